This design comes from an exercise in tuning for small area, a short achievable clock period and few clock cycles per item on the open sky130 flow, not from production work. RTL that was checked went through simulation tests only; none was proved equivalent to the original. The runs stand in the order in which they began. Some may have run side by side, so a run need not build on the results above it, and the first need not be the original design. Some runs may be left out. An edit can pass the tests and still lose a function that they never use. The RTL of runs 2, 4, 5 and 7 was laid out without a check of its function. Power and IR drop assume default switching activity.

===== flow/config.mk =====
export PLATFORM = sky130hd
export DESIGN_NAME = aes256_core
export DESIGN_NICKNAME = aes256_core
export VERILOG_FILES = /design/flow/design.v
export SDC_FILE = /design/flow/constraint.sdc
export NUM_CORES = 4
export LEC_CHECK = 0
export CAP_MARGIN = 20
export CELL_PAD_IN_SITES_DETAIL_PLACEMENT = 2
export CELL_PAD_IN_SITES_GLOBAL_PLACEMENT = 4
export CORE_MARGIN = 2
export CORE_UTILIZATION = 25
export PLACE_DENSITY = 0.4
export SLEW_MARGIN = 20

===== flow/constraint.sdc =====
create_clock -name core_clock -period 8.0 [get_ports {clk}]
set_input_delay 1.6000 -clock core_clock [delete_from_list [all_inputs] [get_ports {clk}]]
set_output_delay 1.6000 -clock core_clock [all_outputs]
set_load 0.01 [all_outputs]

===== flow/design.v =====
module aes256_sbox (
  input  wire [7:0] x,
  output reg  [7:0] y
);
  always @* begin
    case (x)
      8'h00: y = 8'h63;
      8'h01: y = 8'h7c;
      8'h02: y = 8'h77;
      8'h03: y = 8'h7b;
      8'h04: y = 8'hf2;
      8'h05: y = 8'h6b;
      8'h06: y = 8'h6f;
      8'h07: y = 8'hc5;
      8'h08: y = 8'h30;
      8'h09: y = 8'h01;
      8'h0a: y = 8'h67;
      8'h0b: y = 8'h2b;
      8'h0c: y = 8'hfe;
      8'h0d: y = 8'hd7;
      8'h0e: y = 8'hab;
      8'h0f: y = 8'h76;
      8'h10: y = 8'hca;
      8'h11: y = 8'h82;
      8'h12: y = 8'hc9;
      8'h13: y = 8'h7d;
      8'h14: y = 8'hfa;
      8'h15: y = 8'h59;
      8'h16: y = 8'h47;
      8'h17: y = 8'hf0;
      8'h18: y = 8'had;
      8'h19: y = 8'hd4;
      8'h1a: y = 8'ha2;
      8'h1b: y = 8'haf;
      8'h1c: y = 8'h9c;
      8'h1d: y = 8'ha4;
      8'h1e: y = 8'h72;
      8'h1f: y = 8'hc0;
      8'h20: y = 8'hb7;
      8'h21: y = 8'hfd;
      8'h22: y = 8'h93;
      8'h23: y = 8'h26;
      8'h24: y = 8'h36;
      8'h25: y = 8'h3f;
      8'h26: y = 8'hf7;
      8'h27: y = 8'hcc;
      8'h28: y = 8'h34;
      8'h29: y = 8'ha5;
      8'h2a: y = 8'he5;
      8'h2b: y = 8'hf1;
      8'h2c: y = 8'h71;
      8'h2d: y = 8'hd8;
      8'h2e: y = 8'h31;
      8'h2f: y = 8'h15;
      8'h30: y = 8'h04;
      8'h31: y = 8'hc7;
      8'h32: y = 8'h23;
      8'h33: y = 8'hc3;
      8'h34: y = 8'h18;
      8'h35: y = 8'h96;
      8'h36: y = 8'h05;
      8'h37: y = 8'h9a;
      8'h38: y = 8'h07;
      8'h39: y = 8'h12;
      8'h3a: y = 8'h80;
      8'h3b: y = 8'he2;
      8'h3c: y = 8'heb;
      8'h3d: y = 8'h27;
      8'h3e: y = 8'hb2;
      8'h3f: y = 8'h75;
      8'h40: y = 8'h09;
      8'h41: y = 8'h83;
      8'h42: y = 8'h2c;
      8'h43: y = 8'h1a;
      8'h44: y = 8'h1b;
      8'h45: y = 8'h6e;
      8'h46: y = 8'h5a;
      8'h47: y = 8'ha0;
      8'h48: y = 8'h52;
      8'h49: y = 8'h3b;
      8'h4a: y = 8'hd6;
      8'h4b: y = 8'hb3;
      8'h4c: y = 8'h29;
      8'h4d: y = 8'he3;
      8'h4e: y = 8'h2f;
      8'h4f: y = 8'h84;
      8'h50: y = 8'h53;
      8'h51: y = 8'hd1;
      8'h52: y = 8'h00;
      8'h53: y = 8'hed;
      8'h54: y = 8'h20;
      8'h55: y = 8'hfc;
      8'h56: y = 8'hb1;
      8'h57: y = 8'h5b;
      8'h58: y = 8'h6a;
      8'h59: y = 8'hcb;
      8'h5a: y = 8'hbe;
      8'h5b: y = 8'h39;
      8'h5c: y = 8'h4a;
      8'h5d: y = 8'h4c;
      8'h5e: y = 8'h58;
      8'h5f: y = 8'hcf;
      8'h60: y = 8'hd0;
      8'h61: y = 8'hef;
      8'h62: y = 8'haa;
      8'h63: y = 8'hfb;
      8'h64: y = 8'h43;
      8'h65: y = 8'h4d;
      8'h66: y = 8'h33;
      8'h67: y = 8'h85;
      8'h68: y = 8'h45;
      8'h69: y = 8'hf9;
      8'h6a: y = 8'h02;
      8'h6b: y = 8'h7f;
      8'h6c: y = 8'h50;
      8'h6d: y = 8'h3c;
      8'h6e: y = 8'h9f;
      8'h6f: y = 8'ha8;
      8'h70: y = 8'h51;
      8'h71: y = 8'ha3;
      8'h72: y = 8'h40;
      8'h73: y = 8'h8f;
      8'h74: y = 8'h92;
      8'h75: y = 8'h9d;
      8'h76: y = 8'h38;
      8'h77: y = 8'hf5;
      8'h78: y = 8'hbc;
      8'h79: y = 8'hb6;
      8'h7a: y = 8'hda;
      8'h7b: y = 8'h21;
      8'h7c: y = 8'h10;
      8'h7d: y = 8'hff;
      8'h7e: y = 8'hf3;
      8'h7f: y = 8'hd2;
      8'h80: y = 8'hcd;
      8'h81: y = 8'h0c;
      8'h82: y = 8'h13;
      8'h83: y = 8'hec;
      8'h84: y = 8'h5f;
      8'h85: y = 8'h97;
      8'h86: y = 8'h44;
      8'h87: y = 8'h17;
      8'h88: y = 8'hc4;
      8'h89: y = 8'ha7;
      8'h8a: y = 8'h7e;
      8'h8b: y = 8'h3d;
      8'h8c: y = 8'h64;
      8'h8d: y = 8'h5d;
      8'h8e: y = 8'h19;
      8'h8f: y = 8'h73;
      8'h90: y = 8'h60;
      8'h91: y = 8'h81;
      8'h92: y = 8'h4f;
      8'h93: y = 8'hdc;
      8'h94: y = 8'h22;
      8'h95: y = 8'h2a;
      8'h96: y = 8'h90;
      8'h97: y = 8'h88;
      8'h98: y = 8'h46;
      8'h99: y = 8'hee;
      8'h9a: y = 8'hb8;
      8'h9b: y = 8'h14;
      8'h9c: y = 8'hde;
      8'h9d: y = 8'h5e;
      8'h9e: y = 8'h0b;
      8'h9f: y = 8'hdb;
      8'ha0: y = 8'he0;
      8'ha1: y = 8'h32;
      8'ha2: y = 8'h3a;
      8'ha3: y = 8'h0a;
      8'ha4: y = 8'h49;
      8'ha5: y = 8'h06;
      8'ha6: y = 8'h24;
      8'ha7: y = 8'h5c;
      8'ha8: y = 8'hc2;
      8'ha9: y = 8'hd3;
      8'haa: y = 8'hac;
      8'hab: y = 8'h62;
      8'hac: y = 8'h91;
      8'had: y = 8'h95;
      8'hae: y = 8'he4;
      8'haf: y = 8'h79;
      8'hb0: y = 8'he7;
      8'hb1: y = 8'hc8;
      8'hb2: y = 8'h37;
      8'hb3: y = 8'h6d;
      8'hb4: y = 8'h8d;
      8'hb5: y = 8'hd5;
      8'hb6: y = 8'h4e;
      8'hb7: y = 8'ha9;
      8'hb8: y = 8'h6c;
      8'hb9: y = 8'h56;
      8'hba: y = 8'hf4;
      8'hbb: y = 8'hea;
      8'hbc: y = 8'h65;
      8'hbd: y = 8'h7a;
      8'hbe: y = 8'hae;
      8'hbf: y = 8'h08;
      8'hc0: y = 8'hba;
      8'hc1: y = 8'h78;
      8'hc2: y = 8'h25;
      8'hc3: y = 8'h2e;
      8'hc4: y = 8'h1c;
      8'hc5: y = 8'ha6;
      8'hc6: y = 8'hb4;
      8'hc7: y = 8'hc6;
      8'hc8: y = 8'he8;
      8'hc9: y = 8'hdd;
      8'hca: y = 8'h74;
      8'hcb: y = 8'h1f;
      8'hcc: y = 8'h4b;
      8'hcd: y = 8'hbd;
      8'hce: y = 8'h8b;
      8'hcf: y = 8'h8a;
      8'hd0: y = 8'h70;
      8'hd1: y = 8'h3e;
      8'hd2: y = 8'hb5;
      8'hd3: y = 8'h66;
      8'hd4: y = 8'h48;
      8'hd5: y = 8'h03;
      8'hd6: y = 8'hf6;
      8'hd7: y = 8'h0e;
      8'hd8: y = 8'h61;
      8'hd9: y = 8'h35;
      8'hda: y = 8'h57;
      8'hdb: y = 8'hb9;
      8'hdc: y = 8'h86;
      8'hdd: y = 8'hc1;
      8'hde: y = 8'h1d;
      8'hdf: y = 8'h9e;
      8'he0: y = 8'he1;
      8'he1: y = 8'hf8;
      8'he2: y = 8'h98;
      8'he3: y = 8'h11;
      8'he4: y = 8'h69;
      8'he5: y = 8'hd9;
      8'he6: y = 8'h8e;
      8'he7: y = 8'h94;
      8'he8: y = 8'h9b;
      8'he9: y = 8'h1e;
      8'hea: y = 8'h87;
      8'heb: y = 8'he9;
      8'hec: y = 8'hce;
      8'hed: y = 8'h55;
      8'hee: y = 8'h28;
      8'hef: y = 8'hdf;
      8'hf0: y = 8'h8c;
      8'hf1: y = 8'ha1;
      8'hf2: y = 8'h89;
      8'hf3: y = 8'h0d;
      8'hf4: y = 8'hbf;
      8'hf5: y = 8'he6;
      8'hf6: y = 8'h42;
      8'hf7: y = 8'h68;
      8'hf8: y = 8'h41;
      8'hf9: y = 8'h99;
      8'hfa: y = 8'h2d;
      8'hfb: y = 8'h0f;
      8'hfc: y = 8'hb0;
      8'hfd: y = 8'h54;
      8'hfe: y = 8'hbb;
      8'hff: y = 8'h16;
      default: y = 8'h00;
    endcase
  end
endmodule
module aes256_core (
  input  wire         clk,
  input  wire         rst,         
  input  wire         in_valid,
  output wire         in_ready,
  input  wire [255:0] in_key,
  input  wire [127:0] in_block,
  output reg          out_valid,
  input  wire         out_ready,
  output reg  [127:0] out_block
);
  reg         busy;
  reg [3:0]   round;       
  reg [127:0] state;
  reg [127:0] rk_prev;     
  reg [127:0] rk_cur;      
  assign in_ready = !busy && !out_valid;
  wire [127:0] sb;
  genvar i;
  generate
    for (i = 0; i < 16; i = i + 1) begin : g_sub
      aes256_sbox u_sbox (.x(state[127-8*i -: 8]), .y(sb[127-8*i -: 8]));
    end
  endgenerate
  wire [127:0] sr;
  generate
    for (i = 0; i < 16; i = i + 1) begin : g_shift
      localparam integer C = i / 4;
      localparam integer R = i % 4;
      localparam integer SRC = ((C + R) % 4) * 4 + R;
      assign sr[127-8*i -: 8] = sb[127-8*SRC -: 8];
    end
  endgenerate
  function [7:0] xtime(input [7:0] b);
    xtime = {b[6:0], 1'b0} ^ (b[7] ? 8'h1b : 8'h00);
  endfunction
  wire [127:0] mc;
  generate
    for (i = 0; i < 4; i = i + 1) begin : g_mix
      wire [7:0] a0 = sr[127-32*i -: 8];
      wire [7:0] a1 = sr[119-32*i -: 8];
      wire [7:0] a2 = sr[111-32*i -: 8];
      wire [7:0] a3 = sr[103-32*i -: 8];
      assign mc[127-32*i -: 8] = xtime(a0) ^ (xtime(a1) ^ a1) ^ a2 ^ a3;
      assign mc[119-32*i -: 8] = a0 ^ xtime(a1) ^ (xtime(a2) ^ a2) ^ a3;
      assign mc[111-32*i -: 8] = a0 ^ a1 ^ xtime(a2) ^ (xtime(a3) ^ a3);
      assign mc[103-32*i -: 8] = (xtime(a0) ^ a0) ^ a1 ^ a2 ^ xtime(a3);
    end
  endgenerate
  wire         last_round = (round == 4'd14);
  wire [127:0] round_out  = (last_round ? sr : mc) ^ rk_cur;
  wire [31:0] last_w  = rk_cur[31:0];
  wire        j_even  = round[0];           
  wire [31:0] sub_in  = j_even ? {last_w[23:0], last_w[31:24]} : last_w;
  wire [31:0] sub_out;
  generate
    for (i = 0; i < 4; i = i + 1) begin : g_ksub
      aes256_sbox u_sbox (.x(sub_in[31-8*i -: 8]), .y(sub_out[31-8*i -: 8]));
    end
  endgenerate
  reg [7:0] rcon;
  always @* begin
    case (round)
      4'd1:  rcon = 8'h01;
      4'd3:  rcon = 8'h02;
      4'd5:  rcon = 8'h04;
      4'd7:  rcon = 8'h08;
      4'd9:  rcon = 8'h10;
      4'd11: rcon = 8'h20;
      4'd13: rcon = 8'h40;
      default: rcon = 8'h00;
    endcase
  end
  wire [31:0] temp = sub_out ^ (j_even ? {rcon, 24'h000000} : 32'h00000000);
  wire [31:0] nw0  = rk_prev[127:96] ^ temp;
  wire [31:0] nw1  = rk_prev[95:64]  ^ nw0;
  wire [31:0] nw2  = rk_prev[63:32]  ^ nw1;
  wire [31:0] nw3  = rk_prev[31:0]   ^ nw2;
  wire [127:0] rk_next = {nw0, nw1, nw2, nw3};
  always @(posedge clk) begin
    if (rst) begin
      busy      <= 1'b0;
      round     <= 4'd0;
      out_valid <= 1'b0;
    end else begin
      if (out_valid && out_ready)
        out_valid <= 1'b0;
      if (in_valid && in_ready) begin
        busy  <= 1'b1;
        round <= 4'd1;
      end else if (busy) begin
        if (last_round) begin
          busy      <= 1'b0;
          round     <= 4'd0;
          out_valid <= 1'b1;
        end else begin
          round <= round + 4'd1;
        end
      end
    end
  end
  always @(posedge clk) begin
    if (in_valid && in_ready) begin
      state   <= in_block ^ in_key[255:128];
      rk_prev <= in_key[255:128];
      rk_cur  <= in_key[127:0];
    end else if (busy) begin
      state   <= round_out;
      rk_prev <= rk_cur;
      rk_cur  <= rk_next;
      if (last_round)
        out_block <= round_out;
    end
  end
endmodule

===== flow/run.sh =====
#!/bin/bash
# synth_recipe.tcl (not shown) runs the flow's synth.tcl, then flattens the netlist and writes it again
# the make line also repeats each setting of config.mk as NAME=value (left out here)
make -C /OpenROAD-flow-scripts/flow DESIGN_CONFIG=/design/flow/config.mk WORK_HOME=/design/flow/orfs CLKGATE_MAP_FILE= SYNTH_SCRIPT=/design/flow/synth_recipe.tcl finish

==> impl.org, run 1 <==
** Outcome
- Result of the run :: finished clean

** Worst setup path
- The most numerous cell type found on the critical path is buf_4.
- Worst EP required :: 8.74 ns
- Of all nets on the critical path, the largest fanout is 40.
- STA classifies the critical path startpoint as a register.
- Slowest CP cell :: nand4b_4
- CP peak stage delay :: about 0.85 ns
- Critical path arrival :: 7.52 ns
- Cell chain of the critical path :: buf_4, nand4b_4, buf_4, and3_1, mux2i_1, and4_1, buf_4, clkinv_1, ha_1, nor2_1, a21oi_1, o22ai_1, o311a_1, nor3_1, a2111oi_2
- Element type at the critical path end :: register
- Together, buffers and inverters on the worst path number 4.
- Critical setup path kind :: reg -> reg
- On the critical path the largest part of the delay comes from simple AND/OR/NAND/NOR gates.

** Detailed routing
- After detailed routing, the total wire length is around 850,000 um.
- Vias per cell :: roughly 6.7
- Met1 Routed Length :: 347,400 um
- Detailed routing placed a total of 374,700 um of wire on met2.
- Uppermost routed layer :: met5
- Total via count after detailed routing :: 135,024
- Number of DRC markers in iteration 0 :: 15,867
- The routed design uses 61,650 um of met3 wire.
- Dividing the detail-routed wire length by the instance count gives roughly 42 um.
- Number of remaining DRC errors :: 0
- Post-DRT Antenna Nets :: 0
- Count of TritonRoute iterations in the first routing pass :: 8

** Timing
- Number of setup violations in the final report :: 0
- The worst path meets setup with between 1 and 1.5 ns of slack.
- Setup repair after global routing missed its margin :: false
- The final count of pins violating max slew came to 0.
- Peak Freq :: 147.5 MHz
- Normalized max-slew margin :: ~15%
- Between clock sinks in the finished design, the worst skew comes to 0.1139 ns.
- Final hold viol count :: 0
- Least-Margin Pin Slew :: 1.233 ns
- Final critical-path share of the clock period :: 84.74%
- Final critical path time including I/O delays and setup :: 6.779 ns

** Synthesis
- The most used flip-flop cell after synthesis is edfxtp_1.
- Yosys printed 2 warnings.
- Summing the sequential cell areas from Yosys gives 17.25% of the chip area.
- Counting every net in the synthesized netlist gives between 15,000 and 20,000.
- Of the post-synthesis cell area, the dominant cell type holds 14.69%.
- Synthesis instantiated 121 different standard cells from the library.
- In this run the mean area of a mapped cell was 7.076 sq um.
- In the synthesized netlist the async set-or-reset flop fraction comes to 0%.
- Post-Synthesis Cells :: 14,792
- Sorting the synthesized cells by area gives the leading types as edfxtp_1 15%, nand2_1 7.5%, o21ai_0 6.1%.
- After synthesis the netlist holds a flip-flop and latch count of ~650.
- Cell area after synthesis :: 0.1047 sq mm
- The synthesized design contains 512 enable-type register cells.
- Top cell type by total area after synthesis :: edfxtp_1

** Die
- Core Footprint :: 0.4166 sq mm
- For this configuration, the core starts out at a cell density of 25.12%.
- The floorplan step set the die height to 651.0 um.
- Number of I/O pins :: 518
- Standard-cell rows :: 237
- Die Area :: between 0.4 and 0.5 sq mm
- DIE WIDTH :: 651.0 um

** Flow run
- Across the run, the number of max-cap violations was 0.

** Global routing
- Wire length of the first global-routing pass :: around 1,200,000 um
- Pin count of the biggest net entering global routing :: around 140
- Total overflow reported by the global router :: 0
- Across every metal layer, demand over resource in global routing totals 38.28%.
- The via count of the first global-routing pass was 135,900.
- Antenna violations before repair :: 48

** Clocking
- The H-tree was split into 3 levels.
- TritonCTS built the clock tree.
- Buffers inserted during clock tree synthesis total 106.
- For this design, the sink count on the clock tree is about 650.
- Clock latency on the worst-skew pair, taken at its later pin, is between 0.9 and 1 ns.
- CTS clock-pin slew for the worst setup and hold paths :: 0.06 ns
- After clock tree synthesis, the flow added hold-fix buffers numbering 0.
- No sink is reached through more buffers than the 4 on the longest clock path.
- PostCTS Resize Cnt :: 0
- Post-CTS setup buffers :: 0
- In this run the clock root is driven by a clkbuf_16.

** Layout
- After routing the design area is 0.1205 sq mm.
- Layout cell share with drive strength beyond 1 :: 9.372%
- Number of nets in the layout :: 15,285
- Leading cell types in the layout, fill and taps excluded :: 2,077 x nand2_1, 1,384 x nor2_1, 1,272 x o21ai_0, 1,169 x a21oi_1, 819 x buf_4
- Compared with the post-synthesis result, the final layout area differs by 15.17%.
- Most common library cell in the layout ignoring fill and taps :: nand2_1
- Fill cell count :: 48,678
- The finished layout holds 20,227 standard cells, fillers aside.

** Placed design
- After detailed placement, the design holds a cell count of 20,007.
- Detail Placement HPWL :: roughly 640,000 um
- Before CTS, the worst setup slack after placement is 0.8604 ns.
- Gpl congestion :: 1.024
- Count of buffers from port buffering :: 517
- Area of placed instances :: roughly 0.12 sq mm

** Min path
- Tightest Hold Check Type :: reg -> reg
==> flip-flops by register name, indices dropped and copies added, names as in the netlist <==
signal,flops
out_block,128
rk_cur,128
rk_prev,128
state,128
g_mix.a0,32
g_mix.a1,32
g_mix.a2,32
g_mix.a3,32
round,4
busy,1
out_valid,1
==> worst reg2reg max path, cell delays in order (launching register included) <==
cell and delay, ns:
dfxtp_4 0.55, buf_4 0.39, nand4b_4 0.88, buf_4 0.62
and3_1 0.27, mux2i_1 0.14, and4_1 0.21, buf_4 0.28
clkinv_1 0.63, ha_1 0.69, nor2_1 0.53, a21oi_1 0.20
o22ai_1 0.19, o311a_1 0.19, nor3_1 0.10, a2111oi_2 0.79
==> cells by family after synthesis <==
family,count (synthesis),share of synthesized area (%)
AO/OA/AOI/OAI,5602,36.10
flip-flops,646,17.25
buffers and inverters,1808,7.647
XOR/XNOR,779,9.034
AND/OR/NAND/NOR,5351,23.04
adder cells (fa/ha/maj),277,3.311
multiplexers,329,3.621
==> through the flow <==
step	hold slack (ns)	util [%]	setup TNS (ns)
2_1_floorplan	0.5382	-	0
3_3_place_gp	0.5518	28.04	-0.04894
3_5_place_dp	0.5594	28.05	0
4_1_cts	0.5717	28.90	0
5_1_grt	0.6013	28.92	0
6_report	0.5668	28.93	0
==> cells in the mapped netlist, types with 91 or more instances <==
library cell / n
buf_1: 139
buf_2: 629
clkbuf_1: 789
o22ai_1: 164
nand3_1: 452
a211oi_1: 345
a21oi_1: 1179
ha_1: 277
nor3_1: 567
o2111ai_1: 116
nor2_1: 1389
o211ai_1: 350
inv_1: 114
xnor2_1: 373
and3_1: 148
dfxtp_1: 134
nand2b_1: 91
a311oi_1: 242
mux2i_1: 232
edfxtp_1: 512
nand2_1: 2084
o221ai_1: 164
o311ai_0: 207
or3_1: 124
o31ai_1: 106
xor2_1: 212
a221oi_1: 182
o21ai_0: 1278
xnor3_1: 140
a31oi_1: 292
==> layer usage <==
| metal | vias up | GRT usage (%) |
|---|---|---|
| li1 | 55922 | - |
| met4 | 40 | 25.00 |
| met2 | 6844 | 59.81 |
| met3 | 1663 | 6.556 |
| met1 | 70555 | 48.45 |
| met5 | - | 0 |
==> final cells by class <==
cell class              count  area (sq um)  area share (%)
diodes                     26         65.06         0.05398
repair buffers           1377         12140           10.07
well taps                5497          6878           5.706
clock buffers             130          2824           2.343
multi-input cells       12338         79250           65.75
flip-flops and latches    646         18060           14.99
inverters                 151         590.6          0.4899
clock inverters            62         726.9          0.6031
==> final timing paths <==
path                    startpoint                endpoint  slack, ns  depth (start not counted)
max          round[0]$_SDFFE_PP0N_  g_mix[2].a2[0]$_DFF_P_       1.22                         15
min           rk_cur[16]$_DFFE_PN_   rk_prev[16]$_DFFE_PN_       0.57                          2
max reg2reg  round[0]$_SDFFE_PP0N_  g_mix[2].a2[0]$_DFF_P_       1.22                         15
min reg2reg   rk_cur[16]$_DFFE_PN_   rk_prev[16]$_DFFE_PN_       0.57                          2
Testbench counts, summed over its fixed seeds: cycles 8,192, items 512.
Power of run 1 is left out: the tool's default activity adds up to more than one toggle a clock period on the data nets, which glitch-free logic cannot reach.
==> run 2: changes to the inputs <==
--- a/flow/design.v
+++ b/flow/design.v
@@ -271,21 +271,36 @@
   output wire         in_ready,
   input  wire [255:0] in_key,
   input  wire [127:0] in_block,
-  output reg          out_valid,
+  output wire         out_valid,
   input  wire         out_ready,
-  output reg  [127:0] out_block
+  output wire [127:0] out_block
 );
-  reg         busy;
-  reg [3:0]   round;       
-  reg [127:0] state;
-  reg [127:0] rk_prev;     
-  reg [127:0] rk_cur;      
-  assign in_ready = !busy && !out_valid;
-  wire [127:0] sb;
   genvar i;
+  reg [127:0] s0;
+  reg [127:0] k0p;         
+  reg [127:0] k0c;         
+  reg [3:0]   r0;
+  reg         v0;          
+  reg         p0;          
+  reg         y0;          
+  reg [127:0] s1;
+  reg [127:0] k1p;
+  reg [127:0] k1c;
+  reg [31:0]  sw1;         
+  reg [3:0]   r1;
+  reg         v1;
+  reg         p1;
+  reg         y1;
+  reg         ov;
+  reg [127:0] ob;
+  reg         ir;
+  assign in_ready  = ir;
+  assign out_valid = ov;
+  assign out_block = ob;
+  wire [127:0] sb;
   generate
     for (i = 0; i < 16; i = i + 1) begin : g_sub
-      aes256_sbox u_sbox (.x(state[127-8*i -: 8]), .y(sb[127-8*i -: 8]));
+      aes256_sbox u_sbox (.x(s0[127-8*i -: 8]), .y(sb[127-8*i -: 8]));
     end
   endgenerate
   wire [127:0] sr;
@@ -297,27 +312,9 @@
       assign sr[127-8*i -: 8] = sb[127-8*SRC -: 8];
     end
   endgenerate
-  function [7:0] xtime(input [7:0] b);
-    xtime = {b[6:0], 1'b0} ^ (b[7] ? 8'h1b : 8'h00);
-  endfunction
-  wire [127:0] mc;
-  generate
-    for (i = 0; i < 4; i = i + 1) begin : g_mix
-      wire [7:0] a0 = sr[127-32*i -: 8];
-      wire [7:0] a1 = sr[119-32*i -: 8];
-      wire [7:0] a2 = sr[111-32*i -: 8];
-      wire [7:0] a3 = sr[103-32*i -: 8];
-      assign mc[127-32*i -: 8] = xtime(a0) ^ (xtime(a1) ^ a1) ^ a2 ^ a3;
-      assign mc[119-32*i -: 8] = a0 ^ xtime(a1) ^ (xtime(a2) ^ a2) ^ a3;
-      assign mc[111-32*i -: 8] = a0 ^ a1 ^ xtime(a2) ^ (xtime(a3) ^ a3);
-      assign mc[103-32*i -: 8] = (xtime(a0) ^ a0) ^ a1 ^ a2 ^ xtime(a3);
-    end
-  endgenerate
-  wire         last_round = (round == 4'd14);
-  wire [127:0] round_out  = (last_round ? sr : mc) ^ rk_cur;
-  wire [31:0] last_w  = rk_cur[31:0];
-  wire        j_even  = round[0];           
-  wire [31:0] sub_in  = j_even ? {last_w[23:0], last_w[31:24]} : last_w;
+  wire [31:0] last_w = k0c[31:0];
+  wire        j_even = r0[0];
+  wire [31:0] sub_in = j_even ? {last_w[23:0], last_w[31:24]} : last_w;
   wire [31:0] sub_out;
   generate
     for (i = 0; i < 4; i = i + 1) begin : g_ksub
@@ -326,7 +323,7 @@
   endgenerate
   reg [7:0] rcon;
   always @* begin
-    case (round)
+    case (r0)
       4'd1:  rcon = 8'h01;
       4'd3:  rcon = 8'h02;
       4'd5:  rcon = 8'h04;
@@ -337,45 +334,79 @@
       default: rcon = 8'h00;
     endcase
   end
-  wire [31:0] temp = sub_out ^ (j_even ? {rcon, 24'h000000} : 32'h00000000);
-  wire [31:0] nw0  = rk_prev[127:96] ^ temp;
-  wire [31:0] nw1  = rk_prev[95:64]  ^ nw0;
-  wire [31:0] nw2  = rk_prev[63:32]  ^ nw1;
-  wire [31:0] nw3  = rk_prev[31:0]   ^ nw2;
+  always @(posedge clk) begin
+    s1  <= sr;
+    k1p <= k0p;
+    k1c <= k0c;
+    sw1 <= sub_out ^ {rcon, 24'h000000};
+    r1  <= r0;
+  end
+  function [7:0] xtime(input [7:0] b);
+    xtime = {b[6:0], 1'b0} ^ (b[7] ? 8'h1b : 8'h00);
+  endfunction
+  wire [127:0] mc;
+  generate
+    for (i = 0; i < 4; i = i + 1) begin : g_mix
+      wire [7:0] a0 = s1[127-32*i -: 8];
+      wire [7:0] a1 = s1[119-32*i -: 8];
+      wire [7:0] a2 = s1[111-32*i -: 8];
+      wire [7:0] a3 = s1[103-32*i -: 8];
+      assign mc[127-32*i -: 8] = xtime(a0) ^ (xtime(a1) ^ a1) ^ a2 ^ a3;
+      assign mc[119-32*i -: 8] = a0 ^ xtime(a1) ^ (xtime(a2) ^ a2) ^ a3;
+      assign mc[111-32*i -: 8] = a0 ^ a1 ^ xtime(a2) ^ (xtime(a3) ^ a3);
+      assign mc[103-32*i -: 8] = (xtime(a0) ^ a0) ^ a1 ^ a2 ^ xtime(a3);
+    end
+  endgenerate
+  wire         last      = (r1 == 4'd14);
+  wire [127:0] round_out = (last ? s1 : mc) ^ k1c;
+  wire [31:0] nw0 = k1p[127:96] ^ sw1;
+  wire [31:0] nw1 = k1p[95:64]  ^ nw0;
+  wire [31:0] nw2 = k1p[63:32]  ^ nw1;
+  wire [31:0] nw3 = k1p[31:0]   ^ nw2;
   wire [127:0] rk_next = {nw0, nw1, nw2, nw3};
+  wire fin     = v1 && last;
+  wire can_out = !ov && (!p0 || (p1 && !y1));
+  wire to_out  = (fin || p1) && can_out;
+  wire park    = (fin || p1) && !can_out;
+  wire ov_n    = to_out || (ov && !out_ready);
+  wire p0_n    = !ir && park;
+  wire y1_n    = y0 && !to_out;
+  wire can_out_n = !ov_n && (!p0_n || (p0 && !y1_n));
+  wire ir_n    = (!v0 && !p0) || ((p0 || (v0 && r0 == 4'd14)) && can_out_n);
   always @(posedge clk) begin
     if (rst) begin
-      busy      <= 1'b0;
-      round     <= 4'd0;
-      out_valid <= 1'b0;
+      v0 <= 1'b0;
+      v1 <= 1'b0;
+      p0 <= 1'b0;
+      p1 <= 1'b0;
+      y0 <= 1'b0;
+      y1 <= 1'b0;
+      ov <= 1'b0;
+      ir <= 1'b1;
     end else begin
-      if (out_valid && out_ready)
-        out_valid <= 1'b0;
-      if (in_valid && in_ready) begin
-        busy  <= 1'b1;
-        round <= 4'd1;
-      end else if (busy) begin
-        if (last_round) begin
-          busy      <= 1'b0;
-          round     <= 4'd0;
-          out_valid <= 1'b1;
-        end else begin
-          round <= round + 4'd1;
-        end
-      end
+      v1 <= v0;
+      p1 <= p0;
+      y1 <= y1_n;
+      v0 <= ir ? in_valid : (v1 && !last);
+      p0 <= p0_n;
+      y0 <= p0_n && (fin ? p0 : y1);
+      ov <= ov_n;
+      ir <= ir_n;
     end
   end
   always @(posedge clk) begin
-    if (in_valid && in_ready) begin
-      state   <= in_block ^ in_key[255:128];
-      rk_prev <= in_key[255:128];
-      rk_cur  <= in_key[127:0];
-    end else if (busy) begin
-      state   <= round_out;
-      rk_prev <= rk_cur;
-      rk_cur  <= rk_next;
-      if (last_round)
-        out_block <= round_out;
+    if (ir) begin
+      s0  <= in_block ^ in_key[255:128];
+      k0p <= in_key[255:128];
+      k0c <= in_key[127:0];
+      r0  <= 4'd1;
+    end else begin
+      s0  <= round_out;
+      k0p <= k1c;
+      k0c <= park ? (p1 ? k1c : round_out) : rk_next;
+      r0  <= r1 + 4'd1;
     end
+    if (to_out)
+      ob <= p1 ? k1c : round_out;
   end
 endmodule
--- a/flow/config.mk
+++ b/flow/config.mk
@@ -11,4 +11,5 @@
 export CORE_MARGIN = 2
 export CORE_UTILIZATION = 25
 export PLACE_DENSITY = 0.4
+export SETUP_SLACK_MARGIN = 5
 export SLEW_MARGIN = 20
==> impl.org, run 2 <==
** Synthesis
- Cell area after synthesis :: 0.1009 sq mm (was 0.1047 sq mm)
- The synthesized netlist cell count was 13,901 (was 14,792).
- Number of nets in the synthesized netlist :: 14,587 (was 15,457)
- Avg Synthesized Cell Area :: 7.257 sq um (was 7.076 sq um)
- Count of flip-flops with a built-in enable after synthesis :: 128 (was 512)
- Most common cell in the synthesized netlist :: nand2_1 (unchanged)
- The post-synthesis cell type count was 101 (was 121).
- The share of Yosys cell area claimed by the top area cell type is 16.19% (was 14.69%).
- The share of synthesized area occupied by flip-flops and latches came to 20.00% (was 17.25%).
- The synthesis warning total was 2 (unchanged).
- Top cell type by total area after synthesis :: dfxtp_1 (was edfxtp_1)
- The leading register cell type out of synthesis is dfxtp_1 (was edfxtp_1).
- Register bit count reported by yosys :: 944 (was 646)
- Ranking of synthesized cells by instance count :: 1,405 x nand2_1, 1,351 x o21ai_0, 1,295 x a21oi_1, 1,198 x nor2_1, 990 x clkbuf_1 (was 2,084 x nand2_1, 1,389 x nor2_1, 1,278 x o21ai_0, 1,179 x a21oi_1, 789 x clkbuf_1)
- Fraction of registers with async set/reset :: 0% (unchanged)
- Largest cells by area after synthesis: dfxtp_1 16%, o21ai_0 6.7%, a21oi_1 6.4% (was edfxtp_1 15%, nand2_1 7.5%, o21ai_0 6.1%).

** Clocking
- Number of levels in the clock H-tree :: 4 (was 3)
- The number of clock buffers inserted by TritonCTS was 139 (was 106).
- Maximum root-to-sink buffer count :: 4 (unchanged)
- CTS clock-pin slew for the worst setup and hold paths :: 0.06 ns (about the same)
- CTS Hold Buffers Added :: 0 (unchanged)
- The clock tree root driver cell is clkbuf_16 (unchanged).
- CTS tree :: done (unchanged)
- The number of clock sinks came to 944 (was 646).
- The clock latency reported for the late side of the worst-skew pair was 0.94 ns (was 0.95 ns).

** Detailed routing
- The remaining routing DRC violations was 0 (unchanged).
- Number of DRC markers in iteration 0 :: 11,138 (was 15,867)
- Count of TritonRoute iterations in the first routing pass :: 7 (was 8)
- The total number of vias was 119,331 (was 135,024).
- Average detailed-routed wire length per instance :: 37.61 um (was 42.09 um)
- Total wire length after detailed routing :: 728,500 um (was 851,300 um)
- The count of nets left with antenna violations after detail routing was 0 (unchanged).
- The via count normalized by instance count is 6.161 (was 6.675).

** Timing
- The setup violation total in the final timing report is 0 (unchanged).
- The period utilization came to 44.60% (was 84.74%).
- The final setup skew was 0.08625 ns (was 0.1139 ns).
- Final Worst Setup Slack :: 4.432 ns (was 1.221 ns)
- The transition time at the pin with the least slew margin came to 1.375 ns (was 1.233 ns).
- The worst max-slew margin expressed relative to the limit was 8.314% (was 15.45%).
- The total negative slack for setup checks came to 0 ns (unchanged).
- Slew Viols, Final :: 0 (unchanged)
- The clock period minus worst slack was 3.568 ns (was 6.779 ns).
- Peak Freq :: 280.3 MHz (was 147.5 MHz)
- Final hold viol count :: 0 (unchanged)
- Setup repair after global routing missed its margin :: true (was false)

** Worst setup path
- The delay of the slowest cell on the worst path came to 0.85 ns (about the same).
- Element type at the critical path end :: output port (was register)
- The data arrival time of the critical path was 1.97 ns (was 7.52 ns).
- Buffers plus inverters on the worst setup path :: 1 (was 4)
- Cell chain of the critical path: buf_2 (was buf_4, nand4b_4, buf_4, and3_1, mux2i_1, and4_1, buf_4, clkinv_1, ha_1, nor2_1, a21oi_1, o22ai_1, o311a_1, nor3_1, a2111oi_2).
- Critical setup path kind :: reg -> out (was reg -> reg)
- The startpoint type of the worst setup path is a register (unchanged).
- Slowest CP cell :: edfxtp_1 (was nand4b_4)
- The category of cells accounting for the largest share of critical-path delay is flip-flops (was simple AND/OR/NAND/NOR gates).
- Crit Path Max Fanout :: 13 (was 40)
- Worst EP required :: 6.40 ns (was 8.74 ns)

** Layout
- Most common library cell in the layout ignoring fill and taps :: nand2_1 (unchanged)
- The sequential standard cell area came to 0.02044 sq mm (was 0.01806 sq mm).
- The final layout net count is 14,608 (was 15,285).
- Area of the multi-input gates :: 0.07927 sq mm (was 0.07925 sq mm)
- Leading cell types in the layout, fill and taps excluded :: 1,342 x nand2_1, 1,247 x a21oi_1, 1,229 x o21ai_0, 1,047 x nor2_1, 704 x dfxtp_1 (was 2,077 x nand2_1, 1,384 x nor2_1, 1,272 x o21ai_0, 1,169 x a21oi_1, 819 x buf_4)
- Layout cell share with drive strength beyond 1 :: 19.64% (was 9.372%)
- Fill cell count :: 45,887 (was 48,678)
- Growth of design area from synthesis to finish :: 25.44% (was 15.17%)

** Pwr
- PD cells :: a little over 500 mW/mm^2
- P_leak :: 46.26 nW
- Power consumption :: 0.06433 W
- Worst vdd rail ir drop :: approximately 320 uV

** Outcome
- Result of the run: finished clean (unchanged).

** Die
- Core Footprint :: 0.4023 sq mm (was 0.4166 sq mm)
- The starting density of the core is 25.07% (was 25.12%).
- The number of placement rows was 233 (was 237).
- Number of I/O pins :: 518 (unchanged)
- The area of the die was 0.4086 sq mm (was 0.4238 sq mm).
- The height of the die was 639.2 um (was 651.0 um).
- DIE WIDTH :: 639.2 um (was 651.0 um)

** Placed design
- The number of buffer cells added on primary ports is 517 (unchanged).
- Setup slack at placement :: 3.384 ns (was 0.8604 ns)
- Detail Placement HPWL :: 508,300 um (was 641,500 um)
- The routability congestion estimate from global placement is 0.9315 (was 1.024).

** Global routing
- The wire length of the first global-routing pass came to 997,200 um (was 1,171,000 um).
- Via count of the first global-routing pass :: 121,203 (was 135,900)
- The overall global routing resource usage was 33.49% (was 38.28%).
- The overflow left after global routing came to 0 (unchanged).
- The pin count of the biggest net entering global routing came to 178 (was 135).
- Antenna violations before repair :: 60 (was 48)

** Flow run
- Max-cap violations :: 0 (unchanged)

** Min path
- Tightest Hold Check Type :: reg -> reg (unchanged)
## run 2: cell types whose count changed in the layout (fill, tap and decap cells not counted), sizes merged, moves of 98 or more
| cell | change |
|---|---|
| a21oi | +115 |
| clkdlybuf4s50 | -130 |
| dfxtp | +682 |
| edfxtp | -384 |
| mux2 | +112 |
| mux4 | +138 |
| nand2 | -680 |
| nand2b | +172 |
| nor2 | -213 |
| nor2b | +213 |
| nor3 | -112 |
| o211ai | -98 |
| xor2 | +299 |
## run 2: cell families (layout without fill, tap and decap cells)
group,count (synthesis),after routing,synth area share [%]
AOI/OAI and AO/OA,5089,5089,32.48
xor gates and xnor gates,905,905,9.094
adders and majority gates,299,299,3.706
buffers and inverters,1706,1830,6.927
DFF,944,944,20.00
muxes,553,555,7.846
other,0,49,0
and+or+nand+nor,4405,4411,19.94
## run 2: what timing repair did
action | CTS | global route
setup endpoints to repair | 625 | 349
resized for setup | 1787 | 679
pin swaps | 87 | 146
gates cloned | 32 | 27
setup buffers | 269 | 184
## run 2: cell type report
| type | count | share of cell area (%) |
|---|---|---|
| antenna | 49 | 0.09690 |
| timing repair buffer | 1375 | 11.39 |
| clock inverter | 57 | 0.4163 |
| tap | 5287 | 5.228 |
| clock buffer | 195 | 3.202 |
| sequential | 944 | 16.16 |
| timing repair inverter | 7 | 0.04450 |
| inverter | 196 | 0.8207 |
| multi-input combinational | 11259 | 62.65 |
## run 2: metrics by stage
step | area, sq um | utilization (%) | std cells | hold WS, ns
2_1_floorplan | 101000 | - | 13901 | 0.3096
3_3_place_gp | 109700 | 27.28 | 18551 | 0.3101
3_5_place_dp | 109800 | 27.30 | 18556 | 0.3132
4_1_cts | 121700 | 30.24 | 19109 | 0.3007
5_1_grt | 126500 | 31.45 | 19359 | 0.3103
6_report | 126500 | 31.45 | 19369 | 0.3023
## run 2: power by group
group          total (W)  switching, W  internal, W
Clock            0.00647       0.00274      0.00373
Sequential       0.00891       0.00249      0.00642
Combinational     0.0490        0.0319       0.0170
Total             0.0643        0.0372       0.0272
## run 2: final timing paths
check                endpoint  cells past startpoint        startpoint  slack (ns)
min reg2reg  k1p[102]$_DFF_P_                      0  k0p[102]$_DFF_P_        0.30
max             out_block[75]                      1  ob[75]$_DFFE_PP_        4.43
min          k1p[102]$_DFF_P_                      0  k0p[102]$_DFF_P_        0.30
max reg2reg    sw1[3]$_DFF_P_                     17  r0[0]$_SDFF_PP1_        4.79
## run 2: per-layer routing
metal	share of wire, %	global-route usage [%]	vias to the layer above	routed length, um
li1	-	-	51544	-
met1	43	43.95	62299	314400
met2	46	54.92	4370	335700
met3	5.2	3.754	1094	38070
met4	5.5	15.30	24	40130
met5	0.023	0	-	165
==> run 3: changes to the inputs <==
--- a/flow/design.v
+++ b/flow/design.v
@@ -312,33 +312,17 @@
       assign sr[127-8*i -: 8] = sb[127-8*SRC -: 8];
     end
   endgenerate
-  wire [31:0] last_w = k0c[31:0];
-  wire        j_even = r0[0];
-  wire [31:0] sub_in = j_even ? {last_w[23:0], last_w[31:24]} : last_w;
   wire [31:0] sub_out;
   generate
     for (i = 0; i < 4; i = i + 1) begin : g_ksub
-      aes256_sbox u_sbox (.x(sub_in[31-8*i -: 8]), .y(sub_out[31-8*i -: 8]));
+      aes256_sbox u_sbox (.x(k0c[31-8*i -: 8]), .y(sub_out[31-8*i -: 8]));
     end
   endgenerate
-  reg [7:0] rcon;
-  always @* begin
-    case (r0)
-      4'd1:  rcon = 8'h01;
-      4'd3:  rcon = 8'h02;
-      4'd5:  rcon = 8'h04;
-      4'd7:  rcon = 8'h08;
-      4'd9:  rcon = 8'h10;
-      4'd11: rcon = 8'h20;
-      4'd13: rcon = 8'h40;
-      default: rcon = 8'h00;
-    endcase
-  end
   always @(posedge clk) begin
     s1  <= sr;
     k1p <= k0p;
     k1c <= k0c;
-    sw1 <= sub_out ^ {rcon, 24'h000000};
+    sw1 <= sub_out;
     r1  <= r0;
   end
   function [7:0] xtime(input [7:0] b);
@@ -359,7 +343,22 @@
   endgenerate
   wire         last      = (r1 == 4'd14);
   wire [127:0] round_out = (last ? s1 : mc) ^ k1c;
-  wire [31:0] nw0 = k1p[127:96] ^ sw1;
+  reg [7:0] rcon;
+  always @* begin
+    case (r1)
+      4'd1:  rcon = 8'h01;
+      4'd3:  rcon = 8'h02;
+      4'd5:  rcon = 8'h04;
+      4'd7:  rcon = 8'h08;
+      4'd9:  rcon = 8'h10;
+      4'd11: rcon = 8'h20;
+      4'd13: rcon = 8'h40;
+      default: rcon = 8'h00;
+    endcase
+  end
+  wire        j_even = r1[0];
+  wire [31:0] temp   = j_even ? ({sw1[23:0], sw1[31:24]} ^ {rcon, 24'h000000}) : sw1;
+  wire [31:0] nw0 = k1p[127:96] ^ temp;
   wire [31:0] nw1 = k1p[95:64]  ^ nw0;
   wire [31:0] nw2 = k1p[63:32]  ^ nw1;
   wire [31:0] nw3 = k1p[31:0]   ^ nw2;
@@ -406,7 +405,6 @@
       k0c <= park ? (p1 ? k1c : round_out) : rk_next;
       r0  <= r1 + 4'd1;
     end
-    if (to_out)
-      ob <= p1 ? k1c : round_out;
+    ob <= to_out ? (p1 ? k1c : round_out) : (ob & {128{ov}});
   end
 endmodule
==> flow/config.mk (replaced) <==
export PLATFORM = sky130hd
export DESIGN_NAME = aes256_core
export DESIGN_NICKNAME = aes256_core
export VERILOG_FILES = /design/flow/design.v
export SDC_FILE = /design/flow/constraint.sdc
export NUM_CORES = 4
export LEC_CHECK = 0
export ABC_AREA = 1
export CAP_MARGIN = 20
export CELL_PAD_IN_SITES_DETAIL_PLACEMENT = 2
export CELL_PAD_IN_SITES_GLOBAL_PLACEMENT = 4
export CORE_MARGIN = 2
export CORE_UTILIZATION = 40
export PLACE_DENSITY = 0.55
export SETUP_SLACK_MARGIN = 4.8
export SLEW_MARGIN = 20
==> impl.org, run 3 <==
** Synthesis
- The number of synthesized flops with an enable pin is 0 (was 128).
- Sequential fraction of the synthesis area :: 19.99% (was 20.00%)
- Warnings, synthesis :: 2 (unchanged)
- Fraction of registers with async set/reset :: 0% (unchanged)
- Avg Synthesized Cell Area :: 5.719 sq um (was 7.257 sq um)
- Post-Synthesis Cells :: 16,534 (was 13,901)
- The area of the mapped netlist is 0.09456 sq mm (was 0.1009 sq mm).
- The post-synthesis cell type with the largest combined area is dfxtp_1 (unchanged).
- The share of Yosys cell area claimed by the top area cell type came to 19.99% (was 16.19%).
- Unique cell type count in the Yosys netlist :: 66 (was 101)
- The leading register cell type out of synthesis was dfxtp_1 (unchanged).
- Number of nets in the synthesized netlist :: 17,225 (was 14,587)
- Ranking of synthesized cells by instance count :: 4,925 x nand2_1, 2,571 x nand3_1, 1,456 x o21ai_0, 1,413 x inv_1, 1,008 x nor2_1 (was 1,405 x nand2_1, 1,351 x o21ai_0, 1,295 x a21oi_1, 1,198 x nor2_1, 990 x clkbuf_1)
- The most common cell in the synthesized netlist is nand2_1 (unchanged).
- The number of storage elements in the synthesis netlist was 944 (unchanged).
- Largest cells by area after synthesis: dfxtp_1 20%, nand2_1 20%, nand3_1 14% (was dfxtp_1 16%, o21ai_0 6.7%, a21oi_1 6.4%).

** Outcome
- The flow stopped in global placement without I/O (3_1_place_gp_skip_io).
- The first error in the log reads "[ERROR GPL-0301] Utilization 123.409 % exceeds 100%".
- Result of the run: aborted with a tool error (was finished clean).

** Die
- The starting density of the core came to 40.21% (was 25.07%).
- Die boundary height :: 490.2 um (was 639.2 um)
- The horizontal die dimension was 490.2 um (was 639.2 um).
- Standard-cell rows :: 178 (was 233)
==> run 3: cell types whose count changed after synthesis, moves of 190 or more <==
cell,delta
nand2_1,+3520
nand3_1,+2168
inv_1,+1254
a21oi_1,-657
clkbuf_1,-444
nor3_1,-366
a211oi_1,-306
nand2b_1,-263
xor2_1,-255
o211ai_1,+247
nor2b_1,-228
mux2i_1,-207
a311oi_1,-192
nor2_1,-190
==> run 3: logic make-up after synthesis <==
group / synth area share [%]
simple gates: 39.52
compound gates: 21.32
buf+inv: 10.81
flops: 19.99
xor+xnor: 4.364
fa+ha+maj: 4.009
Testbench counts for the RTL of run 3, summed over its fixed seeds: cycles 7,208, items 512.
==> run 4: changes to the inputs <==
==> flow/design.v (replaced) <==
module aes256_sbox (
  input  wire [7:0] x,
  output wire [7:0] y
);
  wire T1, T2, T3, T4, T5, T6, T7, T8, T9, T10, T11, T12, T13, T14, T15, T16, T17, T18, T19, T20, T21, T22, T23, T24, T25, T26, T27, M1, M2, M3, M4, M5, M6, M7, M8, M9, M10, M11, M12, M13, M14, M15, M16, M17, M18, M19, M20, M21, M22, M23, M24, M25, M26, M27, M28, M29, M30, M31, M32, M33, M34, M35, M36, M37, M38, M39, M40, M41, M42, M43, M44, M45, M46, M47, M48, M49, M50, M51, M52, M53, M54, M55, M56, M57, M58, M59, M60, M61, M62, M63, L0, L1, L2, L3, L4, L5, L6, L7, L8, L9, L10, L11, L12, L13, L14, L15, L16, L17, L18, L19, L20, L21, L22, L23, L24, L25, L26, L27, L28, L29, S0, S1, S2, S3, S4, S5, S6, S7;
  wire U0 = x[7], U1 = x[6], U2 = x[5], U3 = x[4], U4 = x[3], U5 = x[2], U6 = x[1], U7 = x[0];
  assign T1 = U0 ^ U3;
  assign T2 = U0 ^ U5;
  assign T3 = U0 ^ U6;
  assign T4 = U3 ^ U5;
  assign T5 = U4 ^ U6;
  assign T6 = T1 ^ T5;
  assign T7 = U1 ^ U2;
  assign T8 = U7 ^ T6;
  assign T9 = U7 ^ T7;
  assign T10 = T6 ^ T7;
  assign T11 = U1 ^ U5;
  assign T12 = U2 ^ U5;
  assign T13 = T3 ^ T4;
  assign T14 = T6 ^ T11;
  assign T15 = T5 ^ T11;
  assign T16 = T5 ^ T12;
  assign T17 = T9 ^ T16;
  assign T18 = U3 ^ U7;
  assign T19 = T7 ^ T18;
  assign T20 = T1 ^ T19;
  assign T21 = U6 ^ U7;
  assign T22 = T7 ^ T21;
  assign T23 = T2 ^ T22;
  assign T24 = T2 ^ T10;
  assign T25 = T20 ^ T17;
  assign T26 = T3 ^ T16;
  assign T27 = T1 ^ T12;
  assign M1 = T13 & T6;
  assign M2 = T23 & T8;
  assign M3 = T14 ^ M1;
  assign M4 = T19 & U7;
  assign M5 = M4 ^ M1;
  assign M6 = T3 & T16;
  assign M7 = T22 & T9;
  assign M8 = T26 ^ M6;
  assign M9 = T20 & T17;
  assign M10 = M9 ^ M6;
  assign M11 = T1 & T15;
  assign M12 = T4 & T27;
  assign M13 = M12 ^ M11;
  assign M14 = T2 & T10;
  assign M15 = M14 ^ M11;
  assign M16 = M3 ^ M2;
  assign M17 = M5 ^ T24;
  assign M18 = M8 ^ M7;
  assign M19 = M10 ^ M15;
  assign M20 = M16 ^ M13;
  assign M21 = M17 ^ M15;
  assign M22 = M18 ^ M13;
  assign M23 = M19 ^ T25;
  assign M24 = M22 ^ M23;
  assign M25 = M22 & M20;
  assign M26 = M21 ^ M25;
  assign M27 = M20 ^ M21;
  assign M28 = M23 ^ M25;
  assign M29 = M28 & M27;
  assign M30 = M26 & M24;
  assign M31 = M20 & M23;
  assign M32 = M27 & M31;
  assign M33 = M27 ^ M25;
  assign M34 = M21 & M22;
  assign M35 = M24 & M34;
  assign M36 = M24 ^ M25;
  assign M37 = M21 ^ M29;
  assign M38 = M32 ^ M33;
  assign M39 = M23 ^ M30;
  assign M40 = M35 ^ M36;
  assign M41 = M38 ^ M40;
  assign M42 = M37 ^ M39;
  assign M43 = M37 ^ M38;
  assign M44 = M39 ^ M40;
  assign M45 = M42 ^ M41;
  assign M46 = M44 & T6;
  assign M47 = M40 & T8;
  assign M48 = M39 & U7;
  assign M49 = M43 & T16;
  assign M50 = M38 & T9;
  assign M51 = M37 & T17;
  assign M52 = M42 & T15;
  assign M53 = M45 & T27;
  assign M54 = M41 & T10;
  assign M55 = M44 & T13;
  assign M56 = M40 & T23;
  assign M57 = M39 & T19;
  assign M58 = M43 & T3;
  assign M59 = M38 & T22;
  assign M60 = M37 & T20;
  assign M61 = M42 & T1;
  assign M62 = M45 & T4;
  assign M63 = M41 & T2;
  assign L0 = M61 ^ M62;
  assign L1 = M50 ^ M56;
  assign L2 = M46 ^ M48;
  assign L3 = M47 ^ M55;
  assign L4 = M54 ^ M58;
  assign L5 = M49 ^ M61;
  assign L6 = M62 ^ L5;
  assign L7 = M46 ^ L3;
  assign L8 = M51 ^ M59;
  assign L9 = M52 ^ M53;
  assign L10 = M53 ^ L4;
  assign L11 = M60 ^ L2;
  assign L12 = M48 ^ M51;
  assign L13 = M50 ^ L0;
  assign L14 = M52 ^ M61;
  assign L15 = M55 ^ L1;
  assign L16 = M56 ^ L0;
  assign L17 = M57 ^ L1;
  assign L18 = M58 ^ L8;
  assign L19 = M63 ^ L4;
  assign L20 = L0 ^ L1;
  assign L21 = L1 ^ L7;
  assign L22 = L3 ^ L12;
  assign L23 = L18 ^ L2;
  assign L24 = L15 ^ L9;
  assign L25 = L6 ^ L10;
  assign L26 = L7 ^ L9;
  assign L27 = L8 ^ L10;
  assign L28 = L11 ^ L14;
  assign L29 = L11 ^ L17;
  assign S0 = L6 ^ L24;
  assign S1 = ~(L16 ^ L26);
  assign S2 = ~(L19 ^ L28);
  assign S3 = L6 ^ L21;
  assign S4 = L20 ^ L22;
  assign S5 = L25 ^ L29;
  assign S6 = ~(L13 ^ L27);
  assign S7 = ~(L6 ^ L23);
  assign y = {S0, S1, S2, S3, S4, S5, S6, S7};
endmodule
module aes256_core (
  input  wire         clk,
  input  wire         rst,         
  input  wire         in_valid,
  output wire         in_ready,
  input  wire [255:0] in_key,
  input  wire [127:0] in_block,
  output wire         out_valid,
  input  wire         out_ready,
  output wire [127:0] out_block
);
  genvar i;
  reg [127:0] s0;
  reg [127:0] k0p;         
  reg [127:0] k0c;         
  reg [3:0]   r0;
  reg         v0;          
  reg         p0;          
  reg         y0;          
  reg [127:0] s1;
  reg [127:0] k1p;
  reg [127:0] k1c;
  reg [31:0]  sw1;         
  reg [3:0]   r1;
  reg         v1;
  reg         p1;
  reg         y1;
  reg         ov;
  reg [127:0] ob;
  reg         ir;
  assign in_ready  = ir;
  assign out_valid = ov;
  assign out_block = ob;
  wire [127:0] sb;
  generate
    for (i = 0; i < 16; i = i + 1) begin : g_sub
      aes256_sbox u_sbox (.x(s0[127-8*i -: 8]), .y(sb[127-8*i -: 8]));
    end
  endgenerate
  wire [127:0] sr;
  generate
    for (i = 0; i < 16; i = i + 1) begin : g_shift
      localparam integer C = i / 4;
      localparam integer R = i % 4;
      localparam integer SRC = ((C + R) % 4) * 4 + R;
      assign sr[127-8*i -: 8] = sb[127-8*SRC -: 8];
    end
  endgenerate
  wire [31:0] sub_out;
  generate
    for (i = 0; i < 4; i = i + 1) begin : g_ksub
      aes256_sbox u_sbox (.x(k0c[31-8*i -: 8]), .y(sub_out[31-8*i -: 8]));
    end
  endgenerate
  always @(posedge clk) begin
    s1  <= sr;
    k1p <= k0p;
    k1c <= k0c;
    sw1 <= sub_out;
    r1  <= r0;
  end
  function [7:0] xtime(input [7:0] b);
    xtime = {b[6:0], 1'b0} ^ (b[7] ? 8'h1b : 8'h00);
  endfunction
  wire [127:0] mc;
  generate
    for (i = 0; i < 4; i = i + 1) begin : g_mix
      wire [7:0] a0 = s1[127-32*i -: 8];
      wire [7:0] a1 = s1[119-32*i -: 8];
      wire [7:0] a2 = s1[111-32*i -: 8];
      wire [7:0] a3 = s1[103-32*i -: 8];
      assign mc[127-32*i -: 8] = xtime(a0) ^ (xtime(a1) ^ a1) ^ a2 ^ a3;
      assign mc[119-32*i -: 8] = a0 ^ xtime(a1) ^ (xtime(a2) ^ a2) ^ a3;
      assign mc[111-32*i -: 8] = a0 ^ a1 ^ xtime(a2) ^ (xtime(a3) ^ a3);
      assign mc[103-32*i -: 8] = (xtime(a0) ^ a0) ^ a1 ^ a2 ^ xtime(a3);
    end
  endgenerate
  wire         last      = (r1 == 4'd14);
  wire [127:0] round_out = (last ? s1 : mc) ^ k1c;
  reg [7:0] rcon;
  always @* begin
    case (r1)
      4'd1:  rcon = 8'h01;
      4'd3:  rcon = 8'h02;
      4'd5:  rcon = 8'h04;
      4'd7:  rcon = 8'h08;
      4'd9:  rcon = 8'h10;
      4'd11: rcon = 8'h20;
      4'd13: rcon = 8'h40;
      default: rcon = 8'h00;
    endcase
  end
  wire        j_even = r1[0];
  wire [31:0] temp   = j_even ? ({sw1[23:0], sw1[31:24]} ^ {rcon, 24'h000000}) : sw1;
  wire [31:0] nw0 = k1p[127:96] ^ temp;
  wire [31:0] nw1 = k1p[95:64]  ^ nw0;
  wire [31:0] nw2 = k1p[63:32]  ^ nw1;
  wire [31:0] nw3 = k1p[31:0]   ^ nw2;
  wire [127:0] rk_next = {nw0, nw1, nw2, nw3};
  wire fin     = v1 && last;
  wire can_out = !ov && (!p0 || (p1 && !y1));
  wire to_out  = (fin || p1) && can_out;
  wire park    = (fin || p1) && !can_out;
  wire ov_n    = to_out || (ov && !out_ready);
  wire p0_n    = !ir && park;
  wire y1_n    = y0 && !to_out;
  wire can_out_n = !ov_n && (!p0_n || (p0 && !y1_n));
  wire ir_n    = (!v0 && !p0) || ((p0 || (v0 && r0 == 4'd14)) && can_out_n);
  always @(posedge clk) begin
    if (rst) begin
      v0 <= 1'b0;
      v1 <= 1'b0;
      p0 <= 1'b0;
      p1 <= 1'b0;
      y0 <= 1'b0;
      y1 <= 1'b0;
      ov <= 1'b0;
      ir <= 1'b1;
    end else begin
      v1 <= v0;
      p1 <= p0;
      y1 <= y1_n;
      v0 <= ir ? in_valid : (v1 && !last);
      p0 <= p0_n;
      y0 <= p0_n && (fin ? p0 : y1);
      ov <= ov_n;
      ir <= ir_n;
    end
  end
  always @(posedge clk) begin
    if (ir) begin
      s0  <= in_block ^ in_key[255:128];
      k0p <= in_key[255:128];
      k0c <= in_key[127:0];
      r0  <= 4'd1;
    end else begin
      s0  <= round_out;
      k0p <= k1c;
      k0c <= park ? (p1 ? k1c : round_out) : rk_next;
      r0  <= r1 + 4'd1;
    end
    ob <= to_out ? (p1 ? k1c : round_out) : (ob & {128{ov}});
  end
endmodule
==> impl.org, run 4 <==
** Die
- The starting density of the core came to 40.30% (was 40.21%).
- Die boundary height :: 422.7 um (was 490.2 um)
- The horizontal die dimension came to 422.7 um (was 490.2 um).
- Standard-cell rows :: 153 (was 178)

** Synthesis
- Top cell type by total area after synthesis :: nand2_1 (was dfxtp_1)
- The leading register cell type out of synthesis is dfxtp_1 (unchanged).
- Ranking of synthesized cells by instance count: 5,086 x nand2_1, 1,055 x nand3_1, 944 x dfxtp_1, 817 x xor2_1, 800 x inv_1 (was 4,925 x nand2_1, 2,571 x nand3_1, 1,456 x o21ai_0, 1,413 x inv_1, 1,008 x nor2_1).
- The share of synthesized area occupied by flip-flops and latches came to 26.95% (was 19.99%).
- The share of Yosys cell area claimed by the top area cell type came to 27.22% (was 19.99%).
- Count of flip-flops with a built-in enable after synthesis :: 0 (unchanged)
- The average instance area after synthesis came to 6.189 sq um (was 5.719 sq um).
- The synthesis warning total was 1 (was 2).
- Unique cell type count in the Yosys netlist :: 49 (was 66)
- Most common cell in the synthesized netlist :: nand2_1 (unchanged)
- Number of nets in the synthesized netlist :: 11,761 (was 17,225)
- The fraction of registers with async set or reset after synthesis was 0% (unchanged).
- Largest cells by area after synthesis: nand2_1 27%, dfxtp_1 27%, xor2_1 10% (was dfxtp_1 20%, nand2_1 20%, nand3_1 14%).
- Register bit count reported by yosys :: 944 (unchanged)
- The synthesized netlist cell count was 11,330 (was 16,534).
- Cell area after synthesis :: 0.07013 sq mm (was 0.09456 sq mm)

** Outcome
- Result of the run: aborted with a tool error (unchanged).
- The stopping stage is global placement without I/O (3_1_place_gp_skip_io) (unchanged).
- Halt Reason :: [ERROR GPL-0301] Utilization 116.982 % exceeds 100%. (was [ERROR GPL-0301] Utilization 123.409 % exceeds 100%.)
==> run 4: cell count changes after synthesis, moves of 241 or more <==
cell      before   now
a21oi_1      638    19
buf_2        342    39
clkbuf_1     546   223
ha_1         303    43
inv_1       1413   800
nand3_1     2571  1055
nor2_1      1008   295
o211ai_1     499    12
o21ai_0     1456   639
xnor2_1      199   440
xor2_1       261   817
==> run 4: kinds of logic after synthesis <==
logic type / synth area share, %
xor+xnor: 16.85
buf+inv: 7.085
simple gates: 41.70
mux: 0.01427
compound gates: 6.636
flops: 26.95
fa+ha+maj: 0.7672
==> run 5: changes to the inputs <==
--- a/flow/config.mk
+++ b/flow/config.mk
@@ -7,10 +7,10 @@
 export LEC_CHECK = 0
 export ABC_AREA = 1
 export CAP_MARGIN = 20
-export CELL_PAD_IN_SITES_DETAIL_PLACEMENT = 2
-export CELL_PAD_IN_SITES_GLOBAL_PLACEMENT = 4
+export CELL_PAD_IN_SITES_DETAIL_PLACEMENT = 1
+export CELL_PAD_IN_SITES_GLOBAL_PLACEMENT = 1
 export CORE_MARGIN = 2
 export CORE_UTILIZATION = 40
-export PLACE_DENSITY = 0.55
+export PLACE_DENSITY = 0.6
 export SETUP_SLACK_MARGIN = 4.8
 export SLEW_MARGIN = 20
==> impl.org, run 5 <==
** Die
- The horizontal die dimension came to 422.7 um (unchanged).
- The starting density of the core came to 40.30% (unchanged).
- Die Area :: 0.1787 sq mm
- The height of the die is 422.7 um (unchanged).
- Core Footprint :: 0.1740 sq mm
- 518 I/O pins were placed.
- Standard-cell rows :: 153 (unchanged)

** Timing
- Normalized max-slew margin :: 20.76%
- Peak Freq :: ~270 MHz
- Setup total negative slack on the finished layout was measured at 0 ns.
- Number of setup violations in the final report :: 0
- Final critical path time including I/O delays and setup :: 3.773 ns
- Across the routed clock network, the largest skew measured is 0.03367 ns.
- Final hold viol count :: 0
- Setup repair after global routing could not meet its margin everywhere.
- The final count of pins violating max slew came to 0.
- At the pin with the least slew margin, the transition time is 1.176 ns.
- In the finished design, the share of the clock period the worst path needs comes to 47.16%.

** Worst setup path
- Setup crit start kind :: register
- The worst setup path is of the reg -> reg kind.
- The critical path ends at s1[121]$_DFF_P_.
- The startpoint identified for the worst register-to-register timing path is s0[126]$_DFF_P_.
- In this run the critical register-to-register path is captured at s1[121]$_DFF_P_.
- Critical path arrival :: around 4.4 ns
- The number of cells on the worst reg-to-reg path is 23.
- Crit Path Max Fanout :: 6
- The most critical setup path has its startpoint at s0[126]$_DFF_P_.
- In this run the register-to-register setup slack is 4.23 ns.
- Worst EP required :: 8.62 ns
- STA classifies the critical path endpoint as a register.

** Detailed routing
- After detailed routing, the number of remaining DRC violations is 0.
- The first routing iteration left 6,033 violations.
- After detailed routing, the number of vias per cell comes to 5.659.
- Total via count after detailed routing :: 84,871
- The count of nets left with antenna violations once routing finished came out at 0.
- Count of TritonRoute iterations in the first routing pass :: 5
- Average detailed-routed wire length per instance :: approximately 26 um
- Total wire length after detailed routing :: around 400,000 um

** Synthesis
- The fraction of registers with async set or reset after synthesis is 0% (unchanged).
- Most common cell in the synthesized netlist :: nand2_1 (unchanged)
- The average instance area after synthesis is 6.189 sq um (unchanged).
- Warnings, synthesis :: 1 (unchanged)
- The share of Yosys cell area claimed by the top area cell type came to 27.22% (unchanged).
- The post-synthesis cell type with the largest combined area is nand2_1 (unchanged).
- Number of nets in the synthesized netlist :: 11,761 (unchanged)
- The leading register cell type out of synthesis was dfxtp_1 (unchanged).
- The synthesized netlist cell count came to 11,330 (unchanged).
- The area of the mapped netlist is 0.07013 sq mm (unchanged).
- Sequential fraction of the synthesis area :: 26.95% (unchanged)
- Register bit count reported by yosys :: 944 (unchanged)
- Count of flip-flops with a built-in enable after synthesis :: 0 (unchanged)
- Unique cell type count in the Yosys netlist :: 49 (unchanged)
- Ranking of synthesized cells by instance count: 5,086 x nand2_1, 1,055 x nand3_1, 944 x dfxtp_1, 817 x xor2_1, 800 x inv_1 (unchanged).
- Largest cells by area after synthesis: nand2_1 27%, dfxtp_1 27%, xor2_1 10% (unchanged).

** Clocking
- Number of levels in the clock H-tree :: 3
- Clk sinks :: 944
- The number of clock buffers added by TritonCTS is 107.
- Insertion delay to the later sink of the worst-skew pair :: ~0.76 ns
- Buffers inserted to repair hold after CTS numbered 0.
- Clock-pin slew was measured on the worst setup and hold paths at 0.06 ns.
- TritonCTS built the clock tree.
- Clock tree root driver cell :: clkbuf_16
- The clock passes through at most 3 buffers.

** Global routing
- The first global-routing pass estimated approximately 500,000 um of wire.
- Entering global routing, the biggest net connects 220 pins.
- Global routing finished with a remaining overflow of 0.
- Via count of the first global-routing pass :: 81,797
- The initial antenna violation count is 20.
- GRT Overall Usage :: 36.40%

** Outcome
- Result of the run :: finished clean (was aborted with a tool error)

** Layout
- From synthesis to final layout, the design area changed by 52.51%.
- Fill cell count :: 21,317
- Leading cell types in the layout, fill and taps excluded :: 3,560 x nand2_1, 1,089 x nand2_2, 757 x dfxtp_1, 753 x buf_4, 636 x nand2_4
- Most common library cell in the layout ignoring fill and taps :: nand2_1
- Reg area :: 0.01952 sq mm
- Area of the multi-input gates :: ~0.064 sq mm
- Of the cells placed in the final design, the portion with a size suffix greater than 1 is 36.85%.
- In the final design database the tool counted 13,010 nets.

** Placed design
- Detail Placement HPWL :: ~250,000 um
- Gpl congestion :: 0.9744
- The count of buffers added on input and output ports is 517.

** Min path
- The worst hold path belongs to the class reg -> reg.

** Flow run
- Across the run, the number of max-cap violations was 0.
## run 5: cell counts after synthesis
No cell type changed its count.
## run 5: layer usage
| metal | share of wire (%) | global-route usage, % | vias to the layer above | routed length [um] |
|---|---|---|---|---|
| li1 | - | - | 37929 | - |
| met1 | 37 | 43.02 | 42215 | 147000 |
| met2 | 48 | 61.95 | 3277 | 188300 |
| met3 | 5.3 | 3.600 | 1438 | 20650 |
| met4 | 9.4 | 25.30 | 12 | 36910 |
| met5 | 0.021 | 0 | - | 81 |
## run 5: critical path, stage by stage (launching register included)
cell and delay [ns]:
dfxtp_4 0.39, buf_12 0.14, xnor2_4 0.16, nand2_2 0.09, nand2_4 0.13, xor2_2 0.19
inv_2 0.07, ha_4 0.22, xnor2_2 0.21, nand3_1 0.14, nand2_2 0.13, inv_2 0.04
nand2_2 0.08, nand2_4 0.11, buf_12 0.15, nand3_4 0.16, nand2_4 0.10, nand2_4 0.12
nand4_1 0.25, nand2_4 0.24, nand3b_1 0.16, nand2_1 0.08, nand2_1 0.14, nand2_1 0.13
## run 5: final cells by class
class	count	area share [%]
clock inverter	59	0.6844
timing repair buffer	1445	12.27
tap	2325	2.720
sequential	944	18.25
antenna	3	0.007019
multi-input combinational	9123	59.50
inverter	955	3.735
timing repair inverter	3	0.02574
clock buffer	140	2.801
## run 5: logic make-up (layout without fill, tap and decap cells)
logic type | count (synthesis) | after routing | synth area share (%)
compound gates | 817 | 817 | 6.636
xor+xnor | 1304 | 1304 | 16.85
fa+ha+maj | 43 | 43 | 0.7672
buf+inv | 1267 | 2602 | 7.085
flops | 944 | 944 | 26.95
mux | 1 | 1 | 0.01427
other cells | 0 | 3 | 0
simple gates | 6954 | 6958 | 41.70
## run 5: what timing repair did
item | in CTS | in global routing
cloned | 11 | 2
gates resized for setup | 2223 | 2557
hold endpoints to repair | 0 | 0
setup buffers | 461 | 419
pin swaps | 725 | 1285
setup endpoints to repair | 668 | 322
## run 5: worst min-delay path by stage
stage | startpoint | to | slack, ns | depth (start not counted)
finish | k0p[49]$_DFF_P_ | k1p[49]$_DFF_P_ | 0.32 | 0
global route | k0c[122]$_DFF_P_ | k1c[122]$_DFF_P_ | 0.32 | 0
CTS | k0c[33]$_DFF_P_ | k1c[33]$_DFF_P_ | 0.32 | 0
detailed placement | k0c[108]$_DFF_P_ | k1c[108]$_DFF_P_ | 0.31 | 0
global placement | k0c[61]$_DFF_P_ | k1c[61]$_DFF_P_ | 0.31 | 0
floorplan | k0c[100]$_DFF_P_ | k1c[100]$_DFF_P_ | 0.31 | 0
## run 5: metrics by stage
step	instances	setup slack, ns	utilization [%]	hold slack, ns	cell area (sq um)
after global placement	13902	3.162	44.40	0.3097	77250
after detailed placement	13902	3.081	44.41	0.3132	77280
after global routing	14995	4.119	61.46	0.3225	106900
after CTS	14573	4.668	53.41	0.3238	92950
after floorplan	11330	4.804	-	0.3096	70150
final	14997	4.227	61.46	0.3189	107000
Power of run 5 is left out: the tool's default activity adds up to more than one toggle a clock period on the data nets, which glitch-free logic cannot reach.
==> run 6: changes to the inputs <==
==> flow/design.v: back to that of run 3 <==
--- a/flow/config.mk
+++ b/flow/config.mk
@@ -12,5 +12,5 @@
 export CORE_MARGIN = 2
 export CORE_UTILIZATION = 40
 export PLACE_DENSITY = 0.6
-export SETUP_SLACK_MARGIN = 4.8
+export SETUP_SLACK_MARGIN = 4.7
 export SLEW_MARGIN = 20
==> impl.org, run 6 <==
** Outcome
- Result of the run :: finished clean (unchanged)

** Clocking
- Clk sinks :: 944 (unchanged)
- Clock tree root driver cell :: clkbuf_16 (unchanged)
- CTS tree :: done (unchanged)
- The number of buffers between clock root and the deepest sink came to 3 (unchanged).
- Number of levels in the clock H-tree :: 3 (unchanged)
- Total CTS buffers :: 107 (unchanged)
- The clock transition time at the flip-flop clock pins of the worst setup and hold paths was 0.06 ns (about the same).
- Insertion delay to the later sink of the worst-skew pair :: 0.84 ns (was 0.76 ns)

** Placed design
- Detail Placement HPWL :: 459,800 um (was 253,600 um)
- Gpl congestion :: 1.124 (was 0.9744)
- Area of placed instances :: 0.1007 sq mm (was 0.07728 sq mm)
- The count of placed standard cells including taps is 19,372 (was 13,902).
- Setup slack at placement :: 3.362 ns (was 3.081 ns)
- The number of buffer cells added on primary ports came to 517 (unchanged).

** Global routing
- Via count of the first global-routing pass :: 122,457 (was 81,797)
- Wire length of the first global-routing pass :: 871,600 um (was 498,500 um)
- Total overflow reported by the global router :: 0 (unchanged)
- The pin count of the biggest net entering global routing came to 97 (was 220).
- The overall global routing resource usage is 48.18% (was 36.40%).
- Antenna violations before repair :: 61 (was 20)

** Synthesis
- The synthesized-area fraction occupied by adder cells is 4.009% (was 0.7672%).
- Largest cells by area after synthesis: dfxtp_1 20%, nand2_1 20%, nand3_1 14% (was nand2_1 27%, dfxtp_1 27%, xor2_1 10%).
- Warnings, synthesis :: 2 (was 1)
- Largest family of logic cells by synthesized area :: simple AND/OR/NAND/NOR gates (unchanged)
- Ranking of synthesized cells by instance count :: 4,925 x nand2_1, 2,571 x nand3_1, 1,456 x o21ai_0, 1,413 x inv_1, 1,008 x nor2_1 (was 5,086 x nand2_1, 1,055 x nand3_1, 944 x dfxtp_1, 817 x xor2_1, 800 x inv_1)
- Post-synthesis share of cell area spent on and, or, nand and nor gates :: 39.52% (was 41.70%)
- The number of storage elements in the synthesis netlist is 944 (unchanged).
- Avg Synthesized Cell Area :: 5.719 sq um (was 6.189 sq um)
- Fraction of registers with async set/reset :: 0% (unchanged)
- Cell area after synthesis :: 0.09456 sq mm (was 0.07013 sq mm)
- The fraction of the mapped netlist area in compound gates was 21.32% (was 6.636%).
- Post-Synthesis Cells :: 16,534 (was 11,330)
- The post-synthesis cell type with the largest combined area is dfxtp_1 (was nand2_1).
- The number of synthesized flops with an enable pin is 0 (unchanged).
- Sequential fraction of the synthesis area :: 19.99% (was 26.95%)
- Area share of xor/xnor cells in the synthesized design :: 4.364% (was 16.85%)
- The leading register cell type out of synthesis is dfxtp_1 (unchanged).
- Proportion of synthesized area in mux cells :: 0% (was 0.01427%)
- The most common cell in the synthesized netlist is nand2_1 (unchanged).
- The net count of the mapped netlist came to 17,225 (was 11,761).
- Unique cell type count in the Yosys netlist :: 66 (was 49)
- Post-synth top area share :: 19.99% (was 27.22%)

** Min path
- Tightest Hold Check Type :: reg -> reg (unchanged)

** Detailed routing
- Vias per cell :: 6.529 (was 5.659)
- Number of remaining DRC errors :: 0 (unchanged)
- Number of DRC markers in iteration 0 :: 20,057 (was 6,033)
- Count of TritonRoute iterations in the first routing pass :: 6 (was 5)
- The wire length reported by the detailed router was 613,100 um (was 392,900 um).
- The mean routed wirelength per cell is 31.24 um (was 26.20 um).
- Post-DRT Antenna Nets :: 0 (unchanged)
- Total via count after detailed routing :: 128,123 (was 84,871)

** Timing
- The worst max-slew margin expressed relative to the limit is 18.15% (was 20.76%).
- The setup violation total in the final timing report is 0 (unchanged).
- The timing-limited maximum frequency is 294.6 MHz (was 265.1 MHz).
- Worst hold-check slack :: 0.2805 ns (was 0.3189 ns)
- The final count of pins violating max slew was 0 (unchanged).
- The number of failing hold endpoints at the final stage was 0 (unchanged).
- The clock period minus worst slack came to 3.394 ns (was 3.773 ns).
- The period utilization was 42.42% (was 47.16%).
- Setup repair after global routing missed its margin :: true (unchanged)
- The least setup slack across all paths after layout came to 4.606 ns (was 4.227 ns).
- Accumulated negative setup slack :: 0 ns (unchanged)
- Least-Margin Pin Slew :: 1.215 ns (was 1.176 ns)
- Fin Clk Skew :: 0.08605 ns (was 0.03367 ns)

** Layout
- The fraction of final layout cells with drive strength greater than 1 was 3.921% (was 36.85%).
- The final layout net count was 17,050 (was 13,010).
- Leading cell types in the layout, fill and taps excluded :: 4,924 x nand2_1, 2,566 x nand3_1, 1,450 x o21ai_0, 1,407 x inv_1, 1,001 x nor2_1 (was 3,560 x nand2_1, 1,089 x nand2_2, 757 x dfxtp_1, 753 x buf_4, 636 x nand2_4)
- The sequential standard cell area came to 0.01903 sq mm (was 0.01952 sq mm).
- Fill cell count :: 32,683 (was 21,317)
- The leading cell type in the layout, fill and taps excluded is nand2_1 (unchanged).
- The final non-filler cell total came to 19,623 (was 14,997).
- Growth of design area from synthesis to finish :: 11.09% (was 52.51%)
- The final instance area came to 0.1050 sq mm (was 0.1070 sq mm).
- The total area of multi-input combinational cells came to 0.06553 sq mm (was 0.06364 sq mm).

** Pwr
- Worst vdd rail ir drop :: 234.0 uV
- Summed over all cells, the static leakage comes to approximately 50 nW.
- Dividing total power by cell area gives a power density of 368.3 mW/mm^2.

** Die
- DIE WIDTH :: 490.2 um (was 422.7 um)
- The height of the die was 490.2 um (was 422.7 um).
- The starting density of the core is 40.21% (was 40.30%).
- Core Footprint :: 0.2352 sq mm (was 0.1740 sq mm)
- The number of placement rows is 178 (was 153).
- The area of the die was 0.2403 sq mm (was 0.1787 sq mm).
- The I/O pin total is 518 (unchanged).

** Worst setup path
- The startpoint type of the worst setup path was a register (unchanged).
- The data arrival time of the critical path is 4.04 ns (was 4.39 ns).
- The delay of the slowest cell on the worst path came to 0.46 ns (was 0.39 ns).
- Slowest CP cell :: ha_1 (was dfxtp_4)
- The worst-case register-to-register setup slack came to 4.61 ns (was 4.23 ns).
- The endpoint type of the worst setup path was a register (unchanged).
- Cell mode on critical path :: nand2_1 (was nand2_4)
- Crit Path Max Fanout :: 14 (was 6)
- Critical setup path kind :: reg -> reg (unchanged)
- The data required time of the critical path came to 8.64 ns (was 8.62 ns).
- Cell chain of the critical path :: buf_4, inv_1, ha_1, nor2_4, inv_1, nand2_1, inv_1, nand2_1, nand3_1, nand2_1, a21oi_1, o31ai_1, nand2_1, nand2_1, nand2_1 (was buf_12, xnor2_4, nand2_2, nand2_4, xor2_2, inv_2, ha_4, xnor2_2, nand3_1, nand2_2, inv_2, nand2_2, nand2_4, buf_12, nand3_4, nand2_4, nand2_4, nand4_1, nand2_4, nand3b_1, nand2_1, nand2_1, nand2_1)

** Flow run
- Max-cap violations :: 0 (unchanged)
==> run 6: cell count changes in the layout (fill, tap and decap cells not counted), sizes merged, moves of 260 or more <==
| cell | previous run | this run |
|---|---|---|
| a21oi | 22 | 642 |
| buf | 922 | 228 |
| ha | 43 | 303 |
| inv | 954 | 1470 |
| nand2 | 5345 | 4934 |
| nand3 | 1108 | 2571 |
| nor2 | 380 | 1042 |
| o211ai | 12 | 499 |
| o21ai | 657 | 1586 |
| xor2 | 843 | 261 |
==> run 6: layer usage <==
layer,share of wire [%],up-vias,GRT usage (%)
met5,0.057,-,0
met2,40,9691,69.11
met4,8.9,54,34.74
met3,13,2212,15.19
met1,38,60971,60.48
li1,-,55195,-
==> run 6: area by class of cell <==
class,count,area share [%]
Timing Repair Buffer,748,6.610
Multi-Input combinational cell,13059,62.39
Clock inverter,54,0.7766
Sequential cell,944,18.11
Antenna cell,23,0.05479
Inverter,1499,5.408
Tap cell,3150,3.752
Clock buffer,146,2.899
==> run 6: critical path, delay by kind of cell (launching register included) <==
kind,cells,cell delay [ns]
compound gates,2,0.24
buf+inv,4,0.87
fa+ha+maj,1,0.46
flops,1,0.36
simple gates,8,1.25
==> run 6: cell families (layout without fill, tap and decap cells) <==
group                      count (synthesis)  in the layout
buffers and inverters                   2533           2447
and+or+nand+nor                         8870           8871
xor gates and xnor gates                 466            466
AOI/OAI and AO/OA                       3418           3419
DFF                                      944            944
other                                      0             23
adders and majority gates                303            303
==> run 6: stage by stage <==
step / utilization (%) / power [W]
finish: 44.66 / 0.03868
global route: 44.65 / 0.04053
CTS: 44.57 / 0.03722
detailed placement: 42.82 / 0.03157
global placement: 42.82 / 0.03131
floorplan: - / 0.02254
==> run 6: worst paths after layout <==
kind	cells past startpoint	to	from
setup / recovery	15	s1[98]$_DFF_P_	s0[1]$_DFF_P_
hold reg to reg	0	k1p[101]$_DFF_P_	k0p[101]$_DFF_P_
hold / removal	0	k1p[101]$_DFF_P_	k0p[101]$_DFF_P_
setup reg to reg	15	s1[98]$_DFF_P_	s0[1]$_DFF_P_
==> run 6: power by group <==
part,internal [W],switching [W],leakage [nW]
logic,0.00709,0.0187,40.8
clock network,0.00310,0.00241,1.86
registers,0.00547,0.00194,7.93
==> run 6: repair_timing <==
action | CTS | global route
pin swaps | 2 | 1
setup endpoints to repair | 541 | 160
resized for setup | 210 | 32
setup buffers | 11 | 11
hold buffers | 0 | 0
gates cloned | 5 | 0
Testbench counts for the RTL of run 6, summed over its fixed seeds: cycles 7,208, items 512.
==> run 7: changes to the inputs <==
--- a/flow/design.v
+++ b/flow/design.v
@@ -264,6 +264,176 @@
     endcase
   end
 endmodule
+module aes256_sbox_a (
+  input  wire [7:0] x,
+  output wire [3:0] m
+);
+  wire T1, T2, T3, T4, T5, T6, T7, T8, T9, T10, T11, T12, T13, T14, T15, T16, T17, T18, T19, T20, T21, T22, T23, T24, T25, T26, T27, M1, M2, M3, M4, M5, M6, M7, M8, M9, M10, M11, M12, M13, M14, M15, M16, M17, M18, M19, M20, M21, M22, M23, M24, M25, M26, M27, M28, M29, M30, M31, M32, M33, M34, M35, M36, M37, M38, M39, M40;
+  wire U0 = x[7], U1 = x[6], U2 = x[5], U3 = x[4], U4 = x[3], U5 = x[2], U6 = x[1], U7 = x[0];
+  assign T1 = U0 ^ U3;
+  assign T2 = U0 ^ U5;
+  assign T3 = U0 ^ U6;
+  assign T4 = U3 ^ U5;
+  assign T5 = U4 ^ U6;
+  assign T6 = T1 ^ T5;
+  assign T7 = U1 ^ U2;
+  assign T8 = U7 ^ T6;
+  assign T9 = U7 ^ T7;
+  assign T10 = T6 ^ T7;
+  assign T11 = U1 ^ U5;
+  assign T12 = U2 ^ U5;
+  assign T13 = T3 ^ T4;
+  assign T14 = T6 ^ T11;
+  assign T15 = T5 ^ T11;
+  assign T16 = T5 ^ T12;
+  assign T17 = T9 ^ T16;
+  assign T18 = U3 ^ U7;
+  assign T19 = T7 ^ T18;
+  assign T20 = T1 ^ T19;
+  assign T21 = U6 ^ U7;
+  assign T22 = T7 ^ T21;
+  assign T23 = T2 ^ T22;
+  assign T24 = T2 ^ T10;
+  assign T25 = T20 ^ T17;
+  assign T26 = T3 ^ T16;
+  assign T27 = T1 ^ T12;
+  assign M1 = T13 & T6;
+  assign M2 = T23 & T8;
+  assign M3 = T14 ^ M1;
+  assign M4 = T19 & U7;
+  assign M5 = M4 ^ M1;
+  assign M6 = T3 & T16;
+  assign M7 = T22 & T9;
+  assign M8 = T26 ^ M6;
+  assign M9 = T20 & T17;
+  assign M10 = M9 ^ M6;
+  assign M11 = T1 & T15;
+  assign M12 = T4 & T27;
+  assign M13 = M12 ^ M11;
+  assign M14 = T2 & T10;
+  assign M15 = M14 ^ M11;
+  assign M16 = M3 ^ M2;
+  assign M17 = M5 ^ T24;
+  assign M18 = M8 ^ M7;
+  assign M19 = M10 ^ M15;
+  assign M20 = M16 ^ M13;
+  assign M21 = M17 ^ M15;
+  assign M22 = M18 ^ M13;
+  assign M23 = M19 ^ T25;
+  assign M24 = M22 ^ M23;
+  assign M25 = M22 & M20;
+  assign M26 = M21 ^ M25;
+  assign M27 = M20 ^ M21;
+  assign M28 = M23 ^ M25;
+  assign M29 = M28 & M27;
+  assign M30 = M26 & M24;
+  assign M31 = M20 & M23;
+  assign M32 = M27 & M31;
+  assign M33 = M27 ^ M25;
+  assign M34 = M21 & M22;
+  assign M35 = M24 & M34;
+  assign M36 = M24 ^ M25;
+  assign M37 = M21 ^ M29;
+  assign M38 = M32 ^ M33;
+  assign M39 = M23 ^ M30;
+  assign M40 = M35 ^ M36;
+  assign m = {M37, M38, M39, M40};
+endmodule
+module aes256_sbox_b (
+  input  wire [7:0] x,
+  input  wire [3:0] m,
+  output wire [7:0] y
+);
+  wire M37, M38, M39, M40;
+  wire T1, T2, T3, T4, T5, T6, T7, T8, T9, T10, T11, T12, T13, T15, T16, T17, T18, T19, T20, T21, T22, T23, T27, M41, M42, M43, M44, M45, M46, M47, M48, M49, M50, M51, M52, M53, M54, M55, M56, M57, M58, M59, M60, M61, M62, M63, L0, L1, L2, L3, L4, L5, L6, L7, L8, L9, L10, L11, L12, L13, L14, L15, L16, L17, L18, L19, L20, L21, L22, L23, L24, L25, L26, L27, L28, L29, S0, S1, S2, S3, S4, S5, S6, S7;
+  wire U0 = x[7], U1 = x[6], U2 = x[5], U3 = x[4], U4 = x[3], U5 = x[2], U6 = x[1], U7 = x[0];
+  assign {M37, M38, M39, M40} = m;
+  assign T1 = U0 ^ U3;
+  assign T2 = U0 ^ U5;
+  assign T3 = U0 ^ U6;
+  assign T4 = U3 ^ U5;
+  assign T5 = U4 ^ U6;
+  assign T6 = T1 ^ T5;
+  assign T7 = U1 ^ U2;
+  assign T8 = U7 ^ T6;
+  assign T9 = U7 ^ T7;
+  assign T10 = T6 ^ T7;
+  assign T11 = U1 ^ U5;
+  assign T12 = U2 ^ U5;
+  assign T13 = T3 ^ T4;
+  assign T15 = T5 ^ T11;
+  assign T16 = T5 ^ T12;
+  assign T17 = T9 ^ T16;
+  assign T18 = U3 ^ U7;
+  assign T19 = T7 ^ T18;
+  assign T20 = T1 ^ T19;
+  assign T21 = U6 ^ U7;
+  assign T22 = T7 ^ T21;
+  assign T23 = T2 ^ T22;
+  assign T27 = T1 ^ T12;
+  assign M41 = M38 ^ M40;
+  assign M42 = M37 ^ M39;
+  assign M43 = M37 ^ M38;
+  assign M44 = M39 ^ M40;
+  assign M45 = M42 ^ M41;
+  assign M46 = M44 & T6;
+  assign M47 = M40 & T8;
+  assign M48 = M39 & U7;
+  assign M49 = M43 & T16;
+  assign M50 = M38 & T9;
+  assign M51 = M37 & T17;
+  assign M52 = M42 & T15;
+  assign M53 = M45 & T27;
+  assign M54 = M41 & T10;
+  assign M55 = M44 & T13;
+  assign M56 = M40 & T23;
+  assign M57 = M39 & T19;
+  assign M58 = M43 & T3;
+  assign M59 = M38 & T22;
+  assign M60 = M37 & T20;
+  assign M61 = M42 & T1;
+  assign M62 = M45 & T4;
+  assign M63 = M41 & T2;
+  assign L0 = M61 ^ M62;
+  assign L1 = M50 ^ M56;
+  assign L2 = M46 ^ M48;
+  assign L3 = M47 ^ M55;
+  assign L4 = M54 ^ M58;
+  assign L5 = M49 ^ M61;
+  assign L6 = M62 ^ L5;
+  assign L7 = M46 ^ L3;
+  assign L8 = M51 ^ M59;
+  assign L9 = M52 ^ M53;
+  assign L10 = M53 ^ L4;
+  assign L11 = M60 ^ L2;
+  assign L12 = M48 ^ M51;
+  assign L13 = M50 ^ L0;
+  assign L14 = M52 ^ M61;
+  assign L15 = M55 ^ L1;
+  assign L16 = M56 ^ L0;
+  assign L17 = M57 ^ L1;
+  assign L18 = M58 ^ L8;
+  assign L19 = M63 ^ L4;
+  assign L20 = L0 ^ L1;
+  assign L21 = L1 ^ L7;
+  assign L22 = L3 ^ L12;
+  assign L23 = L18 ^ L2;
+  assign L24 = L15 ^ L9;
+  assign L25 = L6 ^ L10;
+  assign L26 = L7 ^ L9;
+  assign L27 = L8 ^ L10;
+  assign L28 = L11 ^ L14;
+  assign L29 = L11 ^ L17;
+  assign S0 = L6 ^ L24;
+  assign S1 = ~(L16 ^ L26);
+  assign S2 = ~(L19 ^ L28);
+  assign S3 = L6 ^ L21;
+  assign S4 = L20 ^ L22;
+  assign S5 = L25 ^ L29;
+  assign S6 = ~(L13 ^ L27);
+  assign S7 = ~(L6 ^ L23);
+  assign y = {S0, S1, S2, S3, S4, S5, S6, S7};
+endmodule
 module aes256_core (
   input  wire         clk,
   input  wire         rst,         
@@ -286,7 +456,7 @@
   reg [127:0] s1;
   reg [127:0] k1p;
   reg [127:0] k1c;
-  reg [31:0]  sw1;         
+  reg [15:0]  swm;         
   reg [3:0]   r1;
   reg         v1;
   reg         p1;
@@ -312,17 +482,17 @@
       assign sr[127-8*i -: 8] = sb[127-8*SRC -: 8];
     end
   endgenerate
-  wire [31:0] sub_out;
+  wire [15:0] sub_m;
   generate
     for (i = 0; i < 4; i = i + 1) begin : g_ksub
-      aes256_sbox u_sbox (.x(k0c[31-8*i -: 8]), .y(sub_out[31-8*i -: 8]));
+      aes256_sbox_a u_sbox (.x(k0c[31-8*i -: 8]), .m(sub_m[15-4*i -: 4]));
     end
   endgenerate
   always @(posedge clk) begin
     s1  <= sr;
     k1p <= k0p;
     k1c <= k0c;
-    sw1 <= sub_out;
+    swm <= sub_m;
     r1  <= r0;
   end
   function [7:0] xtime(input [7:0] b);
@@ -343,6 +513,12 @@
   endgenerate
   wire         last      = (r1 == 4'd14);
   wire [127:0] round_out = (last ? s1 : mc) ^ k1c;
+  wire [31:0] sw1;
+  generate
+    for (i = 0; i < 4; i = i + 1) begin : g_ksubb
+      aes256_sbox_b u_sbox (.x(k1c[31-8*i -: 8]), .m(swm[15-4*i -: 4]), .y(sw1[31-8*i -: 8]));
+    end
+  endgenerate
   reg [7:0] rcon;
   always @* begin
     case (r1)
@@ -358,10 +534,13 @@
   end
   wire        j_even = r1[0];
   wire [31:0] temp   = j_even ? ({sw1[23:0], sw1[31:24]} ^ {rcon, 24'h000000}) : sw1;
+  wire [31:0] q1  = k1p[127:96] ^ k1p[95:64];
+  wire [31:0] q2  = q1 ^ k1p[63:32];
+  wire [31:0] q3  = q2 ^ k1p[31:0];
   wire [31:0] nw0 = k1p[127:96] ^ temp;
-  wire [31:0] nw1 = k1p[95:64]  ^ nw0;
-  wire [31:0] nw2 = k1p[63:32]  ^ nw1;
-  wire [31:0] nw3 = k1p[31:0]   ^ nw2;
+  wire [31:0] nw1 = q1 ^ temp;
+  wire [31:0] nw2 = q2 ^ temp;
+  wire [31:0] nw3 = q3 ^ temp;
   wire [127:0] rk_next = {nw0, nw1, nw2, nw3};
   wire fin     = v1 && last;
   wire can_out = !ov && (!p0 || (p1 && !y1));
--- a/flow/config.mk
+++ b/flow/config.mk
@@ -10,7 +10,8 @@
 export CELL_PAD_IN_SITES_DETAIL_PLACEMENT = 1
 export CELL_PAD_IN_SITES_GLOBAL_PLACEMENT = 1
 export CORE_MARGIN = 2
-export CORE_UTILIZATION = 40
-export PLACE_DENSITY = 0.6
-export SETUP_SLACK_MARGIN = 4.7
+export CORE_UTILIZATION = 45
+export CTS_CLUSTER_SIZE = 30
+export PLACE_DENSITY = 0.62
+export SETUP_SLACK_MARGIN = 5
 export SLEW_MARGIN = 20
==> impl.org, run 7 <==
** Timing
- Kind of endpoint with the least setup slack :: register data pin
- In the global-route stage, repair_timing last flagged the worst endpoint as k0c[65]$_DFF_P_/D.

** Die
- The horizontal die dimension was 440.5 um (was 490.2 um).
- The height of the die is 440.5 um (was 490.2 um).
- The I/O pin total came to 518 (unchanged).
- Starting density of the core :: 45.18% (was 40.21%)
- The number of placement rows was 160 (was 178).

** Synthesis
- The leading register cell type out of synthesis was dfxtp_1 (unchanged).
- Post-synthesis share of cell area spent on and, or, nand and nor gates :: 27.77% (was 39.52%)
- Warnings, synthesis :: 2 (unchanged)
- The largest family of logic cells by synthesized area is simple AND/OR/NAND/NOR gates (unchanged).
- Most common cell in the synthesized netlist :: nand2_1 (unchanged)
- Ranking of synthesized cells by instance count: 3,019 x nand2_1, 1,738 x o21ai_0, 1,279 x inv_1, 1,245 x nor2_1, 1,025 x nand3_1 (was 4,925 x nand2_1, 2,571 x nand3_1, 1,456 x o21ai_0, 1,413 x inv_1, 1,008 x nor2_1).
- Sequential fraction of the synthesis area :: 21.67% (was 19.99%)
- The fraction of the mapped netlist area in compound gates is 25.55% (was 21.32%).
- The share of Yosys cell area claimed by the top area cell type is 21.67% (was 19.99%).
- The average instance area after synthesis was 6.188 sq um (was 5.719 sq um).
- Fraction of registers with async set/reset :: 0% (unchanged)
- Register bit count reported by yosys :: 928 (was 944)
- Count of flip-flops with a built-in enable after synthesis :: 0 (unchanged)
- The synthesized-area fraction occupied by adder cells came to 3.663% (was 4.009%).
- The post-synthesis share of cell area spent on xor and xnor gates came to 11.62% (was 4.364%).
- Proportion of synthesized area in mux cells :: 0.01168% (was 0%)
- The post-synthesis cell type with the largest combined area is dfxtp_1 (unchanged).
- The net count of the mapped netlist is 14,494 (was 17,225).
- Unique cell type count in the Yosys netlist :: 71 (was 66)
- The area of the mapped netlist was 0.08573 sq mm (was 0.09456 sq mm).
- The synthesized netlist cell count came to 13,855 (was 16,534).
- Largest cells by area after synthesis: dfxtp_1 22%, nand2_1 13%, o21ai_0 10% (was dfxtp_1 20%, nand2_1 20%, nand3_1 14%).

** Clocking
- The number of clock buffers inserted by TritonCTS came to 105 (was 107).
- The number of clock sinks was 928 (was 944).
- Maximum root-to-sink buffer count :: 3 (unchanged)
- The clock tree root driver cell was clkbuf_16 (unchanged).
- The number of H-tree branching levels came to 3 (unchanged).
- The count of hold-fix buffers inserted at cts was 0 (unchanged).

** Placed design
- The routability congestion estimate from global placement came to 1.156 (was 1.124).
- The estimated wirelength of the detail-placed design is 403,500 um (was 459,800 um).
- The number of buffer cells added on primary ports was 517 (unchanged).

** Outcome
- Halt Reason :: [ERROR GRT-0228] Horizontal edge usage exceeds the maximum allowed. (28, 42) usage=65535 limit=3200
- Halt point of the flow :: global routing (5_1_grt)
- Result of the run :: aborted with a tool error (was finished clean)

** Global routing
- Entering global routing, the biggest net connects 140 pins.
- Antenna violations before repair :: 188
-- run 7: cell types whose count changed after synthesis, moves of 184 or more --
cell	previous run	this run
xor2_1	261	642
buf_2	342	19
nand2_1	4925	3019
nor2_1	1008	1245
o211ai_1	499	315
nand3_1	2571	1025
clkbuf_1	546	751
xnor2_1	199	465
o21ai_0	1456	1738
-- run 7: logic make-up after synthesis --
kind of cell,count (synthesis)
AND/OR/NAND/NOR,5727
AO/OA/AOI/OAI,3631
buffers and inverters,2195
XOR/XNOR,1122
flip-flops,928
adder cells (fa/ha/maj),251
multiplexers,1
-- run 7: how the worst max path moves through the flow --
stage | to | depth (start not counted)
CTS | s1[35]$_DFF_P_ | 12
detailed placement | k0c[44]$_DFF_P_ | 9
global placement | k0c[89]$_DFF_P_ | 11
floorplan | k0c[120]$_DFF_P_ | 15
-- run 7: what timing repair did --
action	4_1_cts
endpoints found under the setup margin	563
pin swaps	13
setup buffers	72
gates resized for setup	1005
cloned	2
-- run 7: through the flow --
step           instance area [sq um]  instances  setup WS, ns  hold WS [ns]  util [%]
4_1_cts                        97670      16439         4.915        0.2607     51.46
3_5_place_dp                   92010      16168         3.331        0.3132     48.48
3_3_place_gp                   91960      16166         3.031        0.3102     48.46
2_1_floorplan                  85730      13855         5.240        0.3096         -
==> run 8: changes to the inputs <==
--- a/flow/design.v
+++ b/flow/design.v
@@ -513,6 +513,8 @@
   endgenerate
   wire         last      = (r1 == 4'd14);
   wire [127:0] round_out = (last ? s1 : mc) ^ k1c;
+  wire [127:0] k0p_n     = ir ? in_key[255:128] : k1c;
+  wire [127:0] s0_n      = (ir ? in_block : (last ? s1 : mc)) ^ k0p_n;
   wire [31:0] sw1;
   generate
     for (i = 0; i < 4; i = i + 1) begin : g_ksubb
@@ -573,14 +575,12 @@
     end
   end
   always @(posedge clk) begin
+    s0  <= s0_n;
+    k0p <= k0p_n;
     if (ir) begin
-      s0  <= in_block ^ in_key[255:128];
-      k0p <= in_key[255:128];
       k0c <= in_key[127:0];
       r0  <= 4'd1;
     end else begin
-      s0  <= round_out;
-      k0p <= k1c;
       k0c <= park ? (p1 ? k1c : round_out) : rk_next;
       r0  <= r1 + 4'd1;
     end
==> impl.org, run 8 <==
** Synthesis
- The fraction of synthesized area in multiplexers came to 0.04715% (was 0.01168%).
- The post-synthesis share of cell area spent on xor and xnor gates is 11.20% (was 11.62%).
- Number of nets in the synthesized netlist :: 14,333 (was 14,494)
- Avg Synthesized Cell Area :: 6.201 sq um (was 6.188 sq um)
- Post-synthesis share of cell area spent on and, or, nand and nor gates :: 27.88% (was 27.77%)
- The leading register cell type out of synthesis is dfxtp_1 (unchanged).
- Most common cell in the synthesized netlist :: nand2_1 (unchanged)
- The post-synthesis cell type with the largest combined area was dfxtp_1 (unchanged).
- The number of synthesized flops with an enable pin came to 0 (unchanged).
- Post-synthesis compound-gate area fraction :: 25.35% (was 25.55%)
- Register bit count reported by yosys :: 928 (unchanged)
- Post-synth top area share :: 21.88% (was 21.67%)
- The area of the mapped netlist was 0.08491 sq mm (was 0.08573 sq mm).
- Fraction of registers with async set/reset :: 0% (unchanged)
- The share of synthesized area occupied by flip-flops and latches came to 21.88% (was 21.67%).
- Post-Synthesis Cells :: 13,694 (was 13,855)
- Ranking of synthesized cells by instance count :: 2,879 x nand2_1, 1,385 x nor2_1, 1,358 x o21ai_0, 1,313 x inv_1, 1,027 x nand3_1 (was 3,019 x nand2_1, 1,738 x o21ai_0, 1,279 x inv_1, 1,245 x nor2_1, 1,025 x nand3_1)
- Largest cells by area after synthesis :: dfxtp_1 22%, nand2_1 13%, o21ai_0 8.0% (was dfxtp_1 22%, nand2_1 13%, o21ai_0 10%)
- Warnings, synthesis :: 2 (unchanged)
- Unique cell type count in the Yosys netlist :: 71 (unchanged)
- Largest family of logic cells by synthesized area :: simple AND/OR/NAND/NOR gates (unchanged)
- Post-synthesis share of cell area spent on full adders, half adders and majority gates :: 3.699% (was 3.663%)

** Global routing
- GRT Overall Usage :: 76.41%
- Pin count of the biggest net entering global routing :: 157
- Antenna violations before repair :: 187
- Total overflow reported by the global router :: 120

** Clocking
- Maximum root-to-sink buffer count :: 3 (unchanged)
- Clock tree root driver cell :: clkbuf_16 (unchanged)
- Number of levels in the clock H-tree :: 3 (unchanged)
- CTS Hold Buffers Added :: 0 (unchanged)
- Total CTS buffers :: 105 (unchanged)
- The number of clock sinks came to 928 (unchanged).

** Placed design
- Count of buffers from port buffering :: 517 (unchanged)
- The placement-stage cell area came to 0.09137 sq mm (was 0.09201 sq mm).
- The estimated wirelength of the detail-placed design was 409,200 um (was 403,500 um).
- The count of placed standard cells including taps came to 16,025 (was 16,168).
- The routability congestion estimate from global placement was 1.154 (was 1.156).
- The pre-CTS setup slack was 3.940 ns (was 3.331 ns).

** Outcome
- The stopping stage is global routing (5_1_grt) (unchanged).
- Halt Reason: [ERROR GRT-0232] Routing congestion too high. Check the congestion heatmap in the GUI (was [ERROR GRT-0228] Horizontal edge usage exceeds the maximum allowed. (28, 42) usage=65535 limit=3200).
- Result of the run :: aborted with a tool error (unchanged)

** Die
- The height of the die came to 438.4 um (was 440.5 um).
- DIE WIDTH :: 438.4 um (was 440.5 um)
- The I/O pin total is 518 (unchanged).
- Starting density of the core :: 45.26% (was 45.18%)
- Standard-cell rows :: 159 (was 160)

** Timing
- The end pin of the worst setup path after global-route repair was k0c[122]$_DFF_P_/D (was k0c[65]$_DFF_P_/D).
- Kind of endpoint with the least setup slack :: register data pin (unchanged)
[run 8: cells by family after synthesis]
family | Yosys count
AND/OR/NAND/NOR | 5714
buffers and inverters | 2227
AO/OA/AOI/OAI | 3500
flip-flops | 928
adder cells (fa/ha/maj) | 251
XOR/XNOR | 1070
multiplexers | 4
[run 8: per-stage QoR]
step | hold slack (ns) | util, %
after floorplan | 0.3096 | -
after detailed placement | 0.3132 | 48.70
after CTS | 0.2816 | 51.60
after global placement | 0.3099 | 48.69
[run 8: metal layers]
| metal | overflow | global-route usage (%) |
|---|---|---|
| met1 | 2 | 76.32 |
| met2 | 46 | 90.67 |
| met3 | 2 | 64.34 |
| met4 | 70 | 73.41 |
| met5 | 0 | 41.12 |
[run 8: worst max path at each step]
stage | to | slack (ns) | cells after the start
after CTS | k0c[35]$_DFF_P_ | 4.99 | 16
after global placement | s0[67]$_DFF_P_ | 3.85 | 5
after floorplan | swm[12]$_DFF_P_ | 5.35 | 11
after detailed placement | k0c[30]$_DFF_P_ | 3.94 | 9
[run 8: what timing repair did]
item | CTS
cloned | 1
endpoints found under the setup margin | 572
setup buffers | 54
resized for setup | 913
pin swaps | 16
Testbench counts for the RTL of run 8, summed over its fixed seeds: cycles 7,208, items 512.
==> run 9: changes to the inputs <==
--- a/flow/config.mk
+++ b/flow/config.mk
@@ -10,8 +10,9 @@
 export CELL_PAD_IN_SITES_DETAIL_PLACEMENT = 1
 export CELL_PAD_IN_SITES_GLOBAL_PLACEMENT = 1
 export CORE_MARGIN = 2
-export CORE_UTILIZATION = 45
+export CORE_UTILIZATION = 50
+export CTS_BUF_LIST = sky130_fd_sc_hd__clkbuf_8
 export CTS_CLUSTER_SIZE = 30
-export PLACE_DENSITY = 0.62
+export PLACE_DENSITY = 0.66
 export SETUP_SLACK_MARGIN = 5
 export SLEW_MARGIN = 20
==> impl.org, run 9 <==
** Synthesis
- The most common cell in the synthesized netlist was nand2_1 (unchanged).
- Primary FF master, synth :: dfxtp_1 (unchanged)
- The share of synthesized area occupied by flip-flops and latches is 21.88% (unchanged).
- Avg Synthesized Cell Area :: 6.201 sq um (unchanged)
- The fraction of registers with async set or reset after synthesis was 0% (unchanged).
- Post-Synthesis Cells :: 13,694 (unchanged)
- Ranking of synthesized cells by instance count: 2,879 x nand2_1, 1,385 x nor2_1, 1,358 x o21ai_0, 1,313 x inv_1, 1,027 x nand3_1 (unchanged).
- The area of the mapped netlist was 0.08491 sq mm (unchanged).
- Count of flip-flops with a built-in enable after synthesis :: 0 (unchanged)
- The synthesized-area fraction occupied by adder cells is 3.699% (unchanged).
- Proportion of synthesized area in mux cells :: 0.04715% (unchanged)
- The fraction of the mapped netlist area in compound gates was 25.35% (unchanged).
- Number of nets in the synthesized netlist :: 14,333 (unchanged)
- Post-synthesis share of cell area spent on and, or, nand and nor gates :: 27.88% (unchanged)
- Unique cell type count in the Yosys netlist :: 71 (unchanged)
- Largest family of logic cells by synthesized area :: simple AND/OR/NAND/NOR gates (unchanged)
- Post-synth top area share :: 21.88% (unchanged)
- Register bit count reported by yosys :: 928 (unchanged)
- Warnings, synthesis :: 2 (unchanged)
- Largest cells by area after synthesis: dfxtp_1 22%, nand2_1 13%, o21ai_0 8.0% (unchanged).
- Area share of xor/xnor cells in the synthesized design :: 11.20% (unchanged)
- The post-synthesis cell type with the largest combined area was dfxtp_1 (unchanged).

** Clocking
- Total CTS buffers :: 158 (was 105)
- Number of levels in the clock H-tree :: 4 (was 3)
- The number of buffers between clock root and the deepest sink came to 3 (unchanged).
- The clock tree root driver cell is clkbuf_8 (was clkbuf_16).
- CTS Hold Buffers Added :: 0 (unchanged)
- The number of clock sinks came to 928 (unchanged).

** Placed design
- Detail Placement HPWL :: 400,400 um (was 409,200 um)
- The number of buffer cells added on primary ports is 517 (unchanged).
- The routability congestion estimate from global placement came to 1.166 (was 1.154).

** Die
- The number of placement rows was 151 (was 159).
- The I/O pin total came to 518 (unchanged).
- Starting density of the core :: 50.21% (was 45.26%)
- Die boundary height :: 416.1 um (was 438.4 um)
- The horizontal die dimension is 416.1 um (was 438.4 um).

** Outcome
- The stopping stage was global routing (5_1_grt) (unchanged).
- Halt Reason: [ERROR GRT-0116] Global routing finished with congestion. Check the congestion regions in the DRC Viewer (was [ERROR GRT-0232] Routing congestion too high. Check the congestion heatmap in the GUI.).
- Result of the run: aborted with a tool error (unchanged).

** Global routing
- Via count of the first global-routing pass :: 138,975
- Pin count of the biggest net entering global routing :: around 190
- GRT Overall Usage :: 84.16%
- For this run the aggregate overflow at the end of global routing stands at 239.
- Wire length of the first global-routing pass :: 1,088,000 um
run 9: cell counts after synthesis:
No cell type changed its count.
run 9: cells by family after synthesis:
family                   Yosys count
AO/OA/AOI/OAI                   3500
XOR/XNOR                        1070
adder cells (fa/ha/maj)          251
buffers and inverters           2227
flip-flops                       928
multiplexers                       4
AND/OR/NAND/NOR                 5714
run 9: repair_timing:
action | CTS
gates resized for setup | 1381
pin swaps | 30
endpoints found under the hold margin | 0
endpoints found under the setup margin | 651
gates cloned | 9
setup buffers | 156
run 9: how the worst max path moves through the flow:
stage / depth (start not counted) / slack [ns] / endpoint
2_1_floorplan: 11 / 5.35 / swm[12]$_DFF_P_
3_3_place_gp: 14 / 3.07 / k0c[127]$_DFF_P_
3_5_place_dp: 14 / 2.75 / k0c[127]$_DFF_P_
4_1_cts: 1 / 4.78 / out_block[95]
run 9: routing by layer:
layer | overflow | track usage [%]
met1 | 13 | 83.46
met2 | 103 | 94.94
met3 | 18 | 76.54
met4 | 103 | 82.35
met5 | 2 | 51.74
run 9: through the flow:
stage	cell area [sq um]	hold WS (ns)	cells	util (%)	setup WS, ns
4_1_cts	98110	0.2979	16167	58.02	4.784
3_5_place_dp	90800	0.3132	15722	53.70	2.754
3_3_place_gp	90800	0.3099	15722	53.70	3.073
2_1_floorplan	84910	0.3096	13694	-	5.352
==> run 10: changes to the inputs <==
--- a/flow/config.mk
+++ b/flow/config.mk
@@ -11,8 +11,7 @@
 export CELL_PAD_IN_SITES_GLOBAL_PLACEMENT = 1
 export CORE_MARGIN = 2
 export CORE_UTILIZATION = 50
-export CTS_BUF_LIST = sky130_fd_sc_hd__clkbuf_8
-export CTS_CLUSTER_SIZE = 30
+export CTS_CLUSTER_SIZE = 40
 export PLACE_DENSITY = 0.66
 export SETUP_SLACK_MARGIN = 5
 export SLEW_MARGIN = 20
==> impl.org, run 10 <==
** Synthesis
- The synthesized-area fraction occupied by adder cells came to 3.699% (unchanged).
- Primary FF master, synth :: dfxtp_1 (unchanged)
- Avg Synthesized Cell Area :: 6.201 sq um (unchanged)
- The fraction of synthesized area in multiplexers came to 0.04715% (unchanged).
- The post-synthesis cell type count was 71 (unchanged).
- Warnings, synthesis :: 2 (unchanged)
- Number of nets in the synthesized netlist :: 14,333 (unchanged)
- The fraction of registers with async set or reset after synthesis is 0% (unchanged).
- Post-Synthesis Cells :: 13,694 (unchanged)
- Largest family of logic cells by synthesized area :: simple AND/OR/NAND/NOR gates (unchanged)
- The number of storage elements in the synthesis netlist came to 928 (unchanged).
- The post-synthesis cell type with the largest combined area was dfxtp_1 (unchanged).
- Largest cells by area after synthesis :: dfxtp_1 22%, nand2_1 13%, o21ai_0 8.0% (unchanged)
- Most common cell in the synthesized netlist :: nand2_1 (unchanged)
- The post-synthesis share of cell area spent on xor and xnor gates came to 11.20% (unchanged).
- The simple logic cell fraction of the synthesized area is 27.88% (unchanged).
- Post-synthesis compound-gate area fraction :: 25.35% (unchanged)
- Sequential fraction of the synthesis area :: 21.88% (unchanged)
- Post-synth top area share :: 21.88% (unchanged)
- The number of synthesized flops with an enable pin is 0 (unchanged).
- Cell area after synthesis :: 0.08491 sq mm (unchanged)
- Ranking of synthesized cells by instance count :: 2,879 x nand2_1, 1,385 x nor2_1, 1,358 x o21ai_0, 1,313 x inv_1, 1,027 x nand3_1 (unchanged)

** Placed design
- The estimated wirelength of the detail-placed design is 400,400 um (unchanged).
- Gpl congestion :: 1.166 (unchanged)
- The number of buffer cells added on primary ports is 517 (unchanged).

** Clocking
- Clk sinks :: 928 (unchanged)
- The number of buffers between clock root and the deepest sink was 3 (unchanged).
- CTS Hold Buffers Added :: 0 (unchanged)
- The number of clock buffers inserted by TritonCTS is 100 (was 158).
- The number of H-tree branching levels came to 3 (was 4).
- The clock tree root driver cell was clkbuf_16 (was clkbuf_8).

** Global routing
- Entering global routing, the biggest net connects between 150 and 200 pins.
- GRT Overall Usage :: 80.83%
- Via count of the first global-routing pass :: 133,980
- Total overflow reported by the global router :: 254
- Wire length of the first global-routing pass :: 1,035,000 um

** Outcome
- Halt Reason: [ERROR GRT-0116] Global routing finished with congestion. Check the congestion regions in the DRC Viewer (unchanged).
- Result of the run :: aborted with a tool error (unchanged)
- The stopping stage is global routing (5_1_grt) (unchanged).

** Die
- Standard-cell rows :: 151 (unchanged)
- DIE WIDTH :: 416.1 um (unchanged)
- The starting density of the core is 50.21% (unchanged).
- Die boundary height :: 416.1 um (unchanged)
- Number of I/O pins :: 518 (unchanged)
==> run 10: cell counts after synthesis <==
Identical to the previous run, type by type.
==> run 10: what timing repair did <==
action / 4_1_cts
setup buffers: 115
pin swaps: 31
resized for setup: 1068
hold endpoints to repair: 0
cloned: 11
setup endpoints to repair: 656
==> run 10: cells by family after synthesis <==
kind of cell	Yosys count
AO/OA/AOI/OAI	3500
XOR/XNOR	1070
adder cells (fa/ha/maj)	251
buffers and inverters	2227
flip-flops	928
multiplexers	4
AND/OR/NAND/NOR	5714
==> run 10: worst min-delay path by stage <==
stage	to	slack (ns)	cells after the start
floorplan	k1c[100]$_DFF_P_	0.31	0
global placement	k1c[99]$_DFF_P_	0.31	0
detailed placement	k1p[123]$_DFF_P_	0.31	0
CTS	k1p[15]$_DFF_P_	0.29	0
==> run 10: metal layers <==
layer	overflow	track usage, %
met2	107	93.69
met1	4	80.35
met5	0	47.46
met4	137	78.76
met3	6	70.43
==> run 10: per-stage QoR <==
| stage | hold slack, ns | cell area [sq um] | worst slack [ns] | util [%] | std cells |
|---|---|---|---|---|---|
| after detailed placement | 0.3132 | 90800 | 2.754 | 53.70 | 15722 |
| after CTS | 0.2892 | 97640 | 4.954 | 57.74 | 16032 |
| after global placement | 0.3099 | 90800 | 3.073 | 53.70 | 15722 |
| after floorplan | 0.3096 | 84910 | 5.352 | - | 13694 |
==> run 11: changes to the inputs <==
--- a/flow/config.mk
+++ b/flow/config.mk
@@ -8,10 +8,10 @@
 export ABC_AREA = 1
 export CAP_MARGIN = 20
 export CELL_PAD_IN_SITES_DETAIL_PLACEMENT = 1
-export CELL_PAD_IN_SITES_GLOBAL_PLACEMENT = 1
+export CELL_PAD_IN_SITES_GLOBAL_PLACEMENT = 2
 export CORE_MARGIN = 2
-export CORE_UTILIZATION = 50
-export CTS_CLUSTER_SIZE = 40
-export PLACE_DENSITY = 0.66
+export CORE_UTILIZATION = 36
+export CTS_CLUSTER_SIZE = 30
+export PLACE_DENSITY = 0.55
 export SETUP_SLACK_MARGIN = 5
 export SLEW_MARGIN = 20
==> impl.org, run 11 <==
** Outcome
- Result of the run :: finished clean (was aborted with a tool error)

** Layout
- Reg area :: 0.01901 sq mm
- Growth of design area from synthesis to finish :: 19.45%
- The filler cells instantiated in the layout total 30,434.
- Leaving out fill and tap cells, the most frequent cells in the layout are 2,799 x nand2_1, 1,305 x o21ai_0, 1,262 x nor2_1, 1,242 x inv_1, 959 x nand3_1.
- In the final layout, the multi-input gates occupy between 0.06 and 0.07 sq mm.
- Layout cell share with drive strength beyond 1 :: about 11%
- At the end of the flow, the number of nets in the layout was 14,493.
- Most common library cell in the layout ignoring fill and taps :: nand2_1

** Placed design
- The number of buffer cells added on primary ports came to 517 (unchanged).
- Gpl congestion :: 1.059 (was 1.166)
- Detail Placement HPWL :: 433,700 um (was 400,400 um)

** Synthesis
- Sequential fraction of the synthesis area :: 21.88% (unchanged)
- Post-Synthesis Cells :: 13,694 (unchanged)
- Cell area after synthesis :: 0.08491 sq mm (unchanged)
- The fraction of registers with async set or reset after synthesis is 0% (unchanged).
- Register bit count reported by yosys :: 928 (unchanged)
- The synthesis warning total was 2 (unchanged).
- Most common cell in the synthesized netlist :: nand2_1 (unchanged)
- The share of Yosys cell area claimed by the top area cell type was 21.88% (unchanged).
- The post-synthesis cell type with the largest combined area is dfxtp_1 (unchanged).
- Ranking of synthesized cells by instance count :: 2,879 x nand2_1, 1,385 x nor2_1, 1,358 x o21ai_0, 1,313 x inv_1, 1,027 x nand3_1 (unchanged)
- The average instance area after synthesis came to 6.201 sq um (unchanged).
- Unique cell type count in the Yosys netlist :: 71 (unchanged)
- Largest cells by area after synthesis :: dfxtp_1 22%, nand2_1 13%, o21ai_0 8.0% (unchanged)
- The net count of the mapped netlist was 14,333 (unchanged).
- The number of synthesized flops with an enable pin came to 0 (unchanged).
- Primary FF master, synth :: dfxtp_1 (unchanged)

** Clocking
- The clock tree root driver cell is clkbuf_16 (unchanged).
- TritonCTS built the clock tree.
- Clk sinks :: 928 (unchanged)
- At the later pin of the worst-skew pair, clock insertion delay measures 0.81 ns.
- The number of clock buffers inserted by TritonCTS was 109 (was 100).
- CTS clock-pin slew for the worst setup and hold paths :: 0.07 ns
- Maximum root-to-sink buffer count :: 3 (unchanged)
- Number of levels in the clock H-tree :: 3 (unchanged)

** Min path
- Tightest Hold Check Type :: reg -> reg

** Worst setup path
- Cell mode on critical path :: buf_4
- Critical path arrival :: around 3.8 ns
- Of all nets on the critical path, the largest fanout is 56.
- CP peak stage delay :: 1.05 ns
- Setup crit start kind :: register
- On the critical path, the stage with the largest delay is an instance of o21ai_0.
- Critical setup path kind :: reg -> reg
- STA classifies the critical path endpoint as a register.
- Data on the critical path is required at its endpoint by 8.61 ns.
- Cell chain of the critical path :: buf_4, buf_4, buf_8, o21ai_0, xor2_1

** Global routing
- GRT Overall Usage :: approximately 46%
- Pin count of the biggest net entering global routing :: 165
- After global routing the overflow that remains totals 0.
- The first global-routing pass estimated 809,200 um of wire.
- The initial antenna violation count was 66.
- The via count of the first global-routing pass is 107,727.

** Die
- The number of placement rows is 178 (was 151).
- DIE WIDTH :: 489.7 um (was 416.1 um)
- The die covers 0.2398 sq mm.
- Core Footprint :: 0.2350 sq mm
- Number of I/O pins :: 518 (unchanged)
- Starting density of the core :: 36.14% (was 50.21%)
- The height of the die is 489.7 um (was 416.1 um).

** Timing
- Number of setup violations in the final report :: 0
- The number of failing hold endpoints at the final stage came to 0.
- For this run, the top clock speed supported by timing is 310.8 MHz.
- Final critical path time including I/O delays and setup :: 3.217 ns
- Summed over all failing endpoints, the final setup total negative slack is 0 ns.
- Setup repair after global routing missed its margin :: true
- Measured against its own limit, the worst slew margin works out to under 10%.
- Slew Viols, Final :: 0
- Fin Clk Skew :: 0.07527 ns
- Least-Margin Pin Slew :: 1.369 ns
- The worst path uses 40.22% of the clock period.

** Flow run
- Across the run, the number of max-cap violations was 0.

** Detailed routing
- Dividing the detail-routed wire length by the instance count gives 34.22 um.
- After detailed routing, the number of remaining DRC violations is 0.
- Using the TritonRoute via totals, the vias-per-cell ratio works out to roughly 6.5.
- In this run, the number of DRC markers left after iteration 0 of detailed routing was 16,142.
- Post-DRT Antenna Nets :: 0
- Before antenna repair, the detailed router went through 6 iterations.
- Total wire length after detailed routing :: 586,000 um
- Across all layers, the routed design uses 111,337 vias.
run 11: cell counts after synthesis:
Identical to the previous run, type by type.
run 11: logic make-up (layout without fill, tap and decap cells):
kind of cell | after synthesis | count (layout) | synth area share, %
buf+inv | 2227 | 2475 | 9.938
xor+xnor | 1070 | 1070 | 11.20
fa+ha+maj | 251 | 251 | 3.699
mux | 4 | 4 | 0.04716
compound gates | 3500 | 3500 | 25.35
other cells | 0 | 28 | 0
simple gates | 5714 | 5720 | 27.88
flops | 928 | 928 | 21.88
run 11: cell type report:
type,instances,share of cell area (%)
Timing Repair Buffer,905,8.351
Tap cell,3150,3.886
Clock buffer,138,2.994
Inverter,1364,5.252
Timing Repair inverter,1,0.008636
Multi-Input combinational cell,10545,59.81
Clock inverter,67,0.8833
Antenna cell,28,0.06909
Sequential cell,928,18.75
run 11: through the flow:
step	setup WS [ns]	instances	utilization (%)	hold WS (ns)	instance area (sq um)
after global placement	2.733	16701	39.31	0.3104	92360
after floorplan	5.352	13694	-	0.3096	84910
final	4.783	17126	43.16	0.3255	101400
after CTS	4.945	17001	41.99	0.3196	98650
after global routing	4.797	17111	43.15	0.3287	101400
after detailed placement	2.674	16701	39.31	0.3132	92360
run 11: path summary, 6_finish.rpt:
check,from,endpoint,slack (ns),depth (start not counted)
worst max register to register,ir$_SDFF_PP1_,s0[10]$_DFF_P_,4.78,5
worst min-delay path,k0c[50]$_DFF_P_,k1c[50]$_DFF_P_,0.33,0
worst max-delay path,ir$_SDFF_PP1_,s0[10]$_DFF_P_,4.78,5
worst min register to register,k0c[50]$_DFF_P_,k1c[50]$_DFF_P_,0.33,0
run 11: critical path, delay by kind of cell, from the launching register on:
kind	cells	cell delay (ns)
AO/OA/AOI/OAI	1	1.05
XOR/XNOR	1	0.76
buffers and inverters	3	0.76
flip-flops	1	0.40
run 11: what timing repair did:
| action | CTS | global route |
|---|---|---|
| endpoints found under the setup margin | 598 | 301 |
| gates resized for setup | 1037 | 500 |
| hold buffers | 0 | 0 |
| gates cloned | 9 | 2 |
| pin swaps | 20 | 50 |
| setup buffers | 86 | 94 |
run 11: per-layer routing:
layer	vias up	GRT usage [%]	share of wire, %
met4	50	31.76	8.7
li1	46581	-	-
met2	8172	68.14	41
met3	2113	12.71	12
met1	54421	58.10	38
met5	-	0	0.050
Power of run 11 is not shown: default switching activity piles up to over one toggle a cycle in this logic, so the estimate is an artifact.
==> run 12: changes to the inputs <==
--- a/flow/design.v
+++ b/flow/design.v
@@ -264,176 +264,6 @@
     endcase
   end
 endmodule
-module aes256_sbox_a (
-  input  wire [7:0] x,
-  output wire [3:0] m
-);
-  wire T1, T2, T3, T4, T5, T6, T7, T8, T9, T10, T11, T12, T13, T14, T15, T16, T17, T18, T19, T20, T21, T22, T23, T24, T25, T26, T27, M1, M2, M3, M4, M5, M6, M7, M8, M9, M10, M11, M12, M13, M14, M15, M16, M17, M18, M19, M20, M21, M22, M23, M24, M25, M26, M27, M28, M29, M30, M31, M32, M33, M34, M35, M36, M37, M38, M39, M40;
-  wire U0 = x[7], U1 = x[6], U2 = x[5], U3 = x[4], U4 = x[3], U5 = x[2], U6 = x[1], U7 = x[0];
-  assign T1 = U0 ^ U3;
-  assign T2 = U0 ^ U5;
-  assign T3 = U0 ^ U6;
-  assign T4 = U3 ^ U5;
-  assign T5 = U4 ^ U6;
-  assign T6 = T1 ^ T5;
-  assign T7 = U1 ^ U2;
-  assign T8 = U7 ^ T6;
-  assign T9 = U7 ^ T7;
-  assign T10 = T6 ^ T7;
-  assign T11 = U1 ^ U5;
-  assign T12 = U2 ^ U5;
-  assign T13 = T3 ^ T4;
-  assign T14 = T6 ^ T11;
-  assign T15 = T5 ^ T11;
-  assign T16 = T5 ^ T12;
-  assign T17 = T9 ^ T16;
-  assign T18 = U3 ^ U7;
-  assign T19 = T7 ^ T18;
-  assign T20 = T1 ^ T19;
-  assign T21 = U6 ^ U7;
-  assign T22 = T7 ^ T21;
-  assign T23 = T2 ^ T22;
-  assign T24 = T2 ^ T10;
-  assign T25 = T20 ^ T17;
-  assign T26 = T3 ^ T16;
-  assign T27 = T1 ^ T12;
-  assign M1 = T13 & T6;
-  assign M2 = T23 & T8;
-  assign M3 = T14 ^ M1;
-  assign M4 = T19 & U7;
-  assign M5 = M4 ^ M1;
-  assign M6 = T3 & T16;
-  assign M7 = T22 & T9;
-  assign M8 = T26 ^ M6;
-  assign M9 = T20 & T17;
-  assign M10 = M9 ^ M6;
-  assign M11 = T1 & T15;
-  assign M12 = T4 & T27;
-  assign M13 = M12 ^ M11;
-  assign M14 = T2 & T10;
-  assign M15 = M14 ^ M11;
-  assign M16 = M3 ^ M2;
-  assign M17 = M5 ^ T24;
-  assign M18 = M8 ^ M7;
-  assign M19 = M10 ^ M15;
-  assign M20 = M16 ^ M13;
-  assign M21 = M17 ^ M15;
-  assign M22 = M18 ^ M13;
-  assign M23 = M19 ^ T25;
-  assign M24 = M22 ^ M23;
-  assign M25 = M22 & M20;
-  assign M26 = M21 ^ M25;
-  assign M27 = M20 ^ M21;
-  assign M28 = M23 ^ M25;
-  assign M29 = M28 & M27;
-  assign M30 = M26 & M24;
-  assign M31 = M20 & M23;
-  assign M32 = M27 & M31;
-  assign M33 = M27 ^ M25;
-  assign M34 = M21 & M22;
-  assign M35 = M24 & M34;
-  assign M36 = M24 ^ M25;
-  assign M37 = M21 ^ M29;
-  assign M38 = M32 ^ M33;
-  assign M39 = M23 ^ M30;
-  assign M40 = M35 ^ M36;
-  assign m = {M37, M38, M39, M40};
-endmodule
-module aes256_sbox_b (
-  input  wire [7:0] x,
-  input  wire [3:0] m,
-  output wire [7:0] y
-);
-  wire M37, M38, M39, M40;
-  wire T1, T2, T3, T4, T5, T6, T7, T8, T9, T10, T11, T12, T13, T15, T16, T17, T18, T19, T20, T21, T22, T23, T27, M41, M42, M43, M44, M45, M46, M47, M48, M49, M50, M51, M52, M53, M54, M55, M56, M57, M58, M59, M60, M61, M62, M63, L0, L1, L2, L3, L4, L5, L6, L7, L8, L9, L10, L11, L12, L13, L14, L15, L16, L17, L18, L19, L20, L21, L22, L23, L24, L25, L26, L27, L28, L29, S0, S1, S2, S3, S4, S5, S6, S7;
-  wire U0 = x[7], U1 = x[6], U2 = x[5], U3 = x[4], U4 = x[3], U5 = x[2], U6 = x[1], U7 = x[0];
-  assign {M37, M38, M39, M40} = m;
-  assign T1 = U0 ^ U3;
-  assign T2 = U0 ^ U5;
-  assign T3 = U0 ^ U6;
-  assign T4 = U3 ^ U5;
-  assign T5 = U4 ^ U6;
-  assign T6 = T1 ^ T5;
-  assign T7 = U1 ^ U2;
-  assign T8 = U7 ^ T6;
-  assign T9 = U7 ^ T7;
-  assign T10 = T6 ^ T7;
-  assign T11 = U1 ^ U5;
-  assign T12 = U2 ^ U5;
-  assign T13 = T3 ^ T4;
-  assign T15 = T5 ^ T11;
-  assign T16 = T5 ^ T12;
-  assign T17 = T9 ^ T16;
-  assign T18 = U3 ^ U7;
-  assign T19 = T7 ^ T18;
-  assign T20 = T1 ^ T19;
-  assign T21 = U6 ^ U7;
-  assign T22 = T7 ^ T21;
-  assign T23 = T2 ^ T22;
-  assign T27 = T1 ^ T12;
-  assign M41 = M38 ^ M40;
-  assign M42 = M37 ^ M39;
-  assign M43 = M37 ^ M38;
-  assign M44 = M39 ^ M40;
-  assign M45 = M42 ^ M41;
-  assign M46 = M44 & T6;
-  assign M47 = M40 & T8;
-  assign M48 = M39 & U7;
-  assign M49 = M43 & T16;
-  assign M50 = M38 & T9;
-  assign M51 = M37 & T17;
-  assign M52 = M42 & T15;
-  assign M53 = M45 & T27;
-  assign M54 = M41 & T10;
-  assign M55 = M44 & T13;
-  assign M56 = M40 & T23;
-  assign M57 = M39 & T19;
-  assign M58 = M43 & T3;
-  assign M59 = M38 & T22;
-  assign M60 = M37 & T20;
-  assign M61 = M42 & T1;
-  assign M62 = M45 & T4;
-  assign M63 = M41 & T2;
-  assign L0 = M61 ^ M62;
-  assign L1 = M50 ^ M56;
-  assign L2 = M46 ^ M48;
-  assign L3 = M47 ^ M55;
-  assign L4 = M54 ^ M58;
-  assign L5 = M49 ^ M61;
-  assign L6 = M62 ^ L5;
-  assign L7 = M46 ^ L3;
-  assign L8 = M51 ^ M59;
-  assign L9 = M52 ^ M53;
-  assign L10 = M53 ^ L4;
-  assign L11 = M60 ^ L2;
-  assign L12 = M48 ^ M51;
-  assign L13 = M50 ^ L0;
-  assign L14 = M52 ^ M61;
-  assign L15 = M55 ^ L1;
-  assign L16 = M56 ^ L0;
-  assign L17 = M57 ^ L1;
-  assign L18 = M58 ^ L8;
-  assign L19 = M63 ^ L4;
-  assign L20 = L0 ^ L1;
-  assign L21 = L1 ^ L7;
-  assign L22 = L3 ^ L12;
-  assign L23 = L18 ^ L2;
-  assign L24 = L15 ^ L9;
-  assign L25 = L6 ^ L10;
-  assign L26 = L7 ^ L9;
-  assign L27 = L8 ^ L10;
-  assign L28 = L11 ^ L14;
-  assign L29 = L11 ^ L17;
-  assign S0 = L6 ^ L24;
-  assign S1 = ~(L16 ^ L26);
-  assign S2 = ~(L19 ^ L28);
-  assign S3 = L6 ^ L21;
-  assign S4 = L20 ^ L22;
-  assign S5 = L25 ^ L29;
-  assign S6 = ~(L13 ^ L27);
-  assign S7 = ~(L6 ^ L23);
-  assign y = {S0, S1, S2, S3, S4, S5, S6, S7};
-endmodule
 module aes256_core (
   input  wire         clk,
   input  wire         rst,         
@@ -456,7 +286,7 @@
   reg [127:0] s1;
   reg [127:0] k1p;
   reg [127:0] k1c;
-  reg [15:0]  swm;         
+  reg [31:0]  sw1;         
   reg [3:0]   r1;
   reg         v1;
   reg         p1;
@@ -482,17 +312,17 @@
       assign sr[127-8*i -: 8] = sb[127-8*SRC -: 8];
     end
   endgenerate
-  wire [15:0] sub_m;
+  wire [31:0] sub_out;
   generate
     for (i = 0; i < 4; i = i + 1) begin : g_ksub
-      aes256_sbox_a u_sbox (.x(k0c[31-8*i -: 8]), .m(sub_m[15-4*i -: 4]));
+      aes256_sbox u_sbox (.x(k0c[31-8*i -: 8]), .y(sub_out[31-8*i -: 8]));
     end
   endgenerate
   always @(posedge clk) begin
     s1  <= sr;
     k1p <= k0p;
     k1c <= k0c;
-    swm <= sub_m;
+    sw1 <= sub_out;
     r1  <= r0;
   end
   function [7:0] xtime(input [7:0] b);
@@ -515,12 +345,6 @@
   wire [127:0] round_out = (last ? s1 : mc) ^ k1c;
   wire [127:0] k0p_n     = ir ? in_key[255:128] : k1c;
   wire [127:0] s0_n      = (ir ? in_block : (last ? s1 : mc)) ^ k0p_n;
-  wire [31:0] sw1;
-  generate
-    for (i = 0; i < 4; i = i + 1) begin : g_ksubb
-      aes256_sbox_b u_sbox (.x(k1c[31-8*i -: 8]), .m(swm[15-4*i -: 4]), .y(sw1[31-8*i -: 8]));
-    end
-  endgenerate
   reg [7:0] rcon;
   always @* begin
     case (r1)
@@ -536,13 +360,10 @@
   end
   wire        j_even = r1[0];
   wire [31:0] temp   = j_even ? ({sw1[23:0], sw1[31:24]} ^ {rcon, 24'h000000}) : sw1;
-  wire [31:0] q1  = k1p[127:96] ^ k1p[95:64];
-  wire [31:0] q2  = q1 ^ k1p[63:32];
-  wire [31:0] q3  = q2 ^ k1p[31:0];
   wire [31:0] nw0 = k1p[127:96] ^ temp;
-  wire [31:0] nw1 = q1 ^ temp;
-  wire [31:0] nw2 = q2 ^ temp;
-  wire [31:0] nw3 = q3 ^ temp;
+  wire [31:0] nw1 = k1p[95:64]  ^ nw0;
+  wire [31:0] nw2 = k1p[63:32]  ^ nw1;
+  wire [31:0] nw3 = k1p[31:0]   ^ nw2;
   wire [127:0] rk_next = {nw0, nw1, nw2, nw3};
   wire fin     = v1 && last;
   wire can_out = !ov && (!p0 || (p1 && !y1));
==> impl.org, run 12 <==
** Synthesis
- The simple logic cell fraction of the synthesized area came to 35.60% (was 27.88%).
- The number of storage elements in the synthesis netlist was 944 (was 928).
- The number of synthesized flops with an enable pin is 0 (unchanged).
- The synthesized netlist cell count came to 15,610 (was 13,694).
- The synthesized-area fraction occupied by adder cells is 4.141% (was 3.699%).
- Warnings, synthesis :: 2 (unchanged)
- The post-synthesis cell type with the largest combined area is dfxtp_1 (unchanged).
- The fraction of synthesized area in multiplexers is 0.3936% (was 0.04715%).
- Number of nets in the synthesized netlist :: 16,301 (was 14,333)
- The fraction of the mapped netlist area in compound gates came to 23.26% (was 25.35%).
- The average instance area after synthesis was 5.864 sq um (was 6.201 sq um).
- Primary FF master, synth :: dfxtp_1 (unchanged)
- The largest family of logic cells by synthesized area is simple AND/OR/NAND/NOR gates (unchanged).
- Unique cell type count in the Yosys netlist :: 61 (was 71)
- Most common cell in the synthesized netlist :: nand2_1 (unchanged)
- The share of Yosys cell area claimed by the top area cell type came to 20.64% (was 21.88%).
- The area of the mapped netlist was 0.09154 sq mm (was 0.08491 sq mm).
- Fraction of registers with async set/reset :: 0% (unchanged)
- The share of synthesized area occupied by flip-flops and latches was 20.64% (was 21.88%).
- Ranking of synthesized cells by instance count: 4,245 x nand2_1, 1,942 x nand3_1, 1,544 x o21ai_0, 1,398 x inv_1, 1,056 x nor2_1 (was 2,879 x nand2_1, 1,385 x nor2_1, 1,358 x o21ai_0, 1,313 x inv_1, 1,027 x nand3_1).
- Largest cells by area after synthesis: dfxtp_1 21%, nand2_1 17%, nand3_1 11% (was dfxtp_1 22%, nand2_1 13%, o21ai_0 8.0%).
- Area share of xor/xnor cells in the synthesized design :: 5.597% (was 11.20%)

** Clocking
- CTS clock-pin slew for the worst setup and hold paths :: 0.07 ns (about the same)
- CTS Hold Buffers Added :: 0 (unchanged)
- The number of H-tree branching levels came to 3 (unchanged).
- The TritonCTS clock tree is done (unchanged).
- Insertion delay to the later sink of the worst-skew pair :: 0.86 ns (was 0.81 ns)
- The clock tree root driver cell is clkbuf_16 (unchanged).
- The number of buffers between clock root and the deepest sink is 3 (unchanged).
- The number of clock buffers inserted by TritonCTS came to 111 (was 109).
- Clk sinks :: 944 (was 928)

** Die
- Core Footprint :: 0.2535 sq mm (was 0.2350 sq mm)
- The starting density of the core came to 36.12% (was 36.14%).
- DIE WIDTH :: 508.3 um (was 489.7 um)
- Standard-cell rows :: 185 (was 178)
- The I/O pin total was 518 (unchanged).
- The height of the die was 508.3 um (was 489.7 um).
- Die Area :: 0.2583 sq mm (was 0.2398 sq mm)

** Worst setup path
- Element type at the critical path end :: register (unchanged)
- Critical setup path kind :: reg -> reg (unchanged)
- Cell chain of the critical path: buf_4, buf_8, inv_12, buf_16, o21ai_0, inv_1, xor2_2 (was buf_4, buf_4, buf_8, o21ai_0, xor2_1).
- The library cell contributing the largest single delay on the critical path was dfxtp_4 (was o21ai_0).
- Critical path arrival :: 3.88 ns (was 3.82 ns)
- The delay of the slowest cell on the worst path was 0.45 ns (was 1.05 ns).
- The data required time of the critical path is 8.67 ns (was 8.61 ns).
- Setup crit start kind :: register (unchanged)
- Crit Path Max Fanout :: 143 (was 56)

** Global routing
- Via count of the first global-routing pass :: 121,592 (was 107,727)
- Pin count of the biggest net entering global routing :: 144 (was 165)
- The wire length of the first global-routing pass came to 889,800 um (was 809,200 um).
- The overflow left after global routing is 0 (unchanged).
- GRT Overall Usage :: 46.37% (was 46.17%)
- The initial antenna violation count is 82 (was 66).

** Timing
- The clock period minus worst slack came to 3.206 ns (was 3.217 ns).
- The number of failing hold endpoints at the final stage is 0 (unchanged).
- Setup repair after global routing missed its margin: true (unchanged).
- The setup violation total in the final timing report came to 0 (unchanged).
- Normalized max-slew margin :: 19.21% (was 7.785%)
- Accumulated negative setup slack :: 0 ns (unchanged)
- Peak Freq :: 311.9 MHz (was 310.8 MHz)
- Slew Viols, Final :: 0 (unchanged)
- The period utilization is 40.08% (was 40.22%).
- Fin Clk Skew :: 0.07020 ns (was 0.07527 ns)
- The transition time at the pin with the least slew margin is 1.210 ns (was 1.369 ns).

** Detailed routing
- Average detailed-routed wire length per instance :: 33.05 um (was 34.22 um)
- The DRC violation total after the first TritonRoute iteration is 18,742 (was 16,142).
- Number of remaining DRC errors :: 0 (unchanged)
- Total via count after detailed routing :: 124,753 (was 111,337)
- Total wire length after detailed routing :: 631,300 um (was 586,000 um)
- Count of TritonRoute iterations in the first routing pass :: 7 (was 6)
- The count of nets left with antenna violations after detail routing came to 0 (unchanged).
- Vias per cell :: 6.532 (was 6.501)

** Layout
- The leading cell type in the layout, fill and taps excluded is nand2_1 (unchanged).
- The total of fill cells in the finished design is 33,927 (was 30,434).
- Number of nets in the layout :: 16,296 (was 14,493)
- Growth of design area from synthesis to finish :: 14.57% (was 19.45%)
- Leading cell types in the layout, fill and taps excluded: 4,211 x nand2_1, 1,937 x nand3_1, 1,500 x o21ai_0, 1,341 x inv_1, 979 x nor2_1 (was 2,799 x nand2_1, 1,305 x o21ai_0, 1,262 x nor2_1, 1,242 x inv_1, 959 x nand3_1).
- Layout cell share with drive strength beyond 1 :: 7.452% (was 11.17%)
- Final Instance Count excl. Fillers :: 19,099 (was 17,126)

** Placed design
- Gpl congestion :: 1.106 (was 1.059)
- Detail Placement HPWL :: 472,200 um (was 433,700 um)
- The number of buffer cells added on primary ports was 517 (unchanged).
- Placed cell count :: 18,711 (was 16,701)

** Min path
- The class of the worst hold path is reg -> reg (unchanged).

** Pwr
- PD cells :: 456.6 mW/mm^2
- Across the VDD grid, the largest voltage drop is 257.0 uV.
- P_leak :: 48.99 nW

** Outcome
- Result of the run :: finished clean (unchanged)

** Flow run
- The reported max-cap violation count came to 0 (unchanged).
[run 12: stage by stage]
stage	power [W]	hold WS, ns	setup WS, ns	cell area (sq um)	util [%]
after floorplan	0.02704	0.3096	5.654	91540	-
after global placement	0.03924	0.3100	2.523	98550	38.88
after detailed placement	0.03949	0.3132	2.399	98550	38.88
after CTS	0.04561	0.2817	4.849	103500	40.85
after global routing	0.04992	0.2892	4.846	104800	41.36
final	0.04789	0.2735	4.794	104900	41.38
[run 12: path summary, 6_finish.rpt]
kind | slack, ns | startpoint | cells past startpoint | endpoint
hold / removal | 0.27 | k0p[1]$_DFF_P_ | 0 | k1p[1]$_DFF_P_
setup reg to reg | 4.79 | ir$_SDFF_PP1_ | 7 | s0[19]$_DFF_P_
hold reg to reg | 0.27 | k0p[1]$_DFF_P_ | 0 | k1p[1]$_DFF_P_
setup / recovery | 4.79 | ir$_SDFF_PP1_ | 7 | s0[19]$_DFF_P_
[run 12: area by class of cell]
cell class	count	area, sq um	area share (%)
multi-input combinational	12224	63930	60.96
clock buffer	147	3105	2.961
tap	3366	4212	4.016
antenna	33	82.58	0.07874
sequential	944	19260	18.36
timing repair buffer	866	7730	7.370
inverter	1455	5715	5.449
timing repair inverter	3	25.02	0.02386
clock inverter	61	819.5	0.7814
[run 12: where the power goes]
| part | internal (W) | total (W) | switching (W) |
|---|---|---|---|
| combinational | 0.00943 | 0.0351 | 0.0256 |
| sequential | 0.00556 | 0.00726 | 0.00169 |
| clock | 0.00313 | 0.00556 | 0.00243 |
[run 12: metal layers]
layer / vias up / share of wire, % / track usage [%]
li1: 52789 / - / -
met1: 60300 / 38 / 58.35
met2: 9336 / 40 / 67.17
met3: 2264 / 13 / 13.64
met4: 64 / 8.9 / 33.09
met5: - / 0.065 / 0
[run 12: cells by family after synthesis]
kind of cell,count (synthesis)
and+or+nand+nor,7737
AOI/OAI and AO/OA,3567
buffers and inverters,2444
DFF,944
xor gates and xnor gates,579
adders and majority gates,303
muxes,36
[run 12: timing repair]
item,in CTS,in global routing
cloned,7,1
setup buffers,70,69
gates resized for setup,890,247
endpoints found under the setup margin,652,313
pin swaps,5,13
[run 12: worst max-delay path: cells and delay by family (launching register included)]
kind,cells,cell delay (ns)
buffers and inverters,5,1.32
flip-flops,1,0.45
AO/OA/AOI/OAI,1,0.44
XOR/XNOR,1,0.36
Testbench counts for the RTL of run 12, summed over its fixed seeds: cycles 7,208, items 512.

[separate check: timing with driven ports]
Ports are ideal in the flow. The routed layouts listed here were re-timed in OpenROAD.
Step 1 sets driving cells, clkbuf_16 on the clock port and buf_2 on the other inputs (assumed; they add their load-dependent delay and slew).
Step 2, shift: input delay + t, output delay - t, t = (earliest + latest rising clock arrival at the registers) / 2. This alone moves slack from input paths to output paths.
Slacks: no drivers / after step 1 / after step 2; pairs: no drivers / after step 1.
run	t (ns)	setup slack, ns	slew at the worst register clock pin (ns)
run 1	1.004	1.221 / 1.221 / 0.710	0.08 / 0.08
run 2	0.996	4.432 / 4.327 / 4.429	0.08 / 0.08
run 5	0.835	4.227 / 4.227 / 4.227	0.08 / 0.08
run 6	0.904	4.606 / 4.606 / 4.357	0.08 / 0.08
run 11	0.875	4.783 / 4.783 / 4.297	0.08 / 0.08
run 12	0.903	4.794 / 4.794 / 4.515	0.08 / 0.08
After both steps setup and hold are still met in every run listed. The setup slack of run 1, which loses most, moves by 0.000 ns with the drivers and by -0.511 ns with both steps.
